What follows belongs to an exercise in optimizing a design on an open flow for small area, a short achievable clock period and few clock cycles; a production flow would make more cautious choices. The RTL was checked by simulation tests, not by an equivalence proof against the original design. Order is by start time. A run may have started before the one above it ended, and the first run may already hold edits. Not every run is shown, and edits may drop behaviour that the tests do not exercise.

[flow/design.v]
module cor_convert (
    input  wire         clk,
    input  wire         rst,
    input  wire         in_valid,
    output wire         in_ready,
    input  wire [31:0]  in_x,
    input  wire [31:0]  in_y,
    input  wire [31:0]  in_z,
    input  wire [31:0]  in_xmin,
    input  wire [31:0]  in_ymin,
    input  wire [23:0]  in_pitch_x,
    input  wire [23:0]  in_pitch_y,
    input  wire [31:0]  in_zgain,
    output reg          rd_en,
    output reg  [5:0]   rd_i,
    output reg  [5:0]   rd_j,
    input  wire [383:0] rd_data,
    output reg          out_valid,
    output reg  [23:0]  out_cx,
    output reg  [23:0]  out_cy,
    output reg  [23:0]  out_cz,
    output reg          out_clamp,
    output reg  [2:0]   out_sat
);
    localparam S_IDLE = 3'd0;
    localparam S_DIV  = 3'd1;
    localparam S_READ = 3'd2;
    localparam S_WAIT = 3'd3;
    localparam S_AB   = 3'd4;
    localparam S_C    = 3'd5;
    localparam S_RND  = 3'd6;
    localparam S_DONE = 3'd7;
    reg [2:0] state;
    wire signed [33:0] x_s    = {{2{in_x[31]}}, in_x};
    wire signed [33:0] y_s    = {{2{in_y[31]}}, in_y};
    wire signed [33:0] xlo    = {{2{in_xmin[31]}}, in_xmin};
    wire signed [33:0] ylo    = {{2{in_ymin[31]}}, in_ymin};
    wire signed [33:0] xhi    = xlo + $signed({4'd0, in_pitch_x, 6'd0});
    wire signed [33:0] yhi    = ylo + $signed({4'd0, in_pitch_y, 6'd0});
    wire               x_low  = x_s < xlo;
    wire               x_high = x_s > xhi;
    wire               y_low  = y_s < ylo;
    wire               y_high = y_s > yhi;
    wire signed [33:0] xc     = x_low ? xlo : (x_high ? xhi : x_s);
    wire signed [33:0] yc     = y_low ? ylo : (y_high ? yhi : y_s);
    wire        [33:0] dx     = xc - xlo;      
    wire        [33:0] dy     = yc - ylo;
    reg [23:0]  pitch_x, pitch_y;
    reg [31:0]  z_r, zgain_r;
    reg         clamp_r;
    reg [24:0]  rem_x, rem_y;
    reg [22:0]  q_x, q_y;
    reg [22:0]  dsh_x, dsh_y;      
    reg [4:0]   step;
    wire [24:0] tx = {rem_x[23:0], dsh_x[22]};
    wire [24:0] ty = {rem_y[23:0], dsh_y[22]};
    wire        gex = tx >= {1'b0, pitch_x};
    wire        gey = ty >= {1'b0, pitch_y};
    wire        x_edge = q_x == 23'h400000;
    wire        y_edge = q_y == 23'h400000;
    wire [5:0]  cell_i = x_edge ? 6'd63 : q_x[21:16];
    wire [5:0]  cell_j = y_edge ? 6'd63 : q_y[21:16];
    wire [16:0] fx     = x_edge ? 17'd65536 : {1'b0, q_x[15:0]};
    wire [16:0] fy     = y_edge ? 17'd65536 : {1'b0, q_y[15:0]};
    reg  [1:0]  axis;
    reg  signed [48:0] a_r, b_r;
    reg  signed [65:0] c_r;
    reg  signed [47:0] zterm;      
    wire signed [17:0] wx1 = $signed({1'b0, fx});
    wire signed [17:0] wx0 = $signed(18'd65536) - wx1;
    wire signed [17:0] wy1 = $signed({1'b0, fy});
    wire signed [17:0] wy0 = $signed(18'd65536) - wy1;
    wire signed [31:0] g00 = $signed(rd_data[ 0 + 32*axis +: 32]);
    wire signed [31:0] g10 = $signed(rd_data[ 96 + 32*axis +: 32]);
    wire signed [31:0] g01 = $signed(rd_data[192 + 32*axis +: 32]);
    wire signed [31:0] g11 = $signed(rd_data[288 + 32*axis +: 32]);
    wire signed [48:0] a_n = g00 * wx0 + g10 * wx1;
    wire signed [48:0] b_n = g01 * wx0 + g11 * wx1;
    wire signed [65:0] c_n = a_r * wy0 + b_r * wy1;
    wire signed [63:0] zprod = $signed(z_r) * $signed(zgain_r);
    wire signed [33:0] v0   = (c_r + 66'sd2147483648) >>> 32;
    wire signed [48:0] v    = (axis == 2'd2) ? (v0 + zterm) : v0;
    wire signed [48:0] code = 49'sd8388608 + ((v + 49'sd128) >>> 8);
    wire               c_lo = code < 0;
    wire               c_hi = code > 49'sd16777215;
    wire [23:0]        code_sat = c_lo ? 24'h000000 : (c_hi ? 24'hFFFFFF : code[23:0]);
    assign in_ready = (state == S_IDLE);
    always @(posedge clk) begin
        if (rst) begin
            state     <= S_IDLE;
            rd_en     <= 1'b0;
            rd_i      <= 6'd0;
            rd_j      <= 6'd0;
            out_valid <= 1'b0;
            out_cx    <= 24'd0;
            out_cy    <= 24'd0;
            out_cz    <= 24'd0;
            out_clamp <= 1'b0;
            out_sat   <= 3'd0;
        end else begin
            rd_en     <= 1'b0;
            out_valid <= 1'b0;
            case (state)
                S_IDLE: begin
                    if (in_valid) begin
                        pitch_x <= in_pitch_x;
                        pitch_y <= in_pitch_y;
                        z_r     <= in_z;
                        zgain_r <= in_zgain;
                        clamp_r <= x_low | x_high | y_low | y_high;
                        rem_x   <= {2'b00, dx[29:7]};
                        rem_y   <= {2'b00, dy[29:7]};
                        dsh_x   <= {dx[6:0], 16'd0};
                        dsh_y   <= {dy[6:0], 16'd0};
                        q_x     <= 23'd0;
                        q_y     <= 23'd0;
                        step    <= 5'd0;
                        state   <= S_DIV;
                    end
                end
                S_DIV: begin
                    rem_x <= gex ? (tx - {1'b0, pitch_x}) : tx;
                    rem_y <= gey ? (ty - {1'b0, pitch_y}) : ty;
                    q_x   <= {q_x[21:0], gex};
                    q_y   <= {q_y[21:0], gey};
                    dsh_x <= {dsh_x[21:0], 1'b0};
                    dsh_y <= {dsh_y[21:0], 1'b0};
                    if (step == 5'd0)
                        zterm <= zprod[63:16];
                    step  <= step + 5'd1;
                    if (step == 5'd22)
                        state <= S_READ;
                end
                S_READ: begin
                    rd_en <= 1'b1;
                    rd_i  <= cell_i;
                    rd_j  <= cell_j;
                    state <= S_WAIT;
                end
                S_WAIT: begin
                    axis  <= 2'd0;
                    state <= S_AB;
                end
                S_AB: begin
                    a_r   <= a_n;
                    b_r   <= b_n;
                    state <= S_C;
                end
                S_C: begin
                    c_r   <= c_n;
                    state <= S_RND;
                end
                S_RND: begin
                    case (axis)
                        2'd0: out_cx <= code_sat;
                        2'd1: out_cy <= code_sat;
                        default: out_cz <= code_sat;
                    endcase
                    out_sat[axis] <= c_lo | c_hi;
                    if (axis == 2'd2) begin
                        state <= S_DONE;
                    end else begin
                        axis  <= axis + 2'd1;
                        state <= S_AB;
                    end
                end
                default: begin  
                    out_valid <= 1'b1;
                    out_clamp <= clamp_r;
                    state     <= S_IDLE;
                end
            endcase
        end
    end
endmodule
[flow/constraint.sdc]
create_clock -name core_clock -period 15.0 [get_ports {clk}]
set_input_delay 3.0000 -clock core_clock [delete_from_list [all_inputs] [get_ports {clk}]]
set_output_delay 3.0000 -clock core_clock [all_outputs]
set_load 0.01 [all_outputs]
[flow/run.sh]
#!/bin/bash
# synth_recipe.tcl (not shown) runs the flow's synth.tcl, then flattens the netlist and writes it again
# the make line also repeats each setting of config.mk as NAME=value (left out here)
make -C /OpenROAD-flow-scripts/flow DESIGN_CONFIG=/design/flow/config.mk WORK_HOME=/design/flow/orfs CLKGATE_MAP_FILE= SYNTH_SCRIPT=/design/flow/synth_recipe.tcl finish
[flow/config.mk]
export PLATFORM = sky130hd
export DESIGN_NAME = cor_convert
export DESIGN_NICKNAME = cor_convert
export VERILOG_FILES = /design/flow/design.v
export SDC_FILE = /design/flow/constraint.sdc
export NUM_CORES = 4
export LEC_CHECK = 0
export CAP_MARGIN = 20
export CORE_MARGIN = 2
export CORE_UTILIZATION = 40
export SLEW_MARGIN = 20
==> run summary, run 1 <==
Status
The flow ran to the end and the layout has no timing, DRC or antenna violations.

Placement
The congestion estimate from routability-driven global placement came to 0.975. Input and output buffers added on the ports amount to roughly 720. The HPWL after detailed placement is ~510 mm. In this run the cell area measured after placement is between 200,000 and 250,000 sq um.

Floorplanning
The die is roughly 700 microns tall. The die covers approximately 500,000 sq um. The floorplan has 260 rows. The total area inside the core boundary comes to 501,000 sq um. The floorplan step set the die width to 712 microns.

In this run the count of I/O pins placed on the die edge is slightly above 700. The initial core utilization is 0.401.

Min path
The startpoint of the lowest-slack hold path is out_cz[18]$_SDFFE_PP0P_. The class of the tightest hold or removal check is register to register.

Synth
The async set-reset flop share out of synthesis is 0. The number of distinct library cell variants in the gate-level netlist after synthesis is 113. The share of the synthesized area in the top cell type is 0.507. The synthesized design contains approximately 500 register bits. After synthesis, the cell types taking the most area are sky130_fd_sc_hd__fa_1, sky130_fd_sc_hd__inv_1, sky130_fd_sc_hd__ha_1. The count of mapped cells out of synthesis is 21,700.

For this run, the number of Yosys warnings is 1. For this run, the register share of the synthesized area comes to 0.0705. The cell area that synthesis handed to floorplanning was approximately 200,000 sq um.

In the synthesized netlist the dominant register cell turns out to be sky130_fd_sc_hd__edfxtp_1. The cell accounting for the most synthesized area is sky130_fd_sc_hd__fa_1. Yosys mapped a number of flops with a built-in enable equal to roughly 410. After synthesis, the mean cell area works out to just over 9 sq um.

Clock network
TritonCTS created 74 clock buffers. The H-tree depth reported by CTS is 3. The hold buffer count at cts is 0. In this run the clock root is driven by a sky130_fd_sc_hd__clkbuf_16. Once the clock tree was built, the setup fixing pass inserted 0 buffers.

The clock tree buffer depth is 4. The clock net in this run drives a total of ~500 sinks. Clock-pin slew was measured on the worst setup and hold paths at 60 ps. The later pin in the worst-skew pair is clocked with a latency of ~820 ps. After clock tree synthesis, the repair step resized 0 gates.

TritonCTS built the clock tree.

Routing
The violation count after the first detailed-route iteration is 9,173. The overall routed net length is just over 600 mm. The number of routed nets with antenna violations is 0. The per-cell via count in the routed design is roughly 5. The final routed DRC violation total is 0. Dividing the detail-routed wire length by the instance count gives 21.7 microns. The first-pass detailed-route iteration total is 8. Across all layers, the routed design uses about 150k vias.

Cells and area
The layout-stage area growth over the synthesis result is 8.78%. The fraction of layout instances using a drive strength above 1 is 0.0320. The post-layout net count is approximately 29,000. Once layout is done, the placed cells without fillers occupy between 200,000 and 250,000 sq um. In the layout the commonest cells are sky130_fd_sc_hd__inv_1, sky130_fd_sc_hd__fa_1, sky130_fd_sc_hd__nand2_1. The library cell used most frequently in the layout, excluding fill and tap cells, is sky130_fd_sc_hd__inv_1.

Worst setup path
The startpoint of the worst setup timing path is q_y[1]$_SDFFCE_PN0P_. The critical path class is register to register. The stage delay of the slowest cell on the critical path is about 700 ps. In this run the critical register-to-register path is launched from q_y[1]$_SDFFCE_PN0P_. The worst setup path is captured at a register.

For the worst setup path, the data arrival time is around 14,000 ps. The top fanout value on the critical path is 50. For the worst setup path, the data required time is roughly 16,000 ps.

Among the stages of the critical path, the cell type that occurs most often is sky130_fd_sc_hd__fa_1. The worst setup path is launched from a register. The master of the slowest instance on the critical path is sky130_fd_sc_hd__o21ai_0.

Global route
The initial antenna violation count was 36. The first global-routing pass estimated ~970 mm of wire. The overall routing resource usage is 0.251.

The via count of the first global-routing pass is between 150k and 200k. The maximum number of pins on one net before global-route repair is 137. The total overflow left after global routing is 0.

STA
For the pin with the worst max-slew slack, the measured transition is 1200 ps. The clock arrives with 90.6 ps of skew. The upper clock frequency limit is 75.1 MHz.

The clock period minus worst slack is 13,310 ps. Measured against its own limit, the worst slew margin works out to 0.197. The setup violation total in the final timing report is 0. The number of hold violations in the final report is 0. The number of pins exceeding their max-slew limit in the final report was 0. Dividing the final minimum period by the clock period gives 0.888. The sum of negative setup slack is 0 ps. Setup repair after global routing left no endpoint under its margin.

Job
The number of max-cap violations is 0.
==> cells by family (layout without fill, tap and decap cells) <==
family	count (synthesis)	count (layout)	share of synthesized area
buffers and inverters	6398	6574	0.120
AND/OR/NAND/NOR	6374	6374	0.148
adder cells (fa/ha/maj)	6262	6262	0.580
AO/OA/AOI/OAI	1421	1421	0.0463
flip-flops	502	502	0.0705
XOR/XNOR	483	483	0.0211
multiplexers	217	217	0.0142
other	2	134	0.0000374
==> flip-flops by register name, indices dropped and copies added (netlist names), 5 cells and up <==
name / cells
a_r: 49
b_r: 49
zterm: 48
c_r: 35
z_r: 32
zgain_r: 32
out_cx: 24
out_cy: 24
out_cz: 24
pitch_x: 24
pitch_y: 24
rem_x: 24
rem_y: 24
q_x: 23
q_y: 23
dsh_x: 7
dsh_y: 7
rd_i: 6
rd_j: 6
step: 5
==> cells in the mapped netlist, drive strengths merged (99+ instances only) <==
master and count:
inv 5410, fa 5079, nand2 3310, and2 1539
ha 1183, clkbuf 898, nor2 790, edfxtp 409
o21ai 393, xnor2 350, a21oi 346, xor2 133
nor3 129, a21o 123, o21a 116, nand2b 109
nor2b 103, mux2i 99
==> layout make-up <==
class | instances | area, sq um
timing repair buffer | 1038 | 9620
multi-input combinational | 14900 | 164000
fill | 48800 | 282000
antenna | 21 | 52.6
clock buffer | 94 | 2000
clock inverter | 30 | 231
tap | 6681 | 8360
sequential | 502 | 14100
inverter | 5412 | 20300
==> routing by layer <==
metal	GRT usage	vias to the layer above	wire [microns]
li1	-	63800	-
met1	0.327	77200	253000
met2	0.421	4740	299000
met3	0.0327	1147	38300
met4	0.106	22	32700
met5	0	-	136
==> through the flow <==
step           instances  utilization  hold slack, ps  setup slack [ps]
6_report           28600        0.436             486              1690
5_1_grt            28600        0.436             503               670
4_1_cts            28600        0.436             488              1680
3_5_place_dp       28500        0.432             467              1040
3_3_place_gp       28500        0.432             460               818
2_1_floorplan      21800            -             453              1560
==> worst max-delay path: cells and delay by family, from the launching register on <==
kind | cells | cell delay [ps]
compound gates | 11 | 4160
xor+xnor | 2 | 260
fa+ha+maj | 9 | 4400
buf+inv | 7 | 1180
flops | 1 | 390
simple gates | 9 | 2630
==> final timing paths <==
path | cells after the start | end | slack, ps
setup / recovery | 38 | c_r[65]$_DFFE_PP_ | 1690
hold / removal | 1 | out_cz[18]$_SDFFE_PP0P_ | 490
setup reg to reg | 38 | c_r[65]$_DFFE_PP_ | 1690
hold reg to reg | 1 | out_cz[18]$_SDFFE_PP0P_ | 490
Testbench counts, summed over its fixed seeds: cycles 73,736.
Power of run 1 is left out: the tool's default activity adds up to more than one toggle a clock period on the data nets, which glitch-free logic cannot reach.
==> run 2, diff against run 1 <==
==> flow/design.v (replaced) <==
module cor_convert (
    input  wire         clk,
    input  wire         rst,
    input  wire         in_valid,
    output wire         in_ready,
    input  wire [31:0]  in_x,
    input  wire [31:0]  in_y,
    input  wire [31:0]  in_z,
    input  wire [31:0]  in_xmin,
    input  wire [31:0]  in_ymin,
    input  wire [23:0]  in_pitch_x,
    input  wire [23:0]  in_pitch_y,
    input  wire [31:0]  in_zgain,
    output reg          rd_en,
    output reg  [5:0]   rd_i,
    output reg  [5:0]   rd_j,
    input  wire [383:0] rd_data,
    output reg          out_valid,
    output reg  [23:0]  out_cx,
    output reg  [23:0]  out_cy,
    output reg  [23:0]  out_cz,
    output reg          out_clamp,
    output reg  [2:0]   out_sat
);
    reg [2:0] ph;
    reg       v0, v1, v2;           
    wire      ph0 = (ph == 3'd0);
    wire      ph1 = (ph == 3'd1);
    wire      ph2 = (ph == 3'd2);
    wire      ph3 = (ph == 3'd3);
    wire      ph4 = (ph == 3'd4);
    wire      ph5 = (ph == 3'd5);
    assign in_ready = ph0;
    wire signed [33:0] dxr = $signed({{2{in_x[31]}}, in_x}) - $signed({{2{in_xmin[31]}}, in_xmin});
    wire signed [33:0] dyr = $signed({{2{in_y[31]}}, in_y}) - $signed({{2{in_ymin[31]}}, in_ymin});
    reg  [45:0] wx, wy;             
    reg  [23:0] px, py;
    reg  [31:0] zr, zgr;
    reg         lowc;               
    reg         clampr, ex, ey;
    function [24:0] dstep;          
        input [23:0] rem;
        input        b;
        input [23:0] p;
        reg   [25:0] d;
        begin
            d     = {1'b0, rem, b} - {2'b00, p};
            dstep = d[25] ? {1'b0, rem[22:0], b} : {1'b1, d[23:0]};
        end
    endfunction
    wire [23:0] rx0 = ph1 ? wx[42:19] : wx[45:22];
    wire [21:0] qx0 = ph1 ? {wx[18:13], 16'd0} : wx[21:0];
    wire [23:0] ry0 = ph1 ? wy[42:19] : wy[45:22];
    wire [21:0] qy0 = ph1 ? {wy[18:13], 16'd0} : wy[21:0];
    wire [24:0] sx1 = dstep(rx0,        qx0[21], px);
    wire [24:0] sx2 = dstep(sx1[23:0],  qx0[20], px);
    wire [24:0] sx3 = dstep(sx2[23:0],  qx0[19], px);
    wire [24:0] sx4 = dstep(sx3[23:0],  qx0[18], px);
    wire [24:0] sy1 = dstep(ry0,        qy0[21], py);
    wire [24:0] sy2 = dstep(sy1[23:0],  qy0[20], py);
    wire [24:0] sy3 = dstep(sy2[23:0],  qy0[19], py);
    wire [24:0] sy4 = dstep(sy3[23:0],  qy0[18], py);
    wire [21:0] qx3 = {qx0[18:0], sx1[24], sx2[24], sx3[24]};
    wire [21:0] qy3 = {qy0[18:0], sy1[24], sy2[24], sy3[24]};
    wire        gex = wx[45:19] >= {3'd0, px};
    wire        gey = wy[45:19] >= {3'd0, py};
    wire        gtx = wx[45:13] > {3'd0, px, 6'd0};
    wire        gty = wy[45:13] > {3'd0, py, 6'd0};
    reg [16:0] h_fx, h_fy, fxr, fyr;
    reg        h_cl, clm;
    reg  [1:0]  pa_ax;
    reg         pa_d;
    always @(*) begin
        case (ph)
            3'd2: begin pa_ax = 2'd2; pa_d = 1'b1; end
            3'd3: begin pa_ax = 2'd2; pa_d = 1'b0; end
            3'd4: begin pa_ax = 2'd0; pa_d = 1'b1; end
            3'd5: begin pa_ax = 2'd0; pa_d = 1'b0; end
            3'd0: begin pa_ax = 2'd1; pa_d = 1'b1; end
            default: begin pa_ax = 2'd1; pa_d = 1'b0; end
        endcase
    end
    reg [31:0] g00, g10, g01, g11;
    always @(*) begin
        case (pa_ax)
            2'd0: begin g00 = rd_data[31:0];   g10 = rd_data[127:96];  g01 = rd_data[223:192]; g11 = rd_data[319:288]; end
            2'd1: begin g00 = rd_data[63:32];  g10 = rd_data[159:128]; g01 = rd_data[255:224]; g11 = rd_data[351:320]; end
            default: begin g00 = rd_data[95:64]; g10 = rd_data[191:160]; g01 = rd_data[287:256]; g11 = rd_data[383:352]; end
        endcase
    end
    wire [33:0] e00 = {{2{g00[31]}}, g00};
    wire [33:0] e10 = {{2{g10[31]}}, g10};
    wire [33:0] e01 = {{2{g01[31]}}, g01};
    wire [33:0] e11 = {{2{g11[31]}}, g11};
    wire [33:0] pa_diff = (pa_d ? e11 : 34'd0) + (pa_d ? ~e10 : e10) + (pa_d ? ~e01 : 34'd0)
                        + (pa_d ? e00 : ~e00) + (pa_d ? 34'd2 : 34'd1);
    wire [32:0] pa_base = (pa_d ? e01[32:0] : e00[32:0]) + (pa_d ? ~e00[32:0] : 33'd0)
                        + {32'd0, pa_d};
    reg  [33:0] diffr;
    reg  [32:0] baser;
    wire signed [49:0] m1 = $signed(diffr) * $signed({1'b0, fxr})
                          + $signed({baser, 16'd0});
    reg  [49:0] dr;                 
    reg  [48:0] ar;                 
    wire        m1_d = ph3 | ph5 | ph1;
    reg  [31:0] zl;
    reg  [33:0] zt;
    wire        c_op = ph5 | ph1 | ph3;
    wire [49:0] mc   = c_op ? dr : {{18{zr[31]}}, zr};
    wire [16:0] mp   = c_op ? fyr : (ph4 ? {1'b0, zgr[15:0]} : {1'b0, zgr[31:16]});
    wire [66:0] x1   = c_op ? {{2{ar[48]}}, ar, 16'd0}
                     : ((ph0 & zgr[31]) ? {{19{~zr[31]}}, ~zr, 16'd0} : 67'd0);
    wire [66:0] x2   = ph5 ? {zt[33], zt, 32'd0}
                     : (ph0 ? {{35{zl[31]}}, zl} : 67'd0);
    wire [66:0] kc   = c_op ? 67'h80_8000_0000 : {50'd0, ph0 & zgr[31], 16'd0};
    wire signed [66:0] m2 = $signed(mc) * $signed({1'b0, mp}) + $signed(x1) + $signed(x2)
                          + $signed(kc);
    wire        sat  = ~((m2[66:63] == 4'b0000) | (m2[66:63] == 4'b1111));
    wire [23:0] code = sat ? (m2[66] ? 24'h000000 : 24'hFFFFFF) : {~m2[63], m2[62:40]};
    wire        zt_ok = (m2[47:33] == 15'd0) | (m2[47:33] == 15'h7FFF);
    wire [33:0] zt_n  = zt_ok ? m2[33:0] : (m2[47] ? {1'b1, 33'd0} : {1'b0, {33{1'b1}}});
    always @(posedge clk) begin
        if (ph0) begin
            wx    <= {(dxr[33] ? 33'd0 : dxr[32:0]), 13'd0};
            wy    <= {(dyr[33] ? 33'd0 : dyr[32:0]), 13'd0};
            lowc  <= dxr[33] | dyr[33];
            px    <= in_pitch_x;
            py    <= in_pitch_y;
            zr    <= in_z;
            zgr   <= in_zgain;
            h_fx  <= ex ? 17'h10000 : {1'b0, qx3[15:0]};
            h_fy  <= ey ? 17'h10000 : {1'b0, qy3[15:0]};
            h_cl  <= clampr;
            rd_i  <= ex ? 6'd63 : qx3[21:16];
            rd_j  <= ey ? 6'd63 : qy3[21:16];
        end else begin
            wx    <= {sx4[23:0], qx0[17:0], sx1[24], sx2[24], sx3[24], sx4[24]};
            wy    <= {sy4[23:0], qy0[17:0], sy1[24], sy2[24], sy3[24], sy4[24]};
        end
        if (ph1) begin
            wx     <= {sx3[23:0], qx3};
            wy     <= {sy3[23:0], qy3};
            ex     <= gex;
            ey     <= gey;
            clampr <= lowc | gtx | gty;
        end
        if (ph2) fxr <= h_fx;
        if (ph4) begin
            fyr <= h_fy;
            clm <= h_cl;
        end
        diffr <= pa_diff;
        baser <= pa_base;
        if (m1_d) dr <= m1;
        else      ar <= m1[48:0];
        if (ph4) zl <= m2[47:16];
        if (ph0) zt <= zt_n;
        if (ph5) begin out_cz <= code; out_sat[2] <= sat; end
        if (ph1) begin out_cx <= code; out_sat[0] <= sat; end
        if (ph3) begin out_cy <= code; out_sat[1] <= sat; out_clamp <= clm; end
        if (rst) begin
            ph        <= 3'd0;
            v0        <= 1'b0;
            v1        <= 1'b0;
            v2        <= 1'b0;
            rd_en     <= 1'b0;
            out_valid <= 1'b0;
        end else begin
            ph        <= ph5 ? 3'd0 : ph + 3'd1;
            rd_en     <= ph0 & v0;
            out_valid <= ph3 & v2;
            if (ph0) begin
                v0 <= in_valid;
                v1 <= v0;
                v2 <= v1;
            end
        end
    end
endmodule
--- a/flow/config.mk
+++ b/flow/config.mk
@@ -5,7 +5,9 @@
 export SDC_FILE = /design/flow/constraint.sdc
 export NUM_CORES = 4
 export LEC_CHECK = 0
+export ABC_CLOCK_PERIOD_IN_PS = 4500
 export CAP_MARGIN = 20
 export CORE_MARGIN = 2
-export CORE_UTILIZATION = 40
+export CORE_UTILIZATION = 50
+export SETUP_SLACK_MARGIN = 5
 export SLEW_MARGIN = 20
==> run 2 against run 1 <==
Cell count fell by 51%. Clock skew fell by 38 ps. Non-clock buffer count rose by 78. Critical path depth rose by 17. Cell area fell by 48%. Sequential cell count rose by 104. Count of clock-buffer cells in the layout rose by 4. Global-route usage rose by 9.1 points. Hold slack got worse by 85 ps. Still clean on timing, DRC and antenna. Die area fell by 61%. Critical endpoint is now wy[37]$_DFF_P_.
==> run summary, run 2 <==
Clock network
The clock insertion delay at the later pin of the skew report is 760 ps (-60 ps). The H-tree depth reported by CTS is 3 (unchanged). The CTS sink count came to 606 (+21%). The CTS tree is built. The clock tree buffer depth is 3 (-1). The clock slew at the register clock pins of the worst setup and hold paths is 60 ps (about the same). Clock tree synthesis selected as its root buffer the cell sky130_fd_sc_hd__clkbuf_16. The total clock buffers created by CTS is 80 (+8.1%).

Cells and area
The total area of multi-input combinational cells came to 74,100 sq um (-55%). The register containing the most flip-flops in the final layout is dr. The flip-flop count of the largest register, all copies and words added is 50. The final-layout fill cell count was 16,600 (-66%). The combined flip-flop and latch cell area is 16,500 sq um (+17%).

The non-filler instance count after layout is 13,900 (-51%). The post-layout net count came to 14,300 (-50%). The final design utilization is 0.601 (+0.165). The commonest non-fill, non-tap cell in the layout is sky130_fd_sc_hd__inv_1. The fraction of layout instances using a drive strength above 1 is 0.0925 (+0.0605). In the layout the commonest cells are sky130_fd_sc_hd__inv_1, sky130_fd_sc_hd__nand2_1, sky130_fd_sc_hd__fa_1. The largest registers in the layout are dr (50), ar (49). The area growth from synthesis to layout is 19.2%.

Routing
The per-cell via count in the routed design came to 5.69 (+11%). The first-pass detailed-route iteration total came to 6 (-2). The via count of the routed design was 79,200 (-46%).

The overall routed net length is 338 mm (-46%). The final routed DRC violation total was 0 (unchanged). The number of routed nets with antenna violations is 0 (unchanged).

The violation count after the first detailed-route iteration is 5,885 (-36%). The per-cell routed wire length is 24.2 microns (+12%).

Worst setup path
The required time of the critical path is 15,670 ps (+160 ps). The worst setup path is launched from a register. The stage delay of the slowest cell on the critical path is 470 ps (-240 ps). The kind of cell adding the most delay to the critical path is compound AO/OA/AOI/OAI gates. STA classifies the critical path endpoint as a register. The number of buffers and inverters on the critical path came to 9 (+2). The arrival time of data at the critical path endpoint came to 11,590 ps (-2230 ps). The cell with the most instances on the worst path is sky130_fd_sc_hd__o21ai_2. The top fanout value on the critical path is 6 (-88%).

The critical path class is register to register. The master of the slowest instance on the critical path is sky130_fd_sc_hd__and3b_4. The slack of the worst reg-to-reg path is 4080 ps (+2390 ps).

Global route
The via count of the first global-routing pass is 82,200 (-48%). The initial antenna violation count is 23 (-36%). The maximum number of pins on one net before global-route repair is 157 (+15%). The overall routing resource usage is 0.341 (+0.0906). The first-pass GRT wire length is 507 mm (-48%). The global route total overflow was 0 (unchanged).

Placement
The cell count after placement was 13,500 (-53%). The number of I/O port buffers is 717 (unchanged). The total half-perimeter wirelength after legalization and detailed placement is 268 mm (-48%).

The routability-driven placement congestion ratio was 1.04 (+6.4%).

STA
The setup violation total in the final timing report is 0 (unchanged). The upper clock frequency limit is 91.6 MHz (+22%). The clock period minus worst slack came to 10,920 ps (-2390 ps).

The sum of negative setup slack is 0 ps (unchanged). The measured slew at the worst slew-check pin is 1170 ps (-34.8 ps). The post-route clock skew came to 52.9 ps (-37.8 ps). The number of hold violations in the final report came to 0 (unchanged). The worst slew margin relative to its limit is 0.219 (+0.0222). The number of pins exceeding their max-slew limit in the final report is 0 (unchanged). The worst hold margin was 400 ps (-85.3 ps).

Setup repair after global routing could not meet its margin everywhere. The post-route clock period utilization is 0.728 (-0.160).

Synth
The portion of the post-synthesis area used by sequential elements was 0.172 (+0.101). The synthesized area divided by synthesized cell count is 9.12 sq um (-1.6%). The number of enable flip-flop cells after synthesis came to 439 (+7.3%). After synthesis, the most frequently instantiated cells are sky130_fd_sc_hd__inv_1, sky130_fd_sc_hd__nand2_1, sky130_fd_sc_hd__fa_1. The count of mapped cells out of synthesis came to 10,500 (-51%). The most used standard cell by instance count after synthesis is sky130_fd_sc_hd__inv_1. The async set-reset flop share out of synthesis is 0 (unchanged).

The share of the synthesized area in the top cell type is 0.323 (-0.184). The synthesized cell area is 96,100 sq um (-52%). The prevailing post-synth register cell is sky130_fd_sc_hd__edfxtp_1. By area the synthesized netlist is led by sky130_fd_sc_hd__fa_1, sky130_fd_sc_hd__edfxtp_1, sky130_fd_sc_hd__ha_1. The total of flip-flops plus latches after synthesis is 606 (+21%). Of all cell types, the one taking the most synthesized area is sky130_fd_sc_hd__fa_1. The number of distinct library cell variants in the gate-level netlist after synthesis is 110 (-2.7%). The number of synthesis warnings came to 1 (unchanged).

Min path
The tightest min-delay check is of the register to register type.

Job
The number of max-cap violations is 0 (unchanged).

Floorplanning
The I/O pin total is 718 (unchanged). The horizontal extent of the die was 442 microns (-38%). The area of the die is 196,000 sq um (-61%). The placeable core area was 191,000 sq um (-62%). The initial core utilization is 0.504 (+0.103). The cell row count came to 160 (-38%). The height of the die is 442 microns (-38%).

Status
The run finished with no timing, DRC or antenna violations.
-- run 2: cell types whose count changed after synthesis, sizes merged, moves of 208 or more --
cell / delta
and2: -1209
clkbuf: -539
ha: -429
nor2: -208
inv: -3611
fa: -3530
nand2: -1681
-- run 2: cells by family (layout without fill, tap and decap cells) --
family                     after synthesis  in the layout  synth area share
and+or+nand+nor                       3046           3054             0.140
adders and majority gates             2303           2303             0.421
buffers and inverters                 2224           3073            0.0876
AOI/OAI and AO/OA                     1668           1681             0.112
DFF                                    606            606             0.172
xor gates and xnor gates               410            410            0.0375
muxes                                  280            280            0.0298
other                                    0             11                 0
-- run 2: worst paths after layout --
kind | start | to | depth (start not counted)
setup reg to reg | ph[1]$_SDFF_PP0_ | wy[37]$_DFF_P_ | 55
hold / removal | h_fx[11]$_SDFFCE_PP0P_ | fxr[11]$_DFFE_PP_ | 0
setup / recovery | ph[1]$_SDFF_PP0_ | wy[37]$_DFF_P_ | 55
hold reg to reg | h_fx[11]$_SDFFCE_PP0P_ | fxr[11]$_DFFE_PP_ | 0
-- run 2: final cells by class --
cell class / instances / share of cell area
multi-input combinational: 7728 / 0.647
sequential: 606 / 0.144
timing repair buffer: 1116 / 0.0972
inverter: 1800 / 0.0593
tap: 2511 / 0.0274
clock buffer: 98 / 0.0183
clock inverter: 52 / 0.00545
timing repair inverter: 7 / 0.000786
antenna: 11 / 0.000240
-- run 2: what timing repair did --
item | in CTS | in global routing
resized for setup | 331 | 211
pin swaps | 118 | 110
setup buffers | 199 | 70
hold buffers | 0 | 0
hold endpoints to repair | 0 | 0
setup endpoints to repair | 165 | 158
gates cloned | 31 | 11
-- run 2: through the flow --
| step | setup WS (ps) | area, sq um |
|---|---|---|
| after detailed placement | 1410 | 106000 |
| after global placement | 1680 | 106000 |
| after floorplan | 4740 | 96800 |
| after CTS | 4300 | 113000 |
| after global routing | 3710 | 115000 |
| final | 4080 | 115000 |
-- run 2: per-layer routing --
layer | wire length (microns) | vias up | share of wire | GRT usage
met3 | 23400 | 665 | 0.069 | 0.0545
li1 | - | 35500 | - | -
met4 | 17700 | 22 | 0.053 | 0.155
met5 | 201 | - | 0.00060 | 0.00342
met2 | 160000 | 3113 | 0.47 | 0.564
met1 | 136000 | 39900 | 0.40 | 0.442
Testbench counts for the RTL of run 2, summed over its fixed seeds: cycles 12,416.
Power of run 2 is left out for the same reason.
## Run 3: large edit since run 2, in outline
flow/design.v: 179 -> 5032 lines; modules unchanged: 0
  cor_convert: edited, 179 -> 258 lines
  cc_mul1: new, 1786 lines, not shown
  cc_mul2: new, 2988 lines, shown in part
==> module cor_convert as of run 3 <==
module cor_convert (
    input  wire         clk,
    input  wire         rst,
    input  wire         in_valid,
    output wire         in_ready,
    input  wire [31:0]  in_x,
    input  wire [31:0]  in_y,
    input  wire [31:0]  in_z,
    input  wire [31:0]  in_xmin,
    input  wire [31:0]  in_ymin,
    input  wire [23:0]  in_pitch_x,
    input  wire [23:0]  in_pitch_y,
    input  wire [31:0]  in_zgain,
    output reg          rd_en,
    output reg  [5:0]   rd_i,
    output reg  [5:0]   rd_j,
    input  wire [383:0] rd_data,
    output reg          out_valid,
    output reg  [23:0]  out_cx,
    output reg  [23:0]  out_cy,
    output reg  [23:0]  out_cz,
    output reg          out_clamp,
    output reg  [2:0]   out_sat
);
    reg [5:0] ph;                   
    reg       rdy;                  
    reg       fp;                   
    reg       va, vb, v1, v2;       
    wire      ph0 = ph[0];
    wire      ph1 = ph[1];
    wire      ph2 = ph[2];
    wire      ph3 = ph[3];
    wire      ph4 = ph[4];
    wire      ph5 = ph[5];
    assign in_ready = rdy;
    reg  [63:0] wx0, wy0, wx1, wy1;  
    reg  [23:0] px0, py0, px1, py1;
    reg  [25:0] p3x0, p3y0, p3x1, p3y1;    
    reg  [31:0] zr, zgr;
    reg         cl0, ex0, ey0, cl1, ex1, ey1;
    function [25:0] dstep4;
        input [23:0] rem;
        input [1:0]  b;
        input [23:0] p;
        input [25:0] p3;
        reg   [26:0] d1, d2, d3;
        begin
            d1 = {1'b0, rem, b} - {3'b000, p};
            d2 = {1'b0, rem, b} - {2'b00, p, 1'b0};
            d3 = {1'b0, rem, b} - {1'b0, p3};
            if (!d3[26])      dstep4 = {2'd3, d3[23:0]};
            else if (!d2[26]) dstep4 = {2'd2, d2[23:0]};
            else if (!d1[26]) dstep4 = {2'd1, d1[23:0]};
            else              dstep4 = {2'd0, rem[21:0], b};
        end
    endfunction
    wire [63:0] wxs = fp ? wx0 : wx1;
    wire [63:0] wys = fp ? wy0 : wy1;
    wire [23:0] pxs = fp ? px0 : px1;
    wire [23:0] pys = fp ? py0 : py1;
    wire [33:0] nx  = {{2{wxs[63]}}, wxs[63:32]} - {{2{wxs[31]}}, wxs[31:0]};
    wire [33:0] ny  = {{2{wys[63]}}, wys[63:32]} - {{2{wys[31]}}, wys[31:0]};
    wire [32:0] nnx = nx[33] ? 33'd0 : nx[32:0];
    wire [32:0] nny = ny[33] ? 33'd0 : ny[32:0];
    wire [34:0] ex_s = {{3{wxs[63]}}, wxs[63:32]} - {{3{wxs[31]}}, wxs[31:0]} - {5'd0, pxs, 6'd0};
    wire [34:0] ey_s = {{3{wys[63]}}, wys[63:32]} - {{3{wys[31]}}, wys[31:0]} - {5'd0, pys, 6'd0};
    wire [34:0] gx_s = {{3{wxs[63]}}, wxs[63:32]} + ~{{3{wxs[31]}}, wxs[31:0]} + ~{5'd0, pxs, 6'd0} + 35'd1;
    wire [34:0] gy_s = {{3{wys[63]}}, wys[63:32]} + ~{{3{wys[31]}}, wys[31:0]} + ~{5'd0, pys, 6'd0} + 35'd1;
    wire        gex = ~ex_s[34];
    wire        gey = ~ey_s[34];
    wire        gtx = ~gx_s[34];
    wire        gty = ~gy_s[34];
    wire        clp = nx[33] | ny[33] | gtx | gty;
    wire [45:0] wxp = {nnx[29:6], nnx[5:0], 16'd0};
    wire [45:0] wyp = {nny[29:6], nny[5:0], 16'd0};
    wire [25:0] p3xp = {2'b00, pxs} + {1'b0, pxs, 1'b0};
    wire [25:0] p3yp = {2'b00, pys} + {1'b0, pys, 1'b0};
    wire [25:0] sx0 = dstep4(wx0[45:22], wx0[21:20], px0, p3x0);
    wire [25:0] sy0 = dstep4(wy0[45:22], wy0[21:20], py0, p3y0);
    wire [25:0] sx1 = dstep4(wx1[45:22], wx1[21:20], px1, p3x1);
    wire [25:0] sy1 = dstep4(wy1[45:22], wy1[21:20], py1, p3y1);
    wire [45:0] wxn0 = {sx0[23:0], wx0[19:0], sx0[25:24]};
    wire [45:0] wyn0 = {sy0[23:0], wy0[19:0], sy0[25:24]};
    wire [45:0] wxn1 = {sx1[23:0], wx1[19:0], sx1[25:24]};
    wire [45:0] wyn1 = {sy1[23:0], wy1[19:0], sy1[25:24]};
    wire [21:0] qxf = fp ? wxn1[21:0] : wxn0[21:0];
    wire [21:0] qyf = fp ? wyn1[21:0] : wyn0[21:0];
    wire        exf = fp ? ex1 : ex0;
    wire        eyf = fp ? ey1 : ey0;
    wire        clf = fp ? cl1 : cl0;
    reg [16:0] h_fx, h_fy, fyr;
    reg        h_cl, clm;
    reg [8:0]  fx1, fx2, fxn;       
    function [26:0] benc;           
        input [17:0] b;
        integer k;
        reg b0, b1, b2;
        begin
            for (k = 0; k < 9; k = k + 1) begin
                b0 = (k == 0) ? 1'b0 : b[2*k-1];
                b1 = b[2*k];
                b2 = b[2*k+1];
                benc[k]      = b1 ^ b0;
                benc[9 + k]  = (b2 & ~b1 & ~b0) | (~b2 & b1 & b0);
                benc[18 + k] = b2 & ~(b1 & b0);
            end
        end
    endfunction
    wire [26:0] fx_enc = benc({1'b0, h_fx});
    wire        gs_d = ph2 | ph4 | ph0;
    wire [1:0]  gs_ax = (ph2 | ph3) ? 2'd2 : ((ph4 | ph5) ? 2'd0 : 2'd1);
    reg [31:0] g00, g10, g01, g11;
    always @(*) begin
        case (gs_ax)
            2'd0: begin g00 = rd_data[31:0];   g10 = rd_data[127:96];  g01 = rd_data[223:192]; g11 = rd_data[319:288]; end
            2'd1: begin g00 = rd_data[63:32];  g10 = rd_data[159:128]; g01 = rd_data[255:224]; g11 = rd_data[351:320]; end
            default: begin g00 = rd_data[95:64]; g10 = rd_data[191:160]; g01 = rd_data[287:256]; g11 = rd_data[383:352]; end
        endcase
    end
    wire [33:0] i1 = gs_d ? {{2{g11[31]}}, g11} : 34'd0;
    wire [33:0] i2 = gs_d ? ~{{2{g10[31]}}, g10} : {{2{g10[31]}}, g10};
    wire [33:0] i3 = gs_d ? ~{{2{g01[31]}}, g01} : 34'd0;
    reg  [33:0] ts, tc;
    reg  [31:0] o3, o4;
    reg         od;
    always @(posedge clk) begin
        ts <= i1 ^ i2 ^ i3;
        tc <= {(i1[32:0] & i2[32:0]) | (i1[32:0] & i3[32:0]) | (i2[32:0] & i3[32:0]), 1'b0};
        o3 <= i3[31:0];
        o4 <= gs_d ? g00 : ~g00;
        od <= gs_d;
    end
    wire [33:0] s3 = {{2{o3[31]}}, o3};
    wire [33:0] s4 = {{2{o4[31]}}, o4};
    wire [33:0] pa_diff = ts + tc + s4 + {32'd0, od, ~od};
    wire [32:0] pa_base = (od ? ~s3[32:0] : 33'd0) + ~s4[32:0] + {32'd0, od};
    reg  [33:0] diffr;
    reg  [32:0] baser;
    wire [49:0] m1s0, m1s1;
    cc_mul1 u_m1 (.a(diffr), .one(fx1), .two(fx2), .neg(fxn), .base(baser),
                  .r0(m1s0), .r1(m1s1));
    reg  [49:0] m1c0, m1c1;
    wire [49:0] m1 = m1c0 + m1c1;
    reg  [49:0] dr;
    reg  [49:0] ar;
    reg  [31:0] zl;
    reg  [33:0] zt, zt2;            
    reg  [8:0]  mp1, mp2, mpn;      
    wire        c_op = ph1 | ph3 | ph5;
    wire [49:0] mc   = dr;
    wire [48:0] xa   = c_op ? ar[48:0] : 49'd0;
    wire [31:0] zl_g = ph0 ? zl : 32'd0;
    wire [33:0] zt_g = ph1 ? zt2 : 34'd0;
    wire [66:0] m2s0, m2s1;
    cc_mul2 u_m2 (.a(mc), .one(mp1), .two(mp2), .neg(mpn), .xa(xa), .zl(zl_g), .zt(zt_g),
                  .k31(c_op), .k39(c_op), .r0(m2s0), .r1(m2s1));
    reg  [66:0] m2c0, m2c1;
    wire [66:0] m2 = m2c0 + m2c1;
    wire [17:0] mp_next = (ph0 | ph2 | ph4) ? {1'b0, fyr}
                        : (ph3 ? {2'b00, zgr[15:0]} : {{2{zgr[31]}}, zgr[31:16]});
    wire [26:0] mp_enc  = benc(mp_next);
    wire        sat  = ~((m2[66:63] == 4'b0000) | (m2[66:63] == 4'b1111));
    wire [23:0] code = sat ? (m2[66] ? 24'h000000 : 24'hFFFFFF) : {~m2[63], m2[62:40]};
    wire        zt_ok = (m2[47:33] == 15'd0) | (m2[47:33] == 15'h7FFF);
    wire [33:0] zt_n  = zt_ok ? m2[33:0] : (m2[47] ? {1'b1, 33'd0} : {1'b0, {33{1'b1}}});
    always @(posedge clk) begin
        if (ph0 & ~fp) begin
            wx0 <= {in_x, in_xmin};
            wy0 <= {in_y, in_ymin};
            px0 <= in_pitch_x;
            py0 <= in_pitch_y;
        end else if (ph1 & fp) begin
            wx0[45:0] <= wxp;
            wy0[45:0] <= wyp;
            p3x0 <= p3xp;
            p3y0 <= p3yp;
            ex0  <= gex;
            ey0  <= gey;
            cl0  <= clp;
        end else begin
            wx0[45:0] <= wxn0;
            wy0[45:0] <= wyn0;
        end
        if (ph0 & fp) begin
            wx1 <= {in_x, in_xmin};
            wy1 <= {in_y, in_ymin};
            px1 <= in_pitch_x;
            py1 <= in_pitch_y;
        end else if (ph1 & ~fp) begin
            wx1[45:0] <= wxp;
            wy1[45:0] <= wyp;
            p3x1 <= p3xp;
            p3y1 <= p3yp;
            ex1  <= gex;
            ey1  <= gey;
            cl1  <= clp;
        end else begin
            wx1[45:0] <= wxn1;
            wy1[45:0] <= wyn1;
        end
        if (ph0) begin
            zr    <= in_z;
            zgr   <= in_zgain;
            h_fx  <= exf ? 17'h10000 : {1'b0, qxf[15:0]};
            h_fy  <= eyf ? 17'h10000 : {1'b0, qyf[15:0]};
            h_cl  <= clf;
            rd_i  <= exf ? 6'd63 : qxf[21:16];
            rd_j  <= eyf ? 6'd63 : qyf[21:16];
        end
        if (ph1) zt2 <= zt;
        if (ph0) clm <= h_cl;
        if (ph3) begin
            fx1 <= fx_enc[8:0];
            fx2 <= fx_enc[17:9];
            fxn <= fx_enc[26:18];
        end
        if (ph5) fyr <= h_fy;
        diffr <= pa_diff;
        baser <= pa_base;
        m1c0  <= m1s0;
        m1c1  <= m1s1;
        ar <= m1;
        dr <= (ph0 | ph2 | ph4) ? ar : {{18{zr[31]}}, zr};    
        mp1   <= mp_enc[8:0];
        mp2   <= mp_enc[17:9];
        mpn   <= mp_enc[26:18];
        m2c0  <= m2s0;
        m2c1  <= m2s1;
        zl    <= m2[47:16];
        if (ph1) zt <= zt_n;
        if (ph2) begin out_cz <= code; out_sat[2] <= sat; end
        if (ph4) begin out_cx <= code; out_sat[0] <= sat; end
        if (ph0) begin out_cy <= code; out_sat[1] <= sat; out_clamp <= clm; end
        if (rst) begin
            ph        <= 6'b000001;
            rdy       <= 1'b1;
            fp        <= 1'b0;
            va        <= 1'b0;
            vb        <= 1'b0;
            v1        <= 1'b0;
            v2        <= 1'b0;
            rd_en     <= 1'b0;
            out_valid <= 1'b0;
        end else begin
            ph        <= {ph[4:0], ph[5]};
            rdy       <= ph5;
            rd_en     <= ph0 & vb;
            out_valid <= ph0 & v2;
            if (ph0) begin
                fp <= ~fp;
                va <= in_valid;
                vb <= va;
                v1 <= vb;
                v2 <= v1;
            end
        end
    end
endmodule
==> module cc_mul2 as of run 3, first 114 of 2988 lines <==
module cc_mul2 (input [49:0] a, input [8:0] one, input [8:0] two, input [8:0] neg, input [48:0] xa, input [31:0] zl, input [33:0] zt, input [0:0] k31, input [0:0] k39, output [66:0] r0, output [66:0] r1);
    wire p1;
    wire p2;
    wire p3;
    wire p4;
    wire p5;
    wire p6;
    wire p7;
    wire p8;
    wire p9;
    wire p10;
    wire p11;
    wire p12;
    wire p13;
    wire p14;
    wire p15;
    wire p16;
    wire p17;
    wire p18;
    wire p19;
    wire p20;
    wire p21;
    wire p22;
    wire p23;
    wire p24;
    wire p25;
    wire p26;
    wire p27;
    wire p28;
    wire p29;
    wire p30;
    wire p31;
    wire p32;
    wire p33;
    wire p34;
    wire p35;
    wire p36;
    wire p37;
    wire p38;
    wire p39;
    wire p40;
    wire p41;
    wire p42;
    wire p43;
    wire p44;
    wire p45;
    wire p46;
    wire p47;
    wire p48;
    wire p49;
    wire p50;
    wire p51;
    wire p52;
    wire p53;
    wire p54;
    wire p55;
    wire p56;
    wire p57;
    wire p58;
    wire p59;
    wire p60;
    wire p61;
    wire p62;
    wire p63;
    wire p64;
    wire p65;
    wire p66;
    wire p67;
    wire p68;
    wire p69;
    wire p70;
    wire p71;
    wire p72;
    wire p73;
    wire p74;
    wire p75;
    wire p76;
    wire p77;
    wire p78;
    wire p79;
    wire p80;
    wire p81;
    wire p82;
    wire p83;
    wire p84;
    wire p85;
    wire p86;
    wire p87;
    wire p88;
    wire p89;
    wire p90;
    wire p91;
    wire p92;
    wire p93;
    wire p94;
    wire p95;
    wire p96;
    wire p97;
    wire p98;
    wire p99;
    wire p100;
    wire p101;
    wire p102;
    wire p103;
    wire p104;
    wire p105;
    wire p106;
    wire p107;
    wire p108;
    wire p109;
    wire p110;
    wire p111;
    wire p112;
    wire p113;
removed: flow/run.sh
==> flow/flow/run.sh (new file) <==
#!/bin/bash
set -euo pipefail
bash standard.sh SETUP_SLACK_MARGIN=10.5 finish > standard_make.log 2>&1
==> flow/standard.sh (new file) <==
#!/bin/bash
# synth_recipe.tcl (not shown) runs the flow's synth.tcl, then flattens the netlist and writes it again
# the make line also repeats each setting of config.mk as NAME=value (left out here)
make -C /OpenROAD-flow-scripts/flow DESIGN_CONFIG=/design/flow/config.mk WORK_HOME=/design/flow/orfs CLKGATE_MAP_FILE= SYNTH_SCRIPT=/design/flow/synth_recipe.tcl "${@:-finish}"
--- a/flow/config.mk
+++ b/flow/config.mk
@@ -5,7 +5,6 @@
 export SDC_FILE = /design/flow/constraint.sdc
 export NUM_CORES = 4
 export LEC_CHECK = 0
-export ABC_CLOCK_PERIOD_IN_PS = 4500
 export CAP_MARGIN = 20
 export CORE_MARGIN = 2
 export CORE_UTILIZATION = 50
==> run 3 against run 2 <==
Sequential cell count rose by 756. Cell area up 15%. Critical path type unchanged. Count of clock-buffer cells in the layout rose by 120. Maximum frequency increased by 140%. Hold slack gained 10 ps. Clock skew is 5.4 ps lower. Non-clock buffer count fell by 148. Sequential share of layout area increased by 11 points. Cell count up 11%. First-iteration DRC count rose by 56%.
==> run summary, run 3 <==
STA
The least setup slack across all paths after layout was 10,460 ps (+6380 ps). The sum of negative setup slack is 0 ps (unchanged). The upper clock frequency limit is 220 MHz (+140%). The number of hold violations in the final report is 0 (unchanged). Setup repair after global routing could not meet its margin everywhere.

The worst slew margin relative to its limit is 0.189 (-0.0304). The number of pins exceeding their max-slew limit in the final report is 0 (unchanged). The post-route clock skew is 47.4 ps (-5.43 ps). The post-route clock period utilization is 0.303 (-0.425). The clock period minus worst slack was 4540 ps (-6380 ps). The setup violation total in the final timing report is 0 (unchanged). The measured slew at the worst slew-check pin was 1220 ps (+45.6 ps).

Clock network
TritonCTS built the clock tree. The H-tree depth reported by CTS is 4 (+1). The hold buffer count at cts was 0 (unchanged). The clock insertion delay at the later pin of the skew report came to 860 ps (+100 ps). The total clock buffers created by CTS was 160 (+100%). The clock slew at the register clock pins of the worst setup and hold paths is 70 ps (about the same).

The root buffer selected by CTS is sky130_fd_sc_hd__clkbuf_16. The clock tree buffer depth is 3 (unchanged). The CTS sink count is 1,362 (+120%).

Routing
The first-pass detailed-route iteration total was 6 (unchanged). The per-cell via count in the routed design is 6.04 (+6.2%). The final routed DRC violation total is 0 (unchanged). The per-cell routed wire length is 26.6 microns (+9.8%). The overall routed net length came to 412 mm (+22%). The violation count after the first detailed-route iteration is 9,184 (+56%). The number of routed nets with antenna violations was 0 (unchanged). The via count of the routed design is 93,400 (+18%).

Worst setup path
Grouping stages by cell kind, the critical path spends the most delay in simple AND/OR/NAND/NOR gates. The slowest stage of the critical path is the sky130_fd_sc_hd__or4b_4 cell. The worst setup path is captured at a register. The signal on the critical path passes through ha_2 > a21o_1 > a21oi_1 > o22ai_1 > or3_1 > a41o_1 > a221o_2 > and4_4 > nor3_4 > nand4_1 > or4b_4 > o21ai_4 > buf_12 > buf_16 > mux2_4. The required time of the critical path is 15,580 ps (-90 ps). The top fanout value on the critical path is 8 (+2). The stage delay of the slowest cell on the critical path is 570 ps (+100 ps). The critical path is of the register to register type. The worst register-to-register path begins at m2c1[22]$_DFF_P_.

The startpoint type of the worst setup path is a register. The arrival time of data at the critical path endpoint is 5130 ps (-6460 ps). The number of buffers and inverters on the critical path is 2 (-7). The end of the worst register-to-register path is zt[0]$_DFFE_PP_. The slack of the worst reg-to-reg path is 10,460 ps (+6380 ps).

The worst reg-to-reg path cell count is 15 (-73%).

Synth
The synthesized cell area was 114,000 sq um (+18%). The synthesized area divided by synthesized cell count is 9.58 sq um (+5.0%). The count of mapped cells out of synthesis was 11,900 (+13%). The share of the synthesized area in the top cell type is 0.152 (-0.170). The number of synthesis warnings was 1 (unchanged). The number of distinct library cell variants in the gate-level netlist after synthesis was 99 (-10%).

sky130_fd_sc_hd__inv_1 is the most common cell in the netlist. The synthesized design spends more area on one cell type than any other, namely sky130_fd_sc_hd__fa_1. After synthesis, the cell types taking the most area are sky130_fd_sc_hd__fa_1, sky130_fd_sc_hd__edfxtp_1, sky130_fd_sc_hd__dfxtp_1. The number of enable flip-flop cells after synthesis is 577 (+31%).

The total of flip-flops plus latches after synthesis came to 1,362 (+120%). The prevailing post-synth register cell is sky130_fd_sc_hd__dfxtp_1. The async set-reset flop share out of synthesis is 0 (unchanged).

In the synthesized netlist, the cells that appear most often are sky130_fd_sc_hd__inv_1, sky130_fd_sc_hd__fa_1, sky130_fd_sc_hd__xnor2_1. The portion of the post-synthesis area used by sequential elements came to 0.291 (+0.119).

Global route
The via count of the first global-routing pass was 93,100 (+13%). The global route total overflow is 0 (unchanged). The met1 demand-to-capacity share in global routing was 0.462 (+0.0206).

The overall routing resource usage was 0.347 (+0.00565). The first-pass GRT wire length is 604 mm (+19%). The global routing usage on met2 was 0.550 (-0.0135). The initial antenna violation count is 23 (unchanged). The global routing stage identified its most utilized layer as met2.

The routing usage on met3 was 0.0684 (+0.0139). The maximum number of pins on one net before global-route repair is 76 (-52%).

Min path
The depth of the worst hold-timing path is 0 (unchanged). The hold-critical path endpoint is zt2[14]$_DFFE_PP_. The startpoint identified for the worst hold timing path is zt[14]$_DFFE_PP_. The class of the tightest hold or removal check is register to register.

Cells and area
The combined flip-flop and latch cell area is 33,100 sq um (+100%). Compared with the post-synthesis result, the final layout area differs by 15.5%. The top cell types in the final layout, fill and taps aside, are sky130_fd_sc_hd__inv_1, sky130_fd_sc_hd__fa_1, sky130_fd_sc_hd__xnor2_1. The library cell used most frequently in the layout, excluding fill and tap cells, is sky130_fd_sc_hd__inv_1. The final design utilization is 0.579 (-0.0222). The fraction of layout instances using a drive strength above 1 was 0.0788 (-0.0137). The total area of multi-input combinational cells was 74,100 sq um (about the same). The post-layout net count is 14,600 (+2.5%). The final-layout fill cell count was 19,900 (+20%). The largest registers in the layout are m2c0 (67), m2c1 (67).

Floorplanning
The height of the die is 481 microns (+8.7%). The placeable core area is 227,000 sq um (+19%). The initial core utilization is 0.501 (-0.00310). The I/O pin total was 718 (unchanged).

The horizontal extent of the die is 481 microns (+8.7%). The area of the die is 231,000 sq um (+18%). The cell row count is 175 (+9.4%).

Status
The run finished with no timing, DRC or antenna violations.

Placement
The setup slack at placement was 8540 ps (+7130 ps). The routability-driven placement congestion ratio is 0.975 (-6.0%). The total half-perimeter wirelength after legalization and detailed placement came to 310 mm (+16%). The number of I/O port buffers is 717 (unchanged).

Job
The number of max-cap violations was 0 (unchanged).
[run 3: cell count changes after synthesis, moves of 387 or more]
| cell | previous run | this run |
|---|---|---|
| sky130_fd_sc_hd__inv_1 | 1798 | 1411 |
| sky130_fd_sc_hd__xnor2_1 | 267 | 865 |
| sky130_fd_sc_hd__a22oi_1 | 34 | 767 |
| sky130_fd_sc_hd__fa_1 | 1549 | 866 |
| sky130_fd_sc_hd__dfxtp_1 | 167 | 785 |
| sky130_fd_sc_hd__nand2_1 | 1627 | 708 |
[run 3: worst max-delay path by stage]
stage	startpoint	slack [ps]	end	cells past startpoint
2_1_floorplan	fp$_SDFFE_PP0P_	10500	wx0[43]$_DFF_P_	20
3_3_place_gp	fp$_SDFFE_PP0P_	8650	wy1[45]$_DFF_P_	17
3_5_place_dp	fp$_SDFFE_PP0P_	8540	wy1[45]$_DFF_P_	16
4_1_cts	rd_i[4]$_SDFFCE_PP1P_	10490	rd_i[4]	1
5_1_grt	m2c1[0]$_SDFF_PN0_	10320	zt[25]$_DFFE_PP_	17
6_report	m2c1[22]$_DFF_P_	10460	zt[0]$_DFFE_PP_	15
[run 3: cell families after synthesis]
kind of cell | count (synthesis) | synth area share
xor gates and xnor gates | 1266 | 0.0976
muxes | 379 | 0.0341
and+or+nand+nor | 2011 | 0.0821
AOI/OAI and AO/OA | 3016 | 0.180
other | 1 | 0.0000330
adders and majority gates | 1706 | 0.245
buffers and inverters | 2133 | 0.0708
DFF | 1362 | 0.291
[run 3: what timing repair did]
item,4_1_cts,5_1_grt
setup endpoints to repair,594,325
gates resized for setup,438,198
cloned,12,6
setup buffers,51,37
pin swaps,38,53
[run 3: cell type report]
class | count | area share
Timing Repair Buffer | 968 | 0.0720
Timing Repair inverter | 1 | 0.0000381
Clock buffer | 218 | 0.0348
Multi-Input combinational cell | 8383 | 0.564
Antenna cell | 17 | 0.000324
Tap cell | 3009 | 0.0287
Sequential cell | 1362 | 0.252
Inverter | 1417 | 0.0407
Clock inverter | 82 | 0.00730
[run 3: stage by stage]
| stage | hold slack (ps) | cell area, sq um | cells |
|---|---|---|---|
| 6_report | 411 | 131000 | 15500 |
| 5_1_grt | 426 | 131000 | 15400 |
| 4_1_cts | 411 | 130000 | 15400 |
| 3_5_place_dp | 405 | 123000 | 15000 |
| 3_3_place_gp | 403 | 123000 | 15000 |
| 2_1_floorplan | 346 | 114000 | 11900 |
[run 3: routing by layer]
metal | wire (microns) | vias up
met1 | 169000 | 46200
met4 | 20300 | 12
met3 | 36300 | 937
met5 | 72 | -
li1 | - | 41700
met2 | 186000 | 4480
Testbench counts for the RTL of run 3, summed over its fixed seeds: cycles 12,488.
Power of run 3 is not shown: the default activity estimate is doubtful for this run.
==> run 4, diff against run 3 <==
--- a/flow/design.v
+++ b/flow/design.v
@@ -144,7 +144,8 @@
     reg  [49:0] dr;
     reg  [49:0] ar;
     reg  [31:0] zl;
-    reg  [33:0] zt, zt2;            
+    reg  [47:0] zt;                 
+    reg  [33:0] zt2;                
     reg  [8:0]  mp1, mp2, mpn;      
     wire        c_op = ph1 | ph3 | ph5;
     wire [49:0] mc   = dr;
@@ -161,8 +162,10 @@
     wire [26:0] mp_enc  = benc(mp_next);
     wire        sat  = ~((m2[66:63] == 4'b0000) | (m2[66:63] == 4'b1111));
     wire [23:0] code = sat ? (m2[66] ? 24'h000000 : 24'hFFFFFF) : {~m2[63], m2[62:40]};
-    wire        zt_ok = (m2[47:33] == 15'd0) | (m2[47:33] == 15'h7FFF);
-    wire [33:0] zt_n  = zt_ok ? m2[33:0] : (m2[47] ? {1'b1, 33'd0} : {1'b0, {33{1'b1}}});
+    wire        zt_ok = (zt[47:33] == 15'd0) | (zt[47:33] == 15'h7FFF);
+    wire [33:0] zt_s  = zt_ok ? zt[33:0] : (zt[47] ? {1'b1, 33'd0} : {1'b0, {33{1'b1}}});
+    reg  [23:0] hz, hx;             
+    reg         hsz, hsx;
     always @(posedge clk) begin
         if (ph0 & ~fp) begin
             wx0 <= {in_x, in_xmin};
@@ -204,10 +207,10 @@
             h_fx  <= exf ? 17'h10000 : {1'b0, qxf[15:0]};
             h_fy  <= eyf ? 17'h10000 : {1'b0, qyf[15:0]};
             h_cl  <= clf;
-            rd_i  <= exf ? 6'd63 : qxf[21:16];
-            rd_j  <= eyf ? 6'd63 : qyf[21:16];
         end
-        if (ph1) zt2 <= zt;
+        if (ph1) zt2 <= zt_s;
+        rd_i  <= exf ? 6'd63 : qxf[21:16];
+        rd_j  <= eyf ? 6'd63 : qyf[21:16];
         if (ph0) clm <= h_cl;
         if (ph3) begin
             fx1 <= fx_enc[8:0];
@@ -227,10 +230,14 @@
         m2c0  <= m2s0;
         m2c1  <= m2s1;
         zl    <= m2[47:16];
-        if (ph1) zt <= zt_n;
-        if (ph2) begin out_cz <= code; out_sat[2] <= sat; end
-        if (ph4) begin out_cx <= code; out_sat[0] <= sat; end
-        if (ph0) begin out_cy <= code; out_sat[1] <= sat; out_clamp <= clm; end
+        if (ph1) zt <= m2[47:0];
+        if (ph2) begin hz <= code; hsz <= sat; end
+        if (ph4) begin hx <= code; hsx <= sat; end
+        out_cz    <= hz;
+        out_cx    <= hx;
+        out_cy    <= code;
+        out_sat   <= {hsz, sat, hsx};
+        out_clamp <= clm;
         if (rst) begin
             ph        <= 6'b000001;
             rdy       <= 1'b1;
==> run 4 against run 3 <==
Register-to-register slack lost 50 ps. Clock skew shrank 9.6 ps. Critical path depth grew 4. Hold slack lost 73 ps. Utilization shrank 0.30 points. Via count grew 3.3%. Sequential cell count grew 64. Area after synthesis grew 1.2%. Maximum frequency shrank 1.2%. Synthesized cell count grew 0.87%. Cell area grew 0.63%. Critical path type unchanged. Largest cell class unchanged.
==> run summary, run 4 <==
Global route
The via count of the first global-routing pass was 95,100 (+2.2%). The initial antenna violation count is 73 (+220%). The global route total overflow was 0 (unchanged).

The overall routing resource usage was 0.383 (+0.0362). The first-pass GRT wire length came to 658 mm (+8.9%). The maximum number of pins on one net before global-route repair is 114 (+50%).

Clock network
The hold buffer count at cts is 0 (unchanged). The total clock buffers created by CTS came to 162 (+1.3%). The clock tree buffer depth is 3 (unchanged). CTS placed an instance of sky130_fd_sc_hd__clkbuf_16 at the clock tree root. The CTS sink count was 1,426 (+4.7%). The clock insertion delay at the later pin of the skew report is 840 ps (-20 ps). The clock slew at the register clock pins of the worst setup and hold paths is 60 ps (about the same). The H-tree depth reported by CTS is 4 (unchanged). TritonCTS built the clock tree.

STA
The number of hold violations in the final report came to 0 (unchanged). The number of pins exceeding their max-slew limit in the final report was 0 (unchanged). The clock period minus worst slack came to 4600 ps (+54.9 ps). The post-route clock period utilization is 0.307 (+0.00366). The setup violation total in the final timing report is 0 (unchanged). The upper clock frequency limit is 217 MHz (-1.2%). The post-route clock skew is 37.8 ps (-9.65 ps). The measured slew at the worst slew-check pin is 1350 ps (+130 ps). The sum of negative setup slack is 0 ps (unchanged). Setup repair after global routing could not meet its margin everywhere. The worst slew margin relative to its limit was 0.0963 (-0.0923).

Cells and area
The total area of multi-input combinational cells is 74,000 sq um (-0.20%). The final standard cell area without fillers is 132,000 sq um (+0.63%). The combined flip-flop and latch cell area was 34,200 sq um (+3.3%). In the final layout, the registers with the most flip-flops are m2c0 (67), m2c1 (67).

The fraction of layout instances using a drive strength above 1 is 0.0674 (-0.0113). The final-layout fill cell count is 20,000 (+0.70%). The non-filler instance count after layout was 15,600 (+0.61%).

Relative to the synthesized area, the layout overhead comes to 14.9%. Leaving out fill and tap cells, the most frequent cell in the layout is sky130_fd_sc_hd__inv_1. In the layout the commonest cells are sky130_fd_sc_hd__inv_1, sky130_fd_sc_hd__xnor2_1, sky130_fd_sc_hd__fa_1. The post-layout net count is 14,700 (+0.46%).

Job
The number of max-cap violations is 0 (unchanged).

Floorplanning
The I/O pin total is 718 (unchanged). The area of the die is 234,000 sq um (+1.2%). The horizontal extent of the die is 484 microns (+0.60%). The height of the die is 484 microns (+0.60%). The cell row count is 176 (+0.57%). The placeable core area is 229,000 sq um (+1.2%).

The initial core utilization is 0.502 (about the same).

Placement
The cell count after placement is 15,200 (+0.85%). The instance area after placement is 125,000 sq um (+1.1%). The number of I/O port buffers is 717 (unchanged). The total half-perimeter wirelength after legalization and detailed placement is 357 mm (+15%). The routability-driven placement congestion ratio is 1.05 (+7.4%).

Worst setup path
The arrival time of data at the critical path endpoint is 5170 ps (+40 ps). The required time of the critical path is 15,570 ps (about the same). The reg-to-reg startpoint is fp$_SDFFE_PP0P_. The critical path class is register to register. The startpoint type of the worst setup path is a register.

The worst register-to-register path ends at cl1$_DFFE_PP_. The kind of end point of the critical path is a register. The slack of the worst reg-to-reg path was 10,400 ps (-50 ps).

The worst reg-to-reg path cell count was 19 (+4). The top fanout value on the critical path is 12 (+4).

Synth
The share of the synthesized area in the top cell type is 0.152 (-0.000602). After synthesis, the most frequently instantiated cells are sky130_fd_sc_hd__inv_1, sky130_fd_sc_hd__xnor2_1, sky130_fd_sc_hd__dfxtp_1. In the post-synthesis netlist, the cell with the most instances is sky130_fd_sc_hd__inv_1. The number of enable flip-flop cells after synthesis came to 553 (-4.2%).

The number of distinct library cell variants in the gate-level netlist after synthesis was 102 (+3.0%). Sorting the synthesized cells by area gives the leading types as sky130_fd_sc_hd__dfxtp_1, sky130_fd_sc_hd__fa_1, sky130_fd_sc_hd__edfxtp_1. The synthesized area divided by synthesized cell count is 9.61 sq um (+0.34%). The portion of the post-synthesis area used by sequential elements is 0.296 (+0.00558). The count of mapped cells out of synthesis was 12,000 (+0.87%).

The number of synthesis warnings is 1 (unchanged). The cell accounting for the most synthesized area is sky130_fd_sc_hd__dfxtp_1. The async set-reset flop share out of synthesis is 0 (unchanged). The total of flip-flops plus latches after synthesis is 1,426 (+4.7%). The prevailing post-synth register cell is sky130_fd_sc_hd__dfxtp_1. The synthesized cell area is 115,000 sq um (+1.2%).

Min path
The depth of the worst hold-timing path came to 0 (unchanged). The path class of the tightest hold or removal check is register to register. The startpoint of the lowest-slack hold path is hz[2]$_DFFE_PP_. The hold-critical path endpoint is out_cz[2]$_DFF_P_.

Routing
The per-cell via count in the routed design is 6.20 (+2.6%). The final routed DRC violation total is 0 (unchanged). The via count of the routed design is 96,400 (+3.3%).

The first-pass detailed-route iteration total was 7 (+1). The per-cell routed wire length is 29.6 microns (+11%). The violation count after the first detailed-route iteration came to 11,700 (+28%).

The overall routed net length came to 460 mm (+12%). The number of routed nets with antenna violations came to 0 (unchanged).

Status
The run finished with no timing, DRC or antenna violations.
-- run 4: cell types whose count changed in the layout (fill, tap and decap cells not counted), sizes merged, moves of 17 or more --
cell,delta
dfxtp,+88
buf,-77
dlygate4sd2,+70
nor2,-61
nor3,+47
clkdlybuf4s15,-27
inv,+27
a211oi,-26
edfxtp,-24
o211ai,+23
mux2,-19
o21ai,-18
xor2,-18
a21o,-17
-- run 4: logic make-up after synthesis --
group,after synthesis,synth area share
other,1,0.0000326
adders and majority gates,1706,0.242
buffers and inverters,2148,0.0705
muxes,357,0.0316
AOI/OAI and AO/OA,3013,0.179
and+or+nand+nor,2065,0.0846
xor gates and xnor gates,1261,0.0960
DFF,1426,0.296
-- run 4: area by class of cell --
class                      instances  area share
multi-input combinational       8405       0.559
sequential                      1426       0.259
timing repair buffer             925      0.0684
inverter                        1440      0.0410
clock buffer                     217      0.0353
tap                             3026      0.0286
clock inverter                    89     0.00824
antenna                           23    0.000435
-- run 4: worst max path at each step --
stage	start	to	slack, ps	cells after the start
final	fp$_SDFFE_PP0P_	cl1$_DFFE_PP_	10400	19
after global routing	fp$_SDFFE_PP0P_	cl1$_DFFE_PP_	10280	19
after CTS	m1c1[0]$_DFF_P_	ar[48]$_DFF_P_	10460	13
after detailed placement	fp$_SDFFE_PP0P_	wx0[45]$_DFF_P_	8610	18
after global placement	fp$_SDFFE_PP0P_	wy1[41]$_DFF_P_	8740	17
after floorplan	fp$_SDFFE_PP0P_	p3x0[24]$_DFFE_PP_	10510	18
-- run 4: worst max-delay path, cell delays in order, from the launching register on --
cell and delay (ps):
sky130_fd_sc_hd__dfxtp_4 400, sky130_fd_sc_hd__buf_4 250, sky130_fd_sc_hd__mux2i_4 370, sky130_fd_sc_hd__inv_1 150, sky130_fd_sc_hd__ha_4 190, sky130_fd_sc_hd__inv_1 70
sky130_fd_sc_hd__fa_1 380, sky130_fd_sc_hd__inv_1 70, sky130_fd_sc_hd__ha_1 220, sky130_fd_sc_hd__a41o_1 240, sky130_fd_sc_hd__a21o_1 180, sky130_fd_sc_hd__a21o_1 180
sky130_fd_sc_hd__a21o_1 170, sky130_fd_sc_hd__a21o_1 170, sky130_fd_sc_hd__a21oi_1 170, sky130_fd_sc_hd__o21ai_1 130, sky130_fd_sc_hd__a41oi_2 280, sky130_fd_sc_hd__or4_4 180
sky130_fd_sc_hd__a21oi_1 70, sky130_fd_sc_hd__or4_4 480
-- run 4: stage by stage --
stage          worst slack (ps)  utilization  hold slack [ps]
2_1_floorplan             10510            -              323
3_3_place_gp               8740        0.543              325
4_1_cts                   10460        0.572              335
6_report                  10400        0.576              338
3_5_place_dp               8610        0.543              327
5_1_grt                   10280        0.576              341
-- run 4: timing repair --
item                                    in CTS  in global routing
endpoints found under the setup margin     356                245
pin swaps                                   17                 37
cloned                                       8                  2
setup buffers                               24                 25
resized for setup                          248                140
-- run 4: metal layers --
metal | GRT usage | routed length (microns) | vias to the layer above
met5 | 0 | 267 | -
met4 | 0.201 | 29700 | 38
met3 | 0.0890 | 48800 | 1118
met2 | 0.568 | 194000 | 5541
met1 | 0.521 | 188000 | 47600
li1 | - | - | 42100
Testbench counts for the RTL of run 4, summed over its fixed seeds: cycles 12,488.
Power of run 4 is not shown: the default activity estimate is doubtful for this run.
==> run 5, diff against run 4 <==
==> flow/flow/run.sh (replaced) <==
#!/bin/bash
set -euo pipefail
bash standard.sh SETUP_SLACK_MARGIN=10.8 finish > standard_make.log 2>&1
==> run 5 against run 4 <==
Register-to-register slack gained 210 ps. Setup slack gained 210 ps. Still clean on timing, DRC and antenna. Maximum frequency grew 4.8%. Sequential cell count is the same.
==> run summary, run 5 <==
Status
The run finished with no timing, DRC or antenna violations.

Floorplanning
The initial core utilization is 0.502 (unchanged). The cell row count is 176 (unchanged). The placeable core area was 229,000 sq um (unchanged).

The height of the die is 484 microns (unchanged). The I/O pin total is 718 (unchanged). The horizontal extent of the die is 484 microns (unchanged).

The area of the die is 234,000 sq um (unchanged).

Placement
The number of I/O port buffers is 717 (unchanged). The setup slack at placement came to 8780 ps (+173 ps). The routability-driven placement congestion ratio is 1.10 (+5.2%). The total half-perimeter wirelength after legalization and detailed placement is 356 mm (-0.35%).

Synth
The prevailing post-synth register cell is sky130_fd_sc_hd__dfxtp_1. The most used standard cell by instance count after synthesis is sky130_fd_sc_hd__inv_1. The total of flip-flops plus latches after synthesis is 1,426 (unchanged). The biggest area contributor in the post-synthesis netlist is sky130_fd_sc_hd__dfxtp_1.

The number of synthesis warnings is 1 (unchanged). Counting instances in the post-synthesis netlist gives the leading cell types as sky130_fd_sc_hd__inv_1, sky130_fd_sc_hd__xnor2_1, sky130_fd_sc_hd__dfxtp_1. The count of mapped cells out of synthesis is 12,000 (unchanged).

The synthesized cell area was 115,000 sq um (unchanged). The number of distinct library cell variants in the gate-level netlist after synthesis is 102 (unchanged). The async set-reset flop share out of synthesis is 0 (unchanged). The number of enable flip-flop cells after synthesis is 553 (unchanged). The synthesized area divided by synthesized cell count is 9.61 sq um (unchanged). The share of the synthesized area in the top cell type came to 0.152 (unchanged). The portion of the post-synthesis area used by sequential elements is 0.296 (unchanged). Yosys attributes the largest share of cell area to sky130_fd_sc_hd__dfxtp_1, sky130_fd_sc_hd__fa_1, sky130_fd_sc_hd__edfxtp_1.

Clock network
The clock slew at the register clock pins of the worst setup and hold paths is 60 ps (about the same). The CTS tree is built. The clock tree buffer depth is 3 (unchanged). The root buffer selected by CTS is sky130_fd_sc_hd__clkbuf_16. The clock insertion delay at the later pin of the skew report is 850 ps (about the same). The total clock buffers created by CTS was 167 (+3.1%). The CTS sink count is 1,426 (unchanged). The H-tree depth reported by CTS is 4 (unchanged). The hold buffer count at cts is 0 (unchanged).

Routing
The per-cell via count in the routed design is 6.23 (+0.51%). The final routed DRC violation total is 0 (unchanged). The violation count after the first detailed-route iteration was 11,500 (-1.8%). The overall routed net length was 466 mm (+1.2%).

The per-cell routed wire length is 29.7 microns (+0.51%). The number of routed nets with antenna violations is 0 (unchanged). The first-pass detailed-route iteration total was 10 (+3).

The via count of the routed design is 97,500 (+1.2%).

Worst setup path
The arrival time of data at the critical path endpoint was 4970 ps (-200 ps). The worst setup path is captured at a register. The required time of the critical path is 15,580 ps (about the same). The startpoint type of the worst setup path is a register.

The critical path class is register to register. The top fanout value on the critical path is 13 (+1).

Global route
The maximum number of pins on one net before global-route repair came to 91 (-20%). The global route total overflow is 0 (unchanged). The initial antenna violation count is 79 (+8.2%).

The first-pass GRT wire length is 667 mm (+1.2%). The overall routing resource usage was 0.388 (+0.00460). The via count of the first global-routing pass is 96,000 (+0.96%).

STA
The measured slew at the worst slew-check pin is 1300 ps (-43.1 ps). The worst slew margin relative to its limit came to 0.125 (+0.0289). The number of pins exceeding their max-slew limit in the final report came to 0 (unchanged).

The sum of negative setup slack is 0 ps (unchanged). The setup violation total in the final timing report came to 0 (unchanged). Setup repair after global routing could not meet its margin everywhere. The post-route clock skew is 37.2 ps (-0.596 ps). The clock period minus worst slack is 4390 ps (-213 ps). The number of hold violations in the final report is 0 (unchanged). The upper clock frequency limit is 228 MHz (+4.8%). The least setup slack across all paths after layout is 10,610 ps (+213 ps). The post-route clock period utilization is 0.292 (-0.0142). The worst hold margin was 333 ps (-4.50 ps).

Cells and area
The fraction of layout instances using a drive strength above 1 is 0.102 (+0.0346). The commonest non-fill, non-tap cell in the layout is sky130_fd_sc_hd__inv_1. From synthesis to final layout, the design area changed by 17.2%.

The final design utilization is 0.588 (+0.0115). Leaving out fill and tap cells, the most frequent cells in the layout are sky130_fd_sc_hd__inv_1, sky130_fd_sc_hd__xnor2_1, sky130_fd_sc_hd__fa_1. In the final layout, the registers with the most flip-flops are m2c0 (67), m2c1 (67). The post-layout net count was 14,800 (+0.63%).

Min path
The path class of the tightest hold or removal check is register to register.

Job
The number of max-cap violations is 0 (unchanged).
[run 5: cell counts after synthesis]
No cell type changed its count.
[run 5: timing repair]
item / CTS / global route
endpoints found under the setup margin: 464 / 421
setup buffers: 54 / 79
pin swaps: 32 / 133
resized for setup: 749 / 381
cloned: 16 / 1
[run 5: cell type report]
class | instances | area (sq um)
Fill cell | 19900 | 94600
Timing Repair Buffer | 1012 | 10300
Inverter | 1440 | 5430
Clock inverter | 85 | 1160
Clock buffer | 229 | 4730
Multi-Input combinational cell | 8406 | 75100
Tap cell | 3026 | 3790
Sequential cell | 1426 | 34300
Antenna cell | 28 | 70.1
[run 5: worst max-delay path, cell delays in order, from the launching register on]
cell                       delay (ps)
sky130_fd_sc_hd__dfxtp_4          420
sky130_fd_sc_hd__buf_12           190
sky130_fd_sc_hd__buf_16           200
sky130_fd_sc_hd__buf_12           120
sky130_fd_sc_hd__mux2i_2          230
sky130_fd_sc_hd__inv_1             90
sky130_fd_sc_hd__fa_1             570
sky130_fd_sc_hd__inv_1             50
sky130_fd_sc_hd__ha_1             220
sky130_fd_sc_hd__fa_1             450
sky130_fd_sc_hd__and4_1           230
sky130_fd_sc_hd__a221oi_2         250
sky130_fd_sc_hd__o21ai_2          110
sky130_fd_sc_hd__a41oi_2          240
sky130_fd_sc_hd__or4_4            180
sky130_fd_sc_hd__a21oi_1           70
sky130_fd_sc_hd__or4_4            480
[run 5: routing by layer]
metal | share of wire | wire (microns) | GRT usage | vias to the layer above
met5 | 0.00076 | 355 | 0 | -
met4 | 0.062 | 28800 | 0.192 | 50
met3 | 0.11 | 53300 | 0.107 | 1235
met2 | 0.42 | 195000 | 0.572 | 5838
met1 | 0.40 | 188000 | 0.523 | 48100
li1 | - | - | - | 42300
[run 5: path summary, 6_finish.rpt]
check	cells after the start	slack, ps	start	end
max	16	10610	fp$_SDFFE_PP0P_	cl1$_DFFE_PP_
min	0	330	hx[12]$_DFFE_PP_	out_cx[12]$_DFF_P_
max reg2reg	16	10610	fp$_SDFFE_PP0P_	cl1$_DFFE_PP_
min reg2reg	0	330	hx[12]$_DFFE_PP_	out_cx[12]$_DFF_P_
[run 5: cells by family (layout without fill, tap and decap cells)]
kind of cell             after synthesis  after routing  synth area share
XOR/XNOR                            1261           1261            0.0960
adder cells (fa/ha/maj)             1706           1706             0.242
AND/OR/NAND/NOR                     2065           2065            0.0846
multiplexers                         357            357            0.0316
buffers and inverters               2148           2766            0.0705
other                                  1             29         0.0000326
flip-flops                          1426           1426             0.296
AO/OA/AOI/OAI                       3013           3016             0.179
[run 5: metrics by stage]
stage	std cells	cell area, sq um
floorplan	12000	115000
global placement	15200	125000
detailed placement	15200	125000
CTS	15500	133000
global route	15600	135000
finish	15700	135000
Power of run 5 is not shown: the default activity estimate is doubtful for this run.
==> run 6, diff against run 5 <==
==> flow/flow/run.sh (replaced) <==
#!/bin/bash
set -euo pipefail
bash standard.sh SETUP_SLACK_MARGIN=10.8 \
    "BUFFER_PORTS_ARGS=-buffer_cell sky130_fd_sc_hd__buf_2" finish > standard_make.log 2>&1
==> run 6 against run 5 <==
Die area unchanged. Clock skew up 12 ps. Cell count rose by 0.37%. Cell area decreased by 2.4%. Count of clock-buffer cells in the layout decreased by 4. Hold slack better by 4.8 ps. Register-to-register slack got worse by 110 ps. Non-clock buffer count increased by 22. Maximum frequency decreased by 2.5%. Sequential share of layout area grew 0.61 points. Largest cell class unchanged. Highest routed layer unchanged.
==> run summary, run 6 <==
Global route
The met1 demand-to-capacity share in global routing was 0.532 (+0.00906). The global routing usage on met2 is 0.576 (+0.00347). The overall routing resource usage is 0.394 (+0.00572). In this run the most used layer during global routing was met2.

The global route total overflow is 0 (unchanged). The via count of the first global-routing pass is 96,700 (+0.65%). The initial antenna violation count is 98 (+24%). The maximum number of pins on one net before global-route repair is 81 (-11%). The routing usage on met3 is 0.105 (-0.00224).

The first-pass GRT wire length is 676 mm (+1.4%).

Placement
The setup slack at placement is 8560 ps (-218 ps). The cell count after placement is 15,200 (+0.13%). The routability-driven placement congestion ratio is 1.09 (-1.1%).

The total half-perimeter wirelength after legalization and detailed placement is 363 mm (+2.0%). The number of I/O port buffers is 717 (unchanged).

Worst setup path
Walking the worst path, the cells encountered are buf_6 > buf_6 > buf_16 > mux2i_4 > ha_4 > inv_2 > fa_1 > inv_1 > ha_1 > a41o_1 > a21o_1 > a21o_1 > a21o_1 > a21o_1 > a21oi_2 > o21ai_2 > a41oi_2 > or4_4 > a21oi_1 > or4_4. The critical path class is register to register. The arrival time of data at the critical path endpoint was 5070 ps (+100 ps).

The startpoint type of the worst setup path is a register. The required time of the critical path was 15,570 ps (about the same). The kind of end point of the critical path is a register. The slack of the worst reg-to-reg path is 10,500 ps (-110 ps). The slowest stage of the critical path belongs to the cell sky130_fd_sc_hd__fa_1. The top fanout value on the critical path is 7 (-6).

The most numerous cell type found on the critical path is sky130_fd_sc_hd__a21o_1. The stage delay of the slowest cell on the critical path came to 520 ps (-50 ps).

STA
The post-route clock period utilization is 0.300 (+0.00752). The worst slew margin relative to its limit is 0.149 (+0.0240). The number of pins exceeding their max-slew limit in the final report was 0 (unchanged).

Setup repair after global routing could not meet its margin everywhere. The post-route clock skew is 49.0 ps (+11.8 ps). The setup violation total in the final timing report is 0 (unchanged). The upper clock frequency limit came to 222 MHz (-2.5%). The clock period minus worst slack is 4500 ps (+113 ps).

The least setup slack across all paths after layout was 10,500 ps (-113 ps). The measured slew at the worst slew-check pin is 1260 ps (-40.0 ps). The sum of negative setup slack is 0 ps (unchanged). The number of hold violations in the final report is 0 (unchanged).

Clock network
The hold buffer count at cts is 0 (unchanged). The H-tree depth reported by CTS is 4 (unchanged). The clock slew at the register clock pins of the worst setup and hold paths is 60 ps (about the same). The CTS sink count came to 1,426 (unchanged).

The total clock buffers created by CTS is 168 (+0.60%). The clock insertion delay at the later pin of the skew report is 860 ps (about the same). The root buffer selected by CTS is sky130_fd_sc_hd__clkbuf_16. The clock tree buffer depth is 3 (unchanged). The CTS tree is built.

Synth
The cell accounting for the most synthesized area is sky130_fd_sc_hd__dfxtp_1. The portion of the post-synthesis area used by sequential elements was 0.296 (unchanged). The number of synthesis warnings is 1 (unchanged). The synthesized cell area came to 115,000 sq um (unchanged).

The total of flip-flops plus latches after synthesis is 1,426 (unchanged). After synthesis, the most frequently instantiated cells are sky130_fd_sc_hd__inv_1, sky130_fd_sc_hd__xnor2_1, sky130_fd_sc_hd__dfxtp_1. The prevailing post-synth register cell is sky130_fd_sc_hd__dfxtp_1. The count of mapped cells out of synthesis is 12,000 (unchanged). The async set-reset flop share out of synthesis is 0 (unchanged).

The share of the synthesized area in the top cell type was 0.152 (unchanged). The number of enable flip-flop cells after synthesis came to 553 (unchanged). The synthesized area divided by synthesized cell count was 9.61 sq um (unchanged).

By area the synthesized netlist is led by sky130_fd_sc_hd__dfxtp_1, sky130_fd_sc_hd__fa_1, sky130_fd_sc_hd__edfxtp_1. The number of distinct library cell variants in the gate-level netlist after synthesis was 102 (unchanged). The most used standard cell by instance count after synthesis is sky130_fd_sc_hd__inv_1.

Cells and area
The post-layout net count is 14,800 (+0.17%). In the final layout, the registers with the most flip-flops are m2c0 (67), m2c1 (67). The non-filler instance count after layout is 15,700 (+0.37%). The layout-stage area growth over the synthesis result is 14.4%.

The combined flip-flop and latch cell area is 34,300 sq um (about the same). The total area of multi-input combinational cells came to 75,200 sq um (+0.15%). The fraction of layout instances using a drive strength above 1 is 0.154 (+0.0525). The final-layout fill cell count came to 20,100 (+0.80%). The final design utilization is 0.574 (-0.0139).

The top cell types in the final layout, fill and taps aside, are sky130_fd_sc_hd__inv_1, sky130_fd_sc_hd__xnor2_1, sky130_fd_sc_hd__fa_1. The commonest non-fill, non-tap cell in the layout is sky130_fd_sc_hd__inv_1.

Floorplanning
The initial core utilization is 0.502 (unchanged). The area of the die is 234,000 sq um (unchanged). The placeable core area is 229,000 sq um (unchanged). The I/O pin total is 718 (unchanged). The horizontal extent of the die is 484 microns (unchanged). The cell row count is 176 (unchanged). The height of the die is 484 microns (unchanged).

Routing
The per-cell via count in the routed design is 6.24 (+0.23%). The final routed DRC violation total came to 0 (unchanged). The via count of the routed design is 98,100 (+0.60%). The overall routed net length came to 473 mm (+1.5%). The violation count after the first detailed-route iteration is 11,800 (+2.4%). The first-pass detailed-route iteration total is 9 (-1). The number of routed nets with antenna violations is 0 (unchanged). The per-cell routed wire length is 30.1 microns (+1.1%).

Job
The number of max-cap violations is 0 (unchanged).

Status
The flow ran to the end and the layout has no timing, DRC or antenna violations.

Min path
The path class of the tightest hold or removal check is register to register.
[run 6: per-layer routing]
| layer | vias up | part of all wire |
|---|---|---|
| met5 | - | 0.00065 |
| met4 | 30 | 0.067 |
| met3 | 1315 | 0.11 |
| met2 | 5936 | 0.42 |
| met1 | 48400 | 0.41 |
| li1 | 42400 | - |
[run 6: per-stage QoR]
| stage | area, sq um | hold slack [ps] |
|---|---|---|
| finish | 132000 | 338 |
| global route | 132000 | 344 |
| CTS | 129000 | 337 |
| detailed placement | 121000 | 327 |
| global placement | 121000 | 324 |
| floorplan | 115000 | 323 |
[run 6: area by class of cell]
class,count,area share
Tap cell,3026,0.0288
Clock inverter,91,0.00694
Sequential cell,1426,0.260
Timing Repair Buffer,1034,0.0544
Inverter,1440,0.0413
Antenna cell,60,0.00114
Clock buffer,225,0.0357
Multi-Input combinational cell,8408,0.571
[run 6: worst paths after layout]
kind                            cells after the start                  to       startpoint
worst max-delay path                               20       cl1$_DFFE_PP_  fp$_SDFFE_PP0P_
worst min-delay path                                0  out_sat[0]$_DFF_P_    hsx$_DFFE_PP_
worst max register to register                     20       cl1$_DFFE_PP_  fp$_SDFFE_PP0P_
worst min register to register                      0  out_sat[0]$_DFF_P_    hsx$_DFFE_PP_
[run 6: what timing repair did]
action | in CTS | in global routing
endpoints found under the setup margin | 567 | 397
setup buffers | 64 | 75
gates resized for setup | 417 | 388
pin swaps | 51 | 153
gates cloned | 11 | 6
[run 6: cell families after synthesis]
family	share of synthesized area
AND/OR/NAND/NOR	0.0846
flip-flops	0.296
buffers and inverters	0.0705
adder cells (fa/ha/maj)	0.242
multiplexers	0.0316
other	0.0000326
XOR/XNOR	0.0960
AO/OA/AOI/OAI	0.179
[run 6: worst max-delay path: cells and delay by family, from the launching register on]
kind,cells,cell delay [ps]
and+or+nand+nor,2,600
DFF,1,410
muxes,1,290
buffers and inverters,5,440
AOI/OAI and AO/OA,9,1500
adders and majority gates,3,950
Power of run 6 is not shown: the default activity estimate is doubtful for this run.
==> run 7, diff against run 6 <==
==> flow/flow/run.sh (replaced) <==
#!/bin/bash
set -euo pipefail
bash standard.sh SETUP_SLACK_MARGIN=11.1 \
    "BUFFER_PORTS_ARGS=-buffer_cell sky130_fd_sc_hd__buf_2" finish > standard_make.log 2>&1
==> run 7 against run 6 <==
Critical path depth fell by 19. Setup slack better by 33 ps. Clock skew increased by 12 ps. Cell count up 1.1%. Die area unchanged. Wire length up 3.3%. Count of clock-buffer cells in the layout did not move. Register-to-register slack better by 110 ps.
==> run summary, run 7 <==
Status
The flow ran to the end and the layout has no timing, DRC or antenna violations.

STA
Setup repair after global routing could not meet its margin everywhere. The post-route clock skew is 60.7 ps (+11.7 ps). The number of pins exceeding their max-slew limit in the final report is 0 (unchanged). The sum of negative setup slack came to 0 ps (unchanged). The worst hold margin is 325 ps (-12.8 ps). The post-route clock period utilization was 0.298 (-0.00221). The number of hold violations in the final report was 0 (unchanged). The setup violation total in the final timing report came to 0 (unchanged). The clock period minus worst slack is 4460 ps (-33.2 ps). The worst slew margin relative to its limit was 0.114 (-0.0352). The measured slew at the worst slew-check pin came to 1290 ps (+29.2 ps).

The upper clock frequency limit is 224 MHz (+0.74%).

Synth
The total of flip-flops plus latches after synthesis was 1,426 (unchanged). The prevailing post-synth register cell is sky130_fd_sc_hd__dfxtp_1. The share of the synthesized area in the top cell type came to 0.152 (unchanged). The async set-reset flop share out of synthesis is 0 (unchanged). In the post-synthesis netlist, the biggest area contributors are sky130_fd_sc_hd__dfxtp_1, sky130_fd_sc_hd__fa_1, sky130_fd_sc_hd__edfxtp_1. The biggest area contributor in the post-synthesis netlist is sky130_fd_sc_hd__dfxtp_1.

The synthesized cell area is 115,000 sq um (unchanged). The number of distinct library cell variants in the gate-level netlist after synthesis is 102 (unchanged). The number of synthesis warnings was 1 (unchanged). The number of enable flip-flop cells after synthesis is 553 (unchanged). The synthesized area divided by synthesized cell count came to 9.61 sq um (unchanged). The count of mapped cells out of synthesis is 12,000 (unchanged). After synthesis, the most frequently instantiated cells are sky130_fd_sc_hd__inv_1, sky130_fd_sc_hd__xnor2_1, sky130_fd_sc_hd__dfxtp_1. The most common cell in the synthesized netlist is sky130_fd_sc_hd__inv_1. The portion of the post-synthesis area used by sequential elements was 0.296 (unchanged).

Worst setup path
Walking the worst path, the cells encountered are buf_6. The master of the slowest instance on the critical path is sky130_fd_sc_hd__dfxtp_4. The top fanout value on the critical path is 2 (-5).

The setup path with the least slack is of type register to primary output. The number of buffers and inverters on the critical path came to 1 (-4). In this design, the largest share of critical-path delay is due to flip-flops. The worst setup path is launched from a register. The arrival time of data at the critical path endpoint is 1460 ps (-3610 ps). The stage delay of the slowest cell on the critical path was 450 ps (-70 ps). The required time of the critical path is 12,000 ps (-3570 ps). The kind of end point of the critical path is a primary output.

Clock network
The clock tree buffer depth is 3 (unchanged). The clock insertion delay at the later pin of the skew report was 860 ps (about the same). TritonCTS built the clock tree. The total clock buffers created by CTS is 164 (-2.4%). The CTS sink count was 1,426 (unchanged).

In this run the clock root is driven by a sky130_fd_sc_hd__clkbuf_16. The clock slew at the register clock pins of the worst setup and hold paths is 60 ps (about the same). The H-tree depth reported by CTS came to 4 (unchanged).

Cells and area
The commonest non-fill, non-tap cell in the layout is sky130_fd_sc_hd__inv_1. The fraction of layout instances using a drive strength above 1 is 0.190 (+0.0355). The final standard cell area without fillers came to 137,000 sq um (+4.2%). The area growth from synthesis to layout is 19.2%.

The post-layout net count is 15,000 (+1.4%). In the layout the commonest cells are sky130_fd_sc_hd__inv_1, sky130_fd_sc_hd__xnor2_1, sky130_fd_sc_hd__fa_1. The largest registers in the layout are m2c0 (67), m2c1 (67).

Routing
The per-cell via count in the routed design came to 6.21 (-0.62%). The overall routed net length is 488 mm (+3.3%). The violation count after the first detailed-route iteration was 10,400 (-11%). The first-pass detailed-route iteration total was 7 (-2). The final routed DRC violation total is 0 (unchanged). The per-cell routed wire length came to 30.8 microns (+2.2%). The via count of the routed design came to 98,500 (+0.44%).

The number of routed nets with antenna violations is 0 (unchanged).

Floorplanning
The height of the die is 484 microns (unchanged). The horizontal extent of the die was 484 microns (unchanged). The initial core utilization is 0.502 (unchanged). The placeable core area is 229,000 sq um (unchanged). The area of the die is 234,000 sq um (unchanged).

The cell row count was 176 (unchanged). The I/O pin total is 718 (unchanged).

Global route
The global route total overflow is 0 (unchanged). The first-pass GRT wire length is 673 mm (-0.42%). The initial antenna violation count is 46 (-53%).

The maximum number of pins on one net before global-route repair is 79 (-2.5%). The overall routing resource usage is 0.391 (-0.00274). The via count of the first global-routing pass is 97,800 (+1.2%).

Placement
The instance area after placement came to 121,000 sq um (about the same). The number of I/O port buffers is 717 (unchanged). The total half-perimeter wirelength after legalization and detailed placement is 353 mm (-2.9%).

The routability-driven placement congestion ratio is 1.04 (-4.9%).

Job
The number of max-cap violations was 0 (unchanged).

Min path
The class of the tightest hold or removal check is register to register.
-- run 7: cell counts after synthesis --
Identical to the previous run, type by type.
-- run 7: final timing paths --
kind                          from                end  slack [ps]  cells past startpoint
setup / recovery  ph[0]$_SDFF_PP1_           in_ready       10540                      1
hold reg to reg    hx[3]$_DFFE_PP_  out_cx[3]$_DFF_P_         330                      0
setup reg to reg   fp$_SDFFE_PP0P_      cl0$_DFFE_PP_       10610                     16
hold / removal     hx[3]$_DFFE_PP_  out_cx[3]$_DFF_P_         330                      0
-- run 7: cells by family after synthesis --
| group | Yosys count | synth area share |
|---|---|---|
| buffers and inverters | 2148 | 0.0705 |
| muxes | 357 | 0.0316 |
| and+or+nand+nor | 2065 | 0.0846 |
| other | 1 | 0.0000326 |
| xor gates and xnor gates | 1261 | 0.0960 |
| adders and majority gates | 1706 | 0.242 |
| DFF | 1426 | 0.296 |
| AOI/OAI and AO/OA | 3013 | 0.179 |
-- run 7: through the flow --
step / util / instances / worst slack (ps)
2_1_floorplan: - / 12000 / 10810
3_3_place_gp: 0.528 / 15200 / 8760
3_5_place_dp: 0.528 / 15200 / 8780
4_1_cts: 0.581 / 15700 / 10520
5_1_grt: 0.598 / 15900 / 10480
6_report: 0.598 / 15900 / 10540
-- run 7: cell type report --
| type | count | area [sq um] |
|---|---|---|
| Tap cell | 3026 | 3790 |
| Fill cell | 19600 | 92200 |
| Clock inverter | 83 | 1180 |
| Timing Repair Buffer | 1249 | 10300 |
| Multi-Input combinational cell | 8408 | 77400 |
| Inverter | 1440 | 5440 |
| Antenna cell | 21 | 52.6 |
| Clock buffer | 225 | 4620 |
| Sequential cell | 1426 | 34400 |
-- run 7: timing repair --
action | CTS | global route
gates cloned | 32 | 30
resized for setup | 934 | 470
pin swaps | 197 | 184
hold buffers | 0 | 0
setup buffers | 200 | 123
endpoints found under the setup margin | 610 | 422
-- run 7: routing by layer --
layer,vias up,part of all wire,GRT usage
met4,20,0.092,0.249
met1,48400,0.36,0.478
met3,1733,0.096,0.0846
met5,-,0.00026,0
li1,42800,-,-
met2,5606,0.45,0.627
Power of run 7 is not shown: the default activity estimate is doubtful for this run.
==> run 8, diff against run 7 <==
--- a/flow/design.v
+++ b/flow/design.v
@@ -37,7 +37,8 @@
     reg  [23:0] px0, py0, px1, py1;
     reg  [25:0] p3x0, p3y0, p3x1, p3y1;    
     reg  [31:0] zr, zgr;
-    reg         cl0, ex0, ey0, cl1, ex1, ey1;
+    reg  [3:0]  hx0, hy0, hx1, hy1;  
+    reg         cl0, ex0, ey0, zx0, zy0, cl1, ex1, ey1, zx1, zy1;
     function [25:0] dstep4;
         input [23:0] rem;
         input [1:0]  b;
@@ -56,25 +57,23 @@
     endfunction
     wire [63:0] wxs = fp ? wx0 : wx1;
     wire [63:0] wys = fp ? wy0 : wy1;
+    wire [3:0]  hxs = fp ? hx0 : hx1;
+    wire [3:0]  hys = fp ? hy0 : hy1;
     wire [23:0] pxs = fp ? px0 : px1;
     wire [23:0] pys = fp ? py0 : py1;
     wire [33:0] nx  = {{2{wxs[63]}}, wxs[63:32]} - {{2{wxs[31]}}, wxs[31:0]};
     wire [33:0] ny  = {{2{wys[63]}}, wys[63:32]} - {{2{wys[31]}}, wys[31:0]};
-    wire [32:0] nnx = nx[33] ? 33'd0 : nx[32:0];
-    wire [32:0] nny = ny[33] ? 33'd0 : ny[32:0];
-    wire [34:0] ex_s = {{3{wxs[63]}}, wxs[63:32]} - {{3{wxs[31]}}, wxs[31:0]} - {5'd0, pxs, 6'd0};
-    wire [34:0] ey_s = {{3{wys[63]}}, wys[63:32]} - {{3{wys[31]}}, wys[31:0]} - {5'd0, pys, 6'd0};
-    wire [34:0] gx_s = {{3{wxs[63]}}, wxs[63:32]} + ~{{3{wxs[31]}}, wxs[31:0]} + ~{5'd0, pxs, 6'd0} + 35'd1;
-    wire [34:0] gy_s = {{3{wys[63]}}, wys[63:32]} + ~{{3{wys[31]}}, wys[31:0]} + ~{5'd0, pys, 6'd0} + 35'd1;
-    wire        gex = ~ex_s[34];
-    wire        gey = ~ey_s[34];
-    wire        gtx = ~gx_s[34];
-    wire        gty = ~gy_s[34];
-    wire        clp = nx[33] | ny[33] | gtx | gty;
-    wire [45:0] wxp = {nnx[29:6], nnx[5:0], 16'd0};
-    wire [45:0] wyp = {nny[29:6], nny[5:0], 16'd0};
+    wire [45:0] wxp = {nx[29:0], 16'd0};
+    wire [45:0] wyp = {ny[29:0], 16'd0};
     wire [25:0] p3xp = {2'b00, pxs} + {1'b0, pxs, 1'b0};
     wire [25:0] p3yp = {2'b00, pys} + {1'b0, pys, 1'b0};
+    wire [32:0] fnx = {hxs[2:0], wxs[45:16]};
+    wire [32:0] fny = {hys[2:0], wys[45:16]};
+    wire        gex = ~hxs[3] & (fnx >= {3'd0, pxs, 6'd0});
+    wire        gey = ~hys[3] & (fny >= {3'd0, pys, 6'd0});
+    wire        gtx = ~hxs[3] & (fnx >  {3'd0, pxs, 6'd0});
+    wire        gty = ~hys[3] & (fny >  {3'd0, pys, 6'd0});
+    wire        clp = hxs[3] | hys[3] | gtx | gty;
     wire [25:0] sx0 = dstep4(wx0[45:22], wx0[21:20], px0, p3x0);
     wire [25:0] sy0 = dstep4(wy0[45:22], wy0[21:20], py0, p3y0);
     wire [25:0] sx1 = dstep4(wx1[45:22], wx1[21:20], px1, p3x1);
@@ -87,6 +86,8 @@
     wire [21:0] qyf = fp ? wyn1[21:0] : wyn0[21:0];
     wire        exf = fp ? ex1 : ex0;
     wire        eyf = fp ? ey1 : ey0;
+    wire        zxf = fp ? zx1 : zx0;
+    wire        zyf = fp ? zy1 : zy0;
     wire        clf = fp ? cl1 : cl0;
     reg [16:0] h_fx, h_fy, fyr;
     reg        h_cl, clm;
@@ -175,11 +176,10 @@
         end else if (ph1 & fp) begin
             wx0[45:0] <= wxp;
             wy0[45:0] <= wyp;
+            hx0  <= nx[33:30];
+            hy0  <= ny[33:30];
             p3x0 <= p3xp;
             p3y0 <= p3yp;
-            ex0  <= gex;
-            ey0  <= gey;
-            cl0  <= clp;
         end else begin
             wx0[45:0] <= wxn0;
             wy0[45:0] <= wyn0;
@@ -192,25 +192,38 @@
         end else if (ph1 & ~fp) begin
             wx1[45:0] <= wxp;
             wy1[45:0] <= wyp;
+            hx1  <= nx[33:30];
+            hy1  <= ny[33:30];
             p3x1 <= p3xp;
             p3y1 <= p3yp;
-            ex1  <= gex;
-            ey1  <= gey;
-            cl1  <= clp;
         end else begin
             wx1[45:0] <= wxn1;
             wy1[45:0] <= wyn1;
         end
+        if (ph2 & fp) begin
+            ex0 <= gex;
+            ey0 <= gey;
+            zx0 <= hxs[3];
+            zy0 <= hys[3];
+            cl0 <= clp;
+        end
+        if (ph2 & ~fp) begin
+            ex1 <= gex;
+            ey1 <= gey;
+            zx1 <= hxs[3];
+            zy1 <= hys[3];
+            cl1 <= clp;
+        end
         if (ph0) begin
             zr    <= in_z;
             zgr   <= in_zgain;
-            h_fx  <= exf ? 17'h10000 : {1'b0, qxf[15:0]};
-            h_fy  <= eyf ? 17'h10000 : {1'b0, qyf[15:0]};
+            h_fx  <= {exf, qxf[15:0] & {16{~(exf | zxf)}}};
+            h_fy  <= {eyf, qyf[15:0] & {16{~(eyf | zyf)}}};
             h_cl  <= clf;
         end
         if (ph1) zt2 <= zt_s;
-        rd_i  <= exf ? 6'd63 : qxf[21:16];
-        rd_j  <= eyf ? 6'd63 : qyf[21:16];
+        rd_i  <= (qxf[21:16] & {6{~zxf}}) | {6{exf}};
+        rd_j  <= (qyf[21:16] & {6{~zyf}}) | {6{eyf}};
         if (ph0) clm <= h_cl;
         if (ph3) begin
             fx1 <= fx_enc[8:0];
==> flow/flow/run.sh (replaced) <==
#!/bin/bash
set -euo pipefail
bash standard.sh SETUP_SLACK_MARGIN=10.8 \
    "BUFFER_PORTS_ARGS=-buffer_cell sky130_fd_sc_hd__buf_2" finish > standard_make.log 2>&1
==> run 8 against run 7 <==
Utilization fell by 3.2 points. First-iteration DRC count decreased by 8.5%. Die area decreased by 1.7%. Maximum frequency is 1.4% lower. Count of clock-buffer cells in the layout decreased by 22.
==> run summary, run 8 <==
Placement
The setup slack at placement was 9440 ps (+665 ps). The total half-perimeter wirelength after legalization and detailed placement is 312 mm (-12%). The number of I/O port buffers is 717 (unchanged). The routability-driven placement congestion ratio is 0.998 (-3.7%).

Worst setup path
The required time of the critical path is 12,000 ps (about the same). The arrival time of data at the critical path endpoint is 1530 ps (+70 ps). STA classifies the critical path endpoint as a primary output. The startpoint type of the worst setup path is a register.

The top fanout value on the critical path is 3 (+1). The critical path class is register to primary output.

Synth
The portion of the post-synthesis area used by sequential elements is 0.306 (+0.00949). The number of enable flip-flop cells after synthesis is 569 (+2.9%). The share of the synthesized area in the top cell type is 0.155 (+0.00269). The adder-cell share of the synthesized area is 0.221 (-0.0212).

The number of distinct library cell variants in the gate-level netlist after synthesis is 101 (-0.98%). For this run, the leading register cell type out of synthesis is sky130_fd_sc_hd__dfxtp_1. The async set-reset flop share out of synthesis is 0 (unchanged).

The count of mapped cells out of synthesis is 11,900 (-0.42%). The dominant combinational cell family by area after synthesis is adder cells. The synthesized area divided by synthesized cell count was 9.48 sq um (-1.3%). The multiplexer share of the synthesized area is 0.0307 (-0.000825). The total of flip-flops plus latches after synthesis is 1,442 (+1.1%).

Ranked by instance count, the synthesized netlist is headed by sky130_fd_sc_hd__inv_1, sky130_fd_sc_hd__xnor2_1, sky130_fd_sc_hd__dfxtp_1. The synthesized-area fraction occupied by and/or/nand/nor cells is 0.0911 (+0.00649). The complex-gate fraction of the synthesized area is 0.185 (+0.00585).

The synthesized design spends more area on one cell type than any other, namely sky130_fd_sc_hd__dfxtp_1. The number of synthesis warnings is 1 (unchanged). The share of the synthesized netlist area taken by xor and xnor gates was 0.0979 (+0.00192). The synthesized cell area is 113,000 sq um (-1.7%). The most used standard cell by instance count after synthesis is sky130_fd_sc_hd__inv_1.

Ranked by total cell area, the synthesized netlist is headed by sky130_fd_sc_hd__dfxtp_1, sky130_fd_sc_hd__edfxtp_1, sky130_fd_sc_hd__fa_1.

Clock network
The clock slew at the register clock pins of the worst setup and hold paths is 60 ps (about the same). The CTS tree is built. The total clock buffers created by CTS is 169 (+3.0%). The clock insertion delay at the later pin of the skew report is 870 ps (about the same). The root buffer selected by CTS is sky130_fd_sc_hd__clkbuf_16. The clock tree buffer depth is 3 (unchanged). The CTS sink count is 1,442 (+1.1%). The H-tree depth reported by CTS is 4 (unchanged).

Routing
The per-cell routed wire length was 27.3 microns (-11%). The per-cell via count in the routed design is 6.12 (-1.3%). The final routed DRC violation total came to 0 (unchanged). The via count of the routed design is 94,800 (-3.8%). The first-pass detailed-route iteration total was 9 (+2).

The violation count after the first detailed-route iteration is 9,541 (-8.5%). The number of routed nets with antenna violations is 0 (unchanged). The overall routed net length is 423 mm (-13%).

STA
The clock period minus worst slack is 4530 ps (+62.5 ps). The upper clock frequency limit came to 221 MHz (-1.4%). The worst hold margin is 339 ps (+13.4 ps).

Setup repair after global routing could not meet its margin everywhere. The setup violation total in the final timing report was 0 (unchanged). The post-route clock period utilization is 0.302 (+0.00417).

The measured slew at the worst slew-check pin is 1110 ps (-187 ps). The post-route clock skew is 43.3 ps (-17.4 ps). The least setup slack across all paths after layout is 10,470 ps (-62.5 ps). The worst slew margin relative to its limit is 0.262 (+0.148).

The number of pins exceeding their max-slew limit in the final report came to 0 (unchanged). The sum of negative setup slack is 0 ps (unchanged). The number of hold violations in the final report is 0 (unchanged).

Floorplanning
The cell row count is 174 (-1.1%). The horizontal extent of the die is 480 microns (-0.87%). The height of the die is 480 microns (-0.87%).

The area of the die came to 230,000 sq um (-1.7%). The initial core utilization came to 0.503 (+0.00129). The placeable core area is 225,000 sq um (-2.0%). The I/O pin total is 718 (unchanged).

Cells and area
The total area of multi-input combinational cells came to 71,800 sq um (-7.3%). The combined flip-flop and latch cell area came to 34,700 sq um (+0.86%). Relative to the synthesized area, the layout overhead comes to 12.7%. In the layout the commonest cells are sky130_fd_sc_hd__inv_1, sky130_fd_sc_hd__xnor2_1, sky130_fd_sc_hd__fa_1. The largest registers in the layout are m2c0 (67), m2c1 (67).

The post-layout net count is 14,500 (-3.7%). The final design utilization is 0.566 (-0.0316). The library cell used most frequently in the layout, excluding fill and tap cells, is sky130_fd_sc_hd__inv_1.

The final-layout fill cell count is 20,200 (+2.8%). The fraction of layout instances using a drive strength above 1 was 0.134 (-0.0558).

Job
The number of max-cap violations is 0 (unchanged).

Global route
The via count of the first global-routing pass is 94,900 (-3.0%). The first-pass GRT wire length is 622 mm (-7.6%). The maximum number of pins on one net before global-route repair came to 122 (+54%).

The global route total overflow is 0 (unchanged). The initial antenna violation count is 29 (-37%). The overall routing resource usage was 0.360 (-0.0311).

Status
The run finished with no timing, DRC or antenna violations.

Min path
The class of the tightest hold or removal check is register to register.
[run 8: cell type report]
class / instances / area share
Clock buffer: 203 / 0.0357
Inverter: 1330 / 0.0396
Timing Repair Buffer: 952 / 0.0488
Tap cell: 2992 / 0.0294
Antenna cell: 16 / 0.000314
Sequential cell: 1442 / 0.272
Multi-Input combinational cell: 8424 / 0.563
Clock inverter: 115 / 0.0105
[run 8: stage by stage]
step | instances | area [sq um]
detailed placement | 15100 | 119000
finish | 15500 | 127000
global placement | 15100 | 119000
floorplan | 11900 | 113000
CTS | 15400 | 126000
global route | 15500 | 127000
[run 8: worst paths after layout]
kind                    startpoint                  to  slack, ps  depth (start not counted)
setup / recovery  ph[0]$_SDFF_PP1_            in_ready      10470                          2
setup reg to reg   fp$_SDFFE_PP0P_  p3y1[23]$_DFFE_PP_      10760                         21
hold / removal     hx[7]$_DFFE_PP_   out_cx[7]$_DFF_P_        340                          0
hold reg to reg    hx[7]$_DFFE_PP_   out_cx[7]$_DFF_P_        340                          0
[run 8: cell families after synthesis]
kind of cell	count (synthesis)
compound gates	3101
mux	338
fa+ha+maj	1524
buf+inv	2064
flops	1442
simple gates	2194
xor+xnor	1263
other cells	1
[run 8: what timing repair did]
item,4_1_cts,5_1_grt
cloned,7,3
setup endpoints to repair,588,355
hold buffers,0,0
setup buffers,24,40
pin swaps,10,45
gates resized for setup,168,238
[run 8: critical path, cell delays in order, from the launching register on]
cell and delay (ps):
sky130_fd_sc_hd__dfxtp_4 360, sky130_fd_sc_hd__buf_12 140, sky130_fd_sc_hd__buf_12 150
[run 8: per-layer routing]
metal | up-vias | part of all wire | GRT usage
met4 | 10 | 0.058 | 0.179
met5 | - | 0.00014 | 0
li1 | 42100 | - | -
met1 | 46800 | 0.40 | 0.471
met3 | 1097 | 0.085 | 0.0686
met2 | 4754 | 0.45 | 0.570
Testbench counts for the RTL of run 8, summed over its fixed seeds: cycles 12,488.
Power of run 8 is not shown: the default activity estimate is doubtful for this run.
==> run 9, diff against run 8 <==
==> flow/flow/run.sh (replaced) <==
#!/bin/bash
set -euo pipefail
bash standard.sh SETUP_SLACK_MARGIN=10.8 finish > standard_make.log 2>&1
==> run 9 against run 8 <==
Area after synthesis stayed put. Clock skew decreased by 5.8 ps. Hold slack worse by 1.8 ps. Wire length is 0.56% higher. First-iteration DRC count shrank 0.15%. Sequential cell count unchanged. Cell count is essentially flat. Synthesized cell count unchanged. Critical path depth down 1. Critical path type unchanged. Via count shrank 0.14%. Utilization increased by 1.4 points. Setup slack improved by 81 ps.
==> run summary, run 9 <==
Status
The flow ran to the end and the layout has no timing, DRC or antenna violations.

Synth
The number of distinct library cell variants in the gate-level netlist after synthesis is 101 (unchanged). The synthesized area divided by synthesized cell count was 9.48 sq um (unchanged). The synthesized-area fraction occupied by and/or/nand/nor cells is 0.0911 (unchanged). The async set-reset flop share out of synthesis is 0 (unchanged). Summed over all instances, the cell type with the most area after synthesis is sky130_fd_sc_hd__dfxtp_1. The portion of the post-synthesis area used by sequential elements came to 0.306 (unchanged). The dominant combinational cell family by area after synthesis is adder cells. The share of the synthesized netlist area taken by xor and xnor gates is 0.0979 (unchanged).

The count of mapped cells out of synthesis came to 11,900 (unchanged). sky130_fd_sc_hd__inv_1 is the most common cell in the netlist. The complex-gate fraction of the synthesized area was 0.185 (unchanged). Ranked by total cell area, the synthesized netlist is headed by sky130_fd_sc_hd__dfxtp_1, sky130_fd_sc_hd__edfxtp_1, sky130_fd_sc_hd__fa_1. The number of synthesis warnings was 1 (unchanged). The total of flip-flops plus latches after synthesis was 1,442 (unchanged).

The number of enable flip-flop cells after synthesis came to 569 (unchanged). The multiplexer share of the synthesized area is 0.0307 (unchanged). For this run, the leading register cell type out of synthesis is sky130_fd_sc_hd__dfxtp_1. Counting instances in the post-synthesis netlist gives the leading cell types as sky130_fd_sc_hd__inv_1, sky130_fd_sc_hd__xnor2_1, sky130_fd_sc_hd__dfxtp_1. The share of the synthesized area in the top cell type was 0.155 (unchanged). The synthesized cell area is 113,000 sq um (unchanged). The adder-cell share of the synthesized area is 0.221 (unchanged).

Cells and area
The commonest non-fill, non-tap cell in the layout is sky130_fd_sc_hd__inv_1. The post-layout net count was 14,500 (-0.021%). Leaving out fill and tap cells, the most frequent cells in the layout are sky130_fd_sc_hd__inv_1, sky130_fd_sc_hd__xnor2_1, sky130_fd_sc_hd__fa_1, sky130_fd_sc_hd__dfxtp_1, sky130_fd_sc_hd__nand2_1.

The final standard cell area without fillers is 131,000 sq um (+2.5%). The fraction of layout instances using a drive strength above 1 is 0.0856 (-0.0486). The final design utilization came to 0.580 (+0.0139). From synthesis to final layout, the design area changed by 15.4%. The final-layout fill cell count is 19,800 (-1.9%).

In the final layout, the registers with the most flip-flops are m2c0 (67), m2c1 (67).

Worst setup path
The required time of the critical path is 12,000 ps (about the same). The worst setup path is launched from a register. The critical path goes through buf_6. The stage delay of the slowest cell on the critical path is 460 ps (+100 ps). The critical path class is register to primary output. The number of buffers and inverters on the critical path is 1 (-1). STA classifies the critical path endpoint as a primary output. The slack of the worst reg-to-reg path was 10,740 ps (-20 ps). The end of the worst register-to-register path is wy1[42]$_DFF_P_. The worst reg-to-reg path cell count is 10 (-52%). The arrival time of data at the critical path endpoint was 1450 ps (-80 ps). The startpoint identified for the worst register-to-register timing path is fp$_SDFFE_PP0P_. The top fanout value on the critical path is 2 (-1). Broken down by cell family, the worst path's largest delay share belongs to flip-flops. The slowest stage of the critical path is the sky130_fd_sc_hd__dfxtp_4 cell. The critical path starts at ph[0]$_SDFF_PP1_.

Placement
The routability-driven placement congestion ratio came to 1.01 (+1.3%). The total half-perimeter wirelength after legalization and detailed placement is 314 mm (+0.56%). The instance area after placement is 123,000 sq um (+3.0%).

The number of I/O port buffers is 717 (unchanged).

Min path
The class of the tightest hold or removal check is register to register. The path with the worst hold slack has its endpoint at out_cx[7]$_DFF_P_. The depth of the worst hold-timing path is 0 (unchanged).

The startpoint of the lowest-slack hold path is hx[7]$_DFFE_PP_.

Clock network
The clock insertion delay at the later pin of the skew report is 850 ps (-20 ps). The total clock buffers created by CTS is 166 (-1.8%). The hold buffer count at cts is 0 (unchanged). The clock slew at the register clock pins of the worst setup and hold paths is 60 ps (about the same). The CTS sink count is 1,442 (unchanged).

The clock tree buffer depth is 3 (unchanged). The CTS tree is built. The cell sitting at the root of the clock tree is a sky130_fd_sc_hd__clkbuf_16.

The H-tree depth reported by CTS is 4 (unchanged).

Routing
The per-cell via count in the routed design is 6.12 (about the same). The number of routed nets with antenna violations was 0 (unchanged). The detailed route wirelength on metal3 is 36.5 mm (+1.2%). The first-pass detailed-route iteration total is 9 (unchanged).

Signal routing reaches up to met5. The detailed-route wire length on metal 1 is 171 mm (+0.20%). The violation count after the first detailed-route iteration is 9,527 (-0.15%).

The via count of the routed design is 94,600 (-0.14%). The overall routed net length is 425 mm (+0.56%). The per-cell routed wire length is 27.5 microns (+0.63%). The routed length on met2 is 190 mm (-0.29%). The final routed DRC violation total is 0 (unchanged).

STA
The upper clock frequency limit is 225 MHz (+1.8%). The post-route clock skew is 37.4 ps (-5.83 ps). The number of hold violations in the final report is 0 (unchanged). The clock period minus worst slack is 4450 ps (-81.3 ps). The worst hold margin is 337 ps (-1.75 ps).

The sum of negative setup slack is 0 ps (unchanged). The worst slew margin relative to its limit is 0.212 (-0.0508). The setup violation total in the final timing report is 0 (unchanged). Setup repair after global routing could not meet its margin everywhere. The number of pins exceeding their max-slew limit in the final report is 0 (unchanged).

The measured slew at the worst slew-check pin was 1180 ps (+73.7 ps). The post-route clock period utilization was 0.296 (-0.00542).

Global route
The first-pass GRT wire length came to 620 mm (-0.28%). The via count of the first global-routing pass is 94,600 (-0.28%). The global route total overflow was 0 (unchanged).

The initial antenna violation count came to 21 (-28%). The overall routing resource usage came to 0.360 (about the same). The maximum number of pins on one net before global-route repair is 91 (-25%).

Floorplanning
The I/O pin total came to 718 (unchanged). The horizontal extent of the die is 480 microns (unchanged). The cell row count was 174 (unchanged). The area of the die is 230,000 sq um (unchanged). The placeable core area was 225,000 sq um (unchanged).

The height of the die is 480 microns (unchanged). The initial core utilization is 0.503 (unchanged).

Job
The number of max-cap violations is 0 (unchanged).
-- run 9: cell counts after synthesis --
No cell type changed its count.
-- run 9: final cells by class --
| cell class | count | area [sq um] | area share |
|---|---|---|---|
| tap | 2992 | 3740 | 0.0287 |
| clock inverter | 99 | 1100 | 0.00845 |
| antenna | 11 | 27.5 | 0.000211 |
| multi-input combinational | 8423 | 72000 | 0.551 |
| inverter | 1330 | 5020 | 0.0385 |
| timing repair buffer | 952 | 9350 | 0.0717 |
| timing repair inverter | 1 | 5.00 | 0.0000383 |
| sequential | 1442 | 34700 | 0.266 |
| clock buffer | 213 | 4610 | 0.0353 |
-- run 9: metal layers --
layer  vias to the layer above  track usage
met5                         -      0.00124
met4                        10        0.187
met3                      1097       0.0652
met2                      4866        0.568
met1                     46600        0.471
li1                      42100            -
-- run 9: worst max path at each step --
stage,depth (start not counted),endpoint
6_report,1,in_ready
3_5_place_dp,17,p3x0[23]$_DFFE_PP_
5_1_grt,1,in_ready
4_1_cts,1,in_ready
2_1_floorplan,19,hy0[2]$_DFFE_PP_
3_3_place_gp,19,p3x0[23]$_DFFE_PP_
-- run 9: stage by stage --
stage,worst slack (ps),instances
5_1_grt,10510,15500
2_1_floorplan,10790,11900
3_3_place_gp,9320,15100
4_1_cts,10510,15400
3_5_place_dp,9330,15100
6_report,10550,15500
-- run 9: kinds of logic after synthesis --
| kind of cell | after synthesis |
|---|---|
| AND/OR/NAND/NOR | 2194 |
| buffers and inverters | 2064 |
| flip-flops | 1442 |
| other | 1 |
| multiplexers | 338 |
| AO/OA/AOI/OAI | 3101 |
| XOR/XNOR | 1263 |
| adder cells (fa/ha/maj) | 1524 |
-- run 9: repair_timing --
action	CTS	global route
pin swaps	22	55
cloned	10	3
setup buffers	30	29
gates resized for setup	569	229
endpoints found under the setup margin	553	358
Power of run 9 is not shown: the default activity estimate is doubtful for this run.
==> run 10, diff against run 9 <==
--- a/flow/design.v
+++ b/flow/design.v
@@ -23,7 +23,7 @@
     output reg  [2:0]   out_sat
 );
     reg [5:0] ph;                   
-    reg       rdy;                  
+    reg       nrdy;                 
     reg       fp;                   
     reg       va, vb, v1, v2;       
     wire      ph0 = ph[0];
@@ -32,7 +32,7 @@
     wire      ph3 = ph[3];
     wire      ph4 = ph[4];
     wire      ph5 = ph[5];
-    assign in_ready = rdy;
+    assign in_ready = ~nrdy;
     reg  [63:0] wx0, wy0, wx1, wy1;  
     reg  [23:0] px0, py0, px1, py1;
     reg  [25:0] p3x0, p3y0, p3x1, p3y1;    
@@ -251,9 +251,9 @@
         out_cy    <= code;
         out_sat   <= {hsz, sat, hsx};
         out_clamp <= clm;
+        nrdy <= ~(ph5 | rst);
         if (rst) begin
             ph        <= 6'b000001;
-            rdy       <= 1'b1;
             fp        <= 1'b0;
             va        <= 1'b0;
             vb        <= 1'b0;
@@ -263,7 +263,6 @@
             out_valid <= 1'b0;
         end else begin
             ph        <= {ph[4:0], ph[5]};
-            rdy       <= ph5;
             rd_en     <= ph0 & vb;
             out_valid <= ph0 & v2;
             if (ph0) begin
==> flow/flow/run.sh (replaced) <==
#!/bin/bash
set -euo pipefail
bash standard.sh SETUP_SLACK_MARGIN=10.8 \
    "BUFFER_PORTS_ARGS=-buffer_cell sky130_fd_sc_hd__buf_2" finish > standard_make.log 2>&1
==> run 10 against run 9 <==
Utilization down 0.82 points. Critical path depth up 1. Clock skew up 11 ps. Sequential cell count up 1. Setup slack better by 110 ps. Non-clock buffer count up 34. Count of clock-buffer cells in the layout unchanged. First-iteration DRC count up 5.2%.
==> run summary, run 10 <==
Worst setup path
The slack of the worst reg-to-reg path is 10,760 ps (+20 ps). The signal on the critical path passes through inv_1 > buf_6. The worst setup path is launched from a register.

The worst reg-to-reg path cell count is 11 (+1). The startpoint identified for the worst register-to-register timing path is fp$_SDFFE_PP0P_. The stage delay of the slowest cell on the critical path is 290 ps (-170 ps). STA classifies the critical path endpoint as a primary output.

The critical path class is register to primary output. The required time of the critical path is 12,000 ps (about the same). The most critical setup path has its startpoint at nrdy$_DFF_P_.

The arrival time of data at the critical path endpoint came to 1340 ps (-110 ps). The largest individual stage delay along the critical path comes from the cell sky130_fd_sc_hd__dfxtp_1. The top fanout value on the critical path is 1 (-1).

Among cell families on the critical path, the largest total delay comes from flip-flops. The endpoint identified for the worst register-to-register timing path is wy0[36]$_DFF_P_. The number of buffers and inverters on the critical path is 2 (+1).

STA
The sum of negative setup slack is 0 ps (unchanged). The post-route clock period utilization came to 0.289 (-0.00723). The number of hold violations in the final report came to 0 (unchanged). The clock period minus worst slack was 4340 ps (-108 ps). The number of pins exceeding their max-slew limit in the final report is 0 (unchanged). The worst slew margin relative to its limit is 0.218 (+0.00615). The measured slew at the worst slew-check pin was 1170 ps (-5.53 ps). The upper clock frequency limit is 231 MHz (+2.5%). The post-route clock skew is 48.0 ps (+10.6 ps).

The setup violation total in the final timing report is 0 (unchanged). Setup repair after global routing could not meet its margin everywhere.

Min path
For hold timing, the worst endpoint is out_cz[17]$_DFF_P_. The min-delay analysis places its worst path in the category register to register. The startpoint of the lowest-slack hold path is hz[17]$_DFFE_PP_. The depth of the worst hold-timing path was 0 (unchanged).

Floorplanning
The horizontal extent of the die is 477 microns (-0.53%). The placeable core area is 222,000 sq um (-1.2%). The height of the die is 477 microns (-0.53%). The area of the die is 228,000 sq um (-1.1%).

The I/O pin total was 718 (unchanged). The initial core utilization is 0.503 (about the same). The cell row count is 173 (-0.57%).

Cells and area
The post-layout net count is 14,300 (-1.2%). Leaving out fill and tap cells, the most frequent cells in the layout are sky130_fd_sc_hd__inv_1, sky130_fd_sc_hd__xnor2_1, sky130_fd_sc_hd__fa_1. The commonest non-fill, non-tap cell in the layout is sky130_fd_sc_hd__inv_1. The fraction of layout instances using a drive strength above 1 is 0.143 (+0.0577).

The largest registers in the layout are m2c0 (67), m2c1 (67). From synthesis to final layout, the design area changed by 13.7%.

Routing
The final routed DRC violation total is 0 (unchanged). The first-pass detailed-route iteration total is 6 (-3). The via count of the routed design is 92,600 (-2.1%). The overall routed net length is 411 mm (-3.2%).

The violation count after the first detailed-route iteration is 10,000 (+5.2%). The number of routed nets with antenna violations is 0 (unchanged). The per-cell via count in the routed design is 6.06 (-0.96%). The per-cell routed wire length is 26.9 microns (-2.0%).

Job
The number of max-cap violations is 0 (unchanged).

Global route
The first-pass GRT wire length is 603 mm (-2.7%). The global routing usage on met2 is 0.550 (-0.0186). The met1 demand-to-capacity share in global routing is 0.466 (-0.00521). The via count of the first global-routing pass was 92,600 (-2.2%). The global routing stage identified its most utilized layer as met2.

The initial antenna violation count is 31 (+48%). The routing usage on met3 is 0.0718 (+0.00662). The global route total overflow is 0 (unchanged). The maximum number of pins on one net before global-route repair was 96 (+5.5%). The overall routing resource usage is 0.352 (-0.00802).

Clock network
TritonCTS built the clock tree. The clock slew at the register clock pins of the worst setup and hold paths is 60 ps (about the same). The H-tree depth reported by CTS is 4 (unchanged). The total clock buffers created by CTS was 166 (unchanged). The CTS sink count is 1,443 (+0.069%).

The clock insertion delay at the later pin of the skew report was 860 ps (about the same). The root buffer selected by CTS is sky130_fd_sc_hd__clkbuf_16. The clock tree buffer depth came to 3 (unchanged). The hold buffer count at cts is 0 (unchanged).

Synth
The number of synthesis warnings came to 1 (unchanged). By count the netlist is led by sky130_fd_sc_hd__inv_1, sky130_fd_sc_hd__xnor2_1, sky130_fd_sc_hd__dfxtp_1. The most used flip-flop cell after synthesis is sky130_fd_sc_hd__dfxtp_1. The synthesized cell area is 112,000 sq um (-1.1%). The cell accounting for the most synthesized area is sky130_fd_sc_hd__dfxtp_1.

The synthesized area divided by synthesized cell count came to 9.57 sq um (+0.91%). The total of flip-flops plus latches after synthesis was 1,443 (+0.069%). The share of the synthesized area in the top cell type is 0.156 (+0.00184).

The most used standard cell by instance count after synthesis is sky130_fd_sc_hd__inv_1. The portion of the post-synthesis area used by sequential elements is 0.309 (+0.00346). The async set-reset flop share out of synthesis is 0 (unchanged). In the post-synthesis netlist, the biggest area contributors are sky130_fd_sc_hd__dfxtp_1, sky130_fd_sc_hd__edfxtp_1, sky130_fd_sc_hd__fa_1. The count of mapped cells out of synthesis is 11,700 (-2.0%).

The number of enable flip-flop cells after synthesis came to 569 (unchanged). The number of distinct library cell variants in the gate-level netlist after synthesis was 102 (+0.99%).

Placement
The number of I/O port buffers is 717 (unchanged). The total half-perimeter wirelength after legalization and detailed placement is 308 mm (-2.0%). The routability-driven placement congestion ratio is 0.996 (-1.4%).

Status
The flow ran to the end and the layout has no timing, DRC or antenna violations.
run 10: cell families after synthesis:
group / Yosys count / share of synthesized area
AOI/OAI and AO/OA: 3054 / 0.184
xor gates and xnor gates: 1284 / 0.101
adders and majority gates: 1524 / 0.223
buffers and inverters: 2018 / 0.0681
DFF: 1443 / 0.309
muxes: 337 / 0.0310
other: 1 / 0.0000335
and+or+nand+nor: 2033 / 0.0837
run 10: how the worst max path moves through the flow:
stage               slack (ps)                 end  cells past startpoint
floorplan                10800  p3y0[25]$_DFFE_PP_                     21
global placement          9330  p3y0[25]$_DFFE_PP_                     18
detailed placement        9270    hx0[2]$_DFFE_PP_                     17
CTS                      10600            in_ready                      2
global route             10620            in_ready                      2
finish                   10660            in_ready                      2
run 10: through the flow:
stage,setup slack [ps],cell area [sq um],hold slack [ps],util,instances
after floorplan,10800,112000,323,-,11700
final,10660,127000,335,0.572,15300
after global placement,9330,118000,324,0.530,14800
after global routing,10620,127000,342,0.572,15300
after CTS,10600,125000,334,0.564,15200
after detailed placement,9270,118000,327,0.530,14800
run 10: cell type report:
| class | instances | area (sq um) |
|---|---|---|
| multi-input cells | 8234 | 70900 |
| diodes | 15 | 37.5 |
| repair inverters | 1 | 5.00 |
| inverters | 1312 | 4960 |
| flip-flops and latches | 1443 | 34800 |
| clock inverters | 101 | 1410 |
| fillers | 19600 | 95100 |
| clock buffers | 213 | 4590 |
| well taps | 2975 | 3720 |
| repair buffers | 986 | 6840 |
run 10: per-layer routing:
| metal | part of all wire | up-vias |
|---|---|---|
| met4 | 0.055 | 20 |
| met3 | 0.089 | 945 |
| met5 | 0.00030 | - |
| met2 | 0.45 | 4672 |
| met1 | 0.41 | 45700 |
| li1 | - | 41300 |
run 10: repair_timing:
item	CTS	global route
gates cloned	9	8
pin swaps	25	67
setup endpoints to repair	609	363
resized for setup	261	283
setup buffers	34	68
Testbench counts for the RTL of run 10, summed over its fixed seeds: cycles 12,488.
Power of run 10 is not shown: the default activity estimate is doubtful for this run.
==> run 11, diff against run 10 <==
==> flow/flow/run.sh (replaced) <==
#!/bin/bash
set -euo pipefail
bash standard.sh SETUP_SLACK_MARGIN=10.95 \
    "BUFFER_PORTS_ARGS=-buffer_cell sky130_fd_sc_hd__buf_2" finish > standard_make.log 2>&1
==> run 11 against run 10 <==
Die area stayed put. Critical path depth stayed put. Sequential cell count stayed put. Area after synthesis stayed put. Count of clock-buffer cells in the layout is 2 lower. Hold slack better by 3.9 ps. Cell count is 0.19% higher.
==> run summary, run 11 <==
Status
The run finished with no timing, DRC or antenna violations.

Routing
The overall routed net length came to 404 mm (-1.7%). The per-cell via count in the routed design came to 6.00 (-1.0%). The number of routed nets with antenna violations is 0 (unchanged).

The first-pass detailed-route iteration total is 6 (unchanged). The per-cell routed wire length is 26.4 microns (-1.9%). The via count of the routed design is 91,800 (-0.84%). The final routed DRC violation total is 0 (unchanged).

The violation count after the first detailed-route iteration is 9,083 (-9.4%).

Placement
The number of I/O port buffers is 717 (unchanged). The routability-driven placement congestion ratio is 0.973 (-2.4%). The setup slack at placement was 9520 ps (+247 ps). The total half-perimeter wirelength after legalization and detailed placement came to 297 mm (-3.4%). The cell count after placement is 14,800 (-0.081%).

STA
Setup repair after global routing could not meet its margin everywhere. The least setup slack across all paths after layout was 10,630 ps (-36.0 ps). The post-route clock skew is 39.2 ps (-8.82 ps). The upper clock frequency limit is 229 MHz (-0.82%). The number of hold violations in the final report is 0 (unchanged).

The worst slew margin relative to its limit is 0.246 (+0.0282). The setup violation total in the final timing report is 0 (unchanged). The post-route clock period utilization is 0.292 (+0.00240). The clock period minus worst slack was 4370 ps (+36.0 ps). The measured slew at the worst slew-check pin is 1130 ps (-43.9 ps). The sum of negative setup slack is 0 ps (unchanged).

The number of pins exceeding their max-slew limit in the final report is 0 (unchanged).

Cells and area
Leaving out fill and tap cells, the most frequent cell in the layout is sky130_fd_sc_hd__inv_1. The non-filler instance count after layout is 15,300 (+0.19%). The area growth from synthesis to layout is 14.6%. The library cells used most frequently in the layout, excluding fill and tap cells, are sky130_fd_sc_hd__inv_1, sky130_fd_sc_hd__xnor2_1, sky130_fd_sc_hd__fa_1. The fraction of layout instances using a drive strength above 1 is 0.155 (+0.0117). The largest registers in the layout are m2c0 (67), m2c1 (67). The post-layout net count came to 14,300 (+0.20%).

The final-layout fill cell count is 19,700 (+0.42%).

Synth
The total of flip-flops plus latches after synthesis is 1,443 (unchanged). The most common cell in the synthesized netlist is sky130_fd_sc_hd__inv_1. The share of the synthesized area in the top cell type was 0.156 (unchanged). The count of mapped cells out of synthesis is 11,700 (unchanged). By area the synthesized netlist is led by sky130_fd_sc_hd__dfxtp_1, sky130_fd_sc_hd__edfxtp_1, sky130_fd_sc_hd__fa_1. The number of distinct library cell variants in the gate-level netlist after synthesis is 102 (unchanged). The number of enable flip-flop cells after synthesis is 569 (unchanged). sky130_fd_sc_hd__dfxtp_1 takes more of the synthesized area than any other cell. By count the netlist is led by sky130_fd_sc_hd__inv_1, sky130_fd_sc_hd__xnor2_1, sky130_fd_sc_hd__dfxtp_1. The synthesized area divided by synthesized cell count was 9.57 sq um (unchanged). The portion of the post-synthesis area used by sequential elements came to 0.309 (unchanged). The async set-reset flop share out of synthesis is 0 (unchanged). The most used flip-flop cell after synthesis is sky130_fd_sc_hd__dfxtp_1. The synthesized cell area came to 112,000 sq um (unchanged). The number of synthesis warnings is 1 (unchanged).

Floorplanning
The height of the die is 477 microns (unchanged). The I/O pin total was 718 (unchanged). The placeable core area was 222,000 sq um (unchanged). The area of the die is 228,000 sq um (unchanged).

The cell row count was 173 (unchanged). The initial core utilization is 0.503 (unchanged). The horizontal extent of the die came to 477 microns (unchanged).

Worst setup path
The slack of the worst reg-to-reg path is 10,880 ps (+120 ps). By startpoint and endpoint, the worst setup path is classified as register to primary output. STA classifies the critical path endpoint as a primary output. The required time of the critical path is 12,000 ps (about the same). The arrival time of data at the critical path endpoint was 1370 ps (+30 ps). The top fanout value on the critical path is 1 (unchanged). The worst setup path is launched from a register.

Clock network
TritonCTS built the clock tree. The clock slew at the register clock pins of the worst setup and hold paths is 60 ps (about the same). The total clock buffers created by CTS came to 165 (-0.60%). The root buffer selected by CTS is sky130_fd_sc_hd__clkbuf_16. The H-tree depth reported by CTS came to 4 (unchanged).

The hold buffer count at cts is 0 (unchanged). The clock tree buffer depth is 3 (unchanged). The CTS sink count was 1,443 (unchanged). The clock insertion delay at the later pin of the skew report is 840 ps (-20 ps).

Global route
The first-pass GRT wire length is 592 mm (-1.8%). The maximum number of pins on one net before global-route repair is 109 (+14%). The via count of the first global-routing pass came to 92,000 (-0.65%). The initial antenna violation count is 33 (+6.5%). The overall routing resource usage is 0.343 (-0.00865). The global route total overflow is 0 (unchanged).

Job
The number of max-cap violations is 0 (unchanged).

Min path
In this run the worst hold path is classified as register to register.
run 11: cell types whose count changed in the layout (fill, tap and decap cells not counted), moves of 14 or more:
cell	before	now
sky130_fd_sc_hd__or2_2	51	18
sky130_fd_sc_hd__or2_4	1	34
sky130_fd_sc_hd__buf_2	655	678
sky130_fd_sc_hd__o21ai_0	472	452
sky130_fd_sc_hd__a21boi_0	43	25
sky130_fd_sc_hd__buf_6	95	78
sky130_fd_sc_hd__a21oi_1	566	552
sky130_fd_sc_hd__ha_1	729	715
run 11: metrics by stage:
step	instance area, sq um	hold WS, ps	utilization
2_1_floorplan	112000	323	-
3_3_place_gp	118000	324	0.530
3_5_place_dp	118000	327	0.530
4_1_cts	125000	335	0.564
5_1_grt	128000	345	0.577
6_report	128000	339	0.577
run 11: layout make-up:
cell class                 count  area (sq um)  area share
clock inverter                98          1230     0.00959
inverter                    1312          4980      0.0388
timing repair inverter         2          13.8    0.000107
clock buffer                 211          4530      0.0353
timing repair buffer        1011          7020      0.0547
tap                         2975          3720      0.0290
sequential                  1443         34800       0.271
multi-input combinational   8237         71900       0.561
antenna                       20          50.0    0.000390
run 11: cells by family after synthesis:
| kind of cell | after synthesis | synth area share |
|---|---|---|
| AOI/OAI and AO/OA | 3054 | 0.184 |
| and+or+nand+nor | 2033 | 0.0837 |
| buffers and inverters | 2018 | 0.0681 |
| adders and majority gates | 1524 | 0.223 |
| DFF | 1443 | 0.309 |
| xor gates and xnor gates | 1284 | 0.101 |
| muxes | 337 | 0.0310 |
| other | 1 | 0.0000335 |
run 11: critical path, stage by stage, from the launching register on:
cell,delay [ps]
sky130_fd_sc_hd__dfxtp_4,400
sky130_fd_sc_hd__inv_2,40
sky130_fd_sc_hd__buf_6,110
run 11: timing repair:
action / CTS / global route
resized for setup: 304 / 430
cloned: 11 / 14
setup buffers: 41 / 94
pin swaps: 44 / 120
endpoints found under the setup margin: 519 / 396
run 11: routing by layer:
metal,global-route usage,vias to the layer above,wire [microns]
li1,-,41300,-
met1,0.443,45100,161000
met3,0.0631,995,34800
met4,0.179,22,25700
met5,0,-,139
met2,0.547,4398,183000
run 11: worst paths after layout:
path                                      start  depth (start not counted)                end
worst min register to register  hx[0]$_DFFE_PP_                          0  out_cx[0]$_DFF_P_
worst min-delay path            hx[0]$_DFFE_PP_                          0  out_cx[0]$_DFF_P_
worst max register to register  fp$_SDFFE_PP0P_                         20    wy1[41]$_DFF_P_
worst max-delay path               nrdy$_DFF_P_                          2           in_ready
Power of run 11 is not shown: the default activity estimate is doubtful for this run.

re-timing with driven ports:
The results above use ideal ports. As a check the final layouts listed here were re-extracted and re-timed, cells and wires unchanged.
Step 1: set_driving_cell puts a clkbuf_16 on clk and a buf_2 on each other input, an assumption about the parent block.
Step 2 adds t to the input delays and takes it off the output delays; t is the mean of the earliest and latest rising clock arrival at the registers after step 1. Input paths then give back, and output paths get back, about the clock's delay inside the block.
Three values: ideal, step 1, step 2; two values: the first two.
run	t (ns)	setup WS [ns]	cell pins on the clock port's net
run 1	0.860	1.687 / 1.687 / 0.958	1
run 2	0.802	4.082 / 4.082 / 4.082	1
run 3	0.945	10.457 / 10.430 / 9.904	1
run 4	0.922	10.402 / 10.402 / 9.561	1
run 5	0.934	10.615 / 10.583 / 9.894	1
run 6	0.933	10.502 / 10.502 / 10.035	1
run 7	0.948	10.535 / 10.431 / 10.174	1
run 8	0.942	10.473 / 10.375 / 10.507	1
run 9	0.928	10.554 / 10.452 / 10.063	1
run 10	0.941	10.663 / 10.557 / 10.442	1
run 11	0.912	10.627 / 10.532 / 10.628	1
After both steps every run listed still meets setup and hold. For run 4, which loses most, drivers alone change the setup slack by 0.000 ns; drivers and shift together by -0.841 ns.
